Context: an optimization exercise on an open-source flow, tuned for small area, a short achievable clock period and few clock cycles. The choices shown serve that exercise and are no tape-out recipe.
RTL that was checked went through simulation tests only; none was proved equivalent to the original.
The runs stand in the order in which they began. Some may have run side by side, so a run need not build on the results above it, and the first need not be the original design.
Some runs may be left out. An edit can pass the tests and still lose a function that they never use.
The RTL of runs 3, 4, 6, 7 and 12 to 15 was laid out without a check of its function.
Power figures rest on the tool's default switching activity, not on a simulated workload.

<file path="design/flow/config.mk">
export PLATFORM = sky130hd
export DESIGN_NAME = turf_dec
export DESIGN_NICKNAME = turf_dec
export VERILOG_FILES = /design/flow/design.v
export SDC_FILE = /design/flow/constraint.sdc
export NUM_CORES = 4
export LEC_CHECK = 0
export ABC_AREA = 1
export CAP_MARGIN = 20
export CORE_MARGIN = 2
export CORE_UTILIZATION = 55
export CTS_BUF_LIST = sky130_fd_sc_hd__clkbuf_16
export CTS_CLUSTER_DIAMETER = 100
export CTS_CLUSTER_SIZE = 30
export PLACE_DENSITY = 0.7
export SLEW_MARGIN = 20
</file>
<file path="design/flow/constraint.sdc">
create_clock -name core_clock -period 8.0 [get_ports {clk}]
set_input_delay 1.6000 -clock core_clock [delete_from_list [all_inputs] [get_ports {clk}]]
set_output_delay 1.6000 -clock core_clock [all_outputs]
set_load 0.01 [all_outputs]
</file>
<file path="design/flow/design.v">
module turf_dec (
    input  wire       clk,
    input  wire       rst,         
    input  wire       start,       
    input  wire [6:0] width_m1,    
    input  wire       in_valid,
    input  wire [7:0] in_data,
    output wire       in_ready,
    output reg        out_valid,
    output reg  [7:0] out_data,
    output reg        out_last,    
    input  wire       out_ready,
    output wire       err
);
    localparam QN = 2;             
    localparam QW = 1;             
    localparam [1:0] G_LIT = 2'd0,   
                     G_ABV = 2'd2,   
                     G_DLT = 2'd3;   
    localparam [2:0] P_IDLE = 3'd0,
                     P_HDR  = 3'd1,    
                     P_RAW  = 3'd2,    
                     P_TOK  = 3'd3,    
                     P_EXT  = 3'd4,    
                     P_LIT  = 3'd5,    
                     P_REPV = 3'd6,    
                     P_DLT  = 3'd7;    
    reg  [6:0] wm;                 
    reg        bv, skv;
    reg  [7:0] bd, sk;
    reg        p_pop;
    reg        irdy;               
    assign in_ready = irdy;
    wire   take     = in_valid && irdy;
    wire   skv_n    = !(rst || start) && !(!bv || p_pop) && (skv || take);
    always @(posedge clk) begin
        skv  <= skv_n;
        irdy <= !skv_n;
        if (rst || start) begin
            bv <= 1'b0;
        end else begin
            if (!bv || p_pop) begin
                bv <= skv || take;
                bd <= skv ? sk : in_data;
            end else if (take)
                sk <= in_data;
        end
    end
    reg  [2:0] ps;
    reg        perr;
    reg  [1:0] hcnt;
    reg  [8:0] brem;               
    reg        big;                
    reg  [7:0] xq;                 
    reg  [6:0] tokl;               
    reg  [1:0] ttyp;
    reg  [6:0] tq;                 
    reg        dodd;               
    reg        rdone;              
    reg        q_full;
    reg        push;
    reg  [1:0] push_t;
    reg  [6:0] push_c;
    reg  [2:0] ps_n;
    reg        perr_n;
    assign err = perr;
    wire body_end = !big && brem == 9'd0;
    wire body_one = !big && brem == 9'd1;    
    wire ext      = bd[5:1] == 5'b11111;      
    wire is_tok   = (ps == P_TOK);
    wire [7:0] lq    = is_tok ? {2'd0, bd[5:0]} : bd;       
    wire [6:0] mq    = is_tok ? {1'b0, bd[5:0]} : bd[6:0] + 7'd62;
    wire       m_ok  = !xq[7] && lq <= xq;
    wire       m_end = lq == xq;
    wire [7:0] xq_n  = xq + ~lq;
    wire       tend  = rdone ? body_one : 1'b0;
    wire p_nopush = (ps == P_HDR && hcnt != 2'd3) ||
                    (is_tok && (bd[7:6] != 2'd2 || ext)) ||
                    (ps == P_EXT && ttyp != 2'd2);
    wire p_run    = !perr && ps != P_IDLE;
    always @(*) begin
        p_pop  = bv && p_run && (!q_full || p_nopush);
        push   = 1'b0;
        push_t = G_LIT;
        push_c = 7'd0;
        ps_n   = ps;
        perr_n = 1'b0;
        case (ps)
            P_HDR: if (p_pop && hcnt == 2'd3) begin
                if (bd[7:2] != 6'd0 || bd[1:0] == 2'b11)
                    perr_n = 1'b1;
                if (bd[1:0] == 2'b01) begin
                    ps_n = P_RAW;
                    if (big || brem != {2'b0, wm} + 9'd1)
                        perr_n = 1'b1;
                end else if (bd[1:0] == 2'b10) begin
                    push   = 1'b1;
                    push_t = G_ABV;
                    push_c = wm;
                    if (!body_end)
                        perr_n = 1'b1;
                end else
                    ps_n = P_TOK;
            end
            P_RAW: if (p_pop) begin
                push = 1'b1;
                if (xq == 8'd0) ps_n = P_HDR;
            end
            P_TOK, P_EXT: begin
                if (body_end)
                    perr_n = 1'b1;
                if (p_pop) begin
                    if (is_tok && (tokl == 7'd0 || bd[5:0] == 6'd63))
                        perr_n = 1'b1;
                    if (is_tok && ext)
                        ps_n = P_EXT;
                    else begin
                        if (!m_ok)
                            perr_n = 1'b1;
                        case (is_tok ? bd[7:6] : ttyp)
                            2'd0: ps_n = P_LIT;
                            2'd1: ps_n = P_REPV;
                            2'd3: ps_n = P_DLT;
                            default: begin
                                push   = 1'b1;
                                push_t = G_ABV;
                                push_c = mq;
                                if (m_end) begin
                                    ps_n = P_HDR;
                                    if (!body_one) perr_n = 1'b1;
                                end else
                                    ps_n = P_TOK;
                            end
                        endcase
                    end
                end
            end
            P_LIT, P_REPV, P_DLT: begin
                if (body_end)
                    perr_n = 1'b1;
                if (p_pop) begin
                    push = 1'b1;
                    if (ps == P_REPV)
                        push_c = tq;
                    else if (ps == P_DLT) begin
                        push_t = G_DLT;
                        push_c = (tq == 7'd0 && dodd) ? 7'd0 : 7'd1;
                        if (tq == 7'd0 && dodd && bd[7:4] != 4'd0)
                            perr_n = 1'b1;
                    end
                    if (ps == P_REPV || tq == 7'd0) begin
                        if (rdone) begin
                            ps_n = P_HDR;
                            if (!body_one) perr_n = 1'b1;
                        end else
                            ps_n = P_TOK;
                    end
                end
            end
            default: ;
        endcase
    end
    always @(posedge clk) begin
        if (rst) begin
            ps   <= P_IDLE;
            perr <= 1'b0;
        end else if (start) begin
            ps   <= P_HDR;
            perr <= 1'b0;
            hcnt <= 2'd0;
            wm   <= width_m1;
        end else begin
            perr <= perr || perr_n;
            ps <= ps_n;
            if (p_pop) begin
                if (ps != P_HDR)
                    brem <= brem - 9'd1;
                case (ps)
                    P_HDR: begin
                        hcnt <= hcnt + 2'd1;
                        case (hcnt)
                            2'd0: begin brem[7:0] <= bd; big <= 1'b0; end
                            2'd1: begin brem[8] <= bd[0]; big <= bd[7:1] != 7'd0; end
                            2'd2: if (bd != 8'd0) big <= 1'b1;
                            default: begin
                                xq   <= {1'b0, wm};
                                tokl <= {1'b0, wm[6:1]} + 7'd17;
                            end
                        endcase
                    end
                    P_RAW: xq <= xq - 8'd1;
                    P_TOK: begin
                        tokl <= tokl - 7'd1;
                        ttyp <= bd[7:6];
                        if (ext)
                            xq <= xq - 8'd62;
                        else
                            xq <= xq_n;
                    end
                    P_EXT: xq <= xq_n;
                    P_LIT, P_DLT: tq <= tq - 7'd1;
                    default: ;
                endcase
                if ((is_tok && !ext) || ps == P_EXT) begin
                    tq    <= ((is_tok ? bd[7:6] : ttyp) == 2'd3) ? {1'b0, mq[6:1]} : mq;
                    dodd  <= !mq[0];
                    rdone <= m_end;
                end
            end
        end
    end
    reg  [1:0] qt [0:QN-1];
    reg  [6:0] qc [0:QN-1];
    reg  [7:0] qv [0:QN-1];
    reg  [QW-1:0] qwp, qrp;
    reg  [QW:0]   qn;
    reg        cv;                 
    reg  [1:0] ct;
    reg  [6:0] cc;
    reg  [7:0] cval;
    reg        okv;                
    reg  [7:0] okd;
    reg        okl;
    wire       emit    = cv && !okv;
    wire       cfree   = !cv || (emit && cc == 7'd0);
    wire       q_empty = (qn == 0);
    wire       q_pop   = cfree && !q_empty;
    wire       q_push  = push && !(cfree && q_empty);
    always @(posedge clk) begin
        if (rst || start) begin
            cv     <= 1'b0;
            qn     <= 0;
            qwp    <= 0;
            qrp    <= 0;
            q_full <= 1'b0;
        end else begin
            if (q_push) begin
                qt[qwp] <= push_t;
                qc[qwp] <= push_c;
                qv[qwp] <= bd;
                qwp     <= (qwp == QN - 1) ? 0 : qwp + 1;
            end
            if (q_pop)
                qrp <= (qrp == QN - 1) ? 0 : qrp + 1;
            if (q_push && !q_pop) begin
                qn     <= qn + 1;
                q_full <= (qn == QN - 1);
            end else if (q_pop && !q_push) begin
                qn     <= qn - 1;
                q_full <= 1'b0;
            end
            if (cfree) begin
                cv <= !q_empty || push;
                if (!q_empty) begin
                    ct   <= qt[qrp];
                    cc   <= qc[qrp];
                    cval <= qv[qrp];
                end else begin
                    ct   <= push_t;
                    cc   <= push_c;
                    cval <= bd;
                end
            end else if (emit) begin
                cc <= cc - 7'd1;
                if (ct == G_DLT)
                    cval <= {4'd0, cval[7:4]};
            end
        end
    end
    reg        frow;               
    reg        rs;                 
    reg  [6:0] ex;                 
    reg  [7:0] dl1;                
    wire [7:0] prev    = rs ? 8'd0 : dl1;
    wire [7:0] tap [0:7];
    wire [7:0] above   = frow ? 8'd0 : tap[7];
    wire [7:0] dpix    = prev + {{4{cval[3]}}, cval[3:0]};
    wire [7:0] pix     = (ct == G_ABV) ? above :
                         (ct == G_DLT) ? dpix : cval;
    wire       last    = (ex == wm);
    wire [6:0] dsel = wm;
    assign tap[0] = dl1;
    genvar gi;
    generate
        for (gi = 0; gi < 7; gi = gi + 1) begin : g_seg
            localparam integer L = 1 << (6 - gi);             
            reg [8*L-1:0] sr;
            if (L == 1) begin : g_one
                always @(posedge clk)
                    if (emit) sr <= tap[gi];
            end else begin : g_many
                always @(posedge clk)
                    if (emit) sr <= {sr[8*L-9:0], tap[gi]};
            end
            assign tap[gi + 1] = dsel[6 - gi] ? sr[8*L-1 -: 8] : tap[gi];
        end
    endgenerate
    always @(posedge clk) begin
        if (emit) begin
            dl1 <= pix;
        end
    end
    always @(posedge clk) begin
        if (rst || start) begin
            frow <= 1'b1;
            rs   <= 1'b1;
            ex   <= 7'd0;
        end else if (emit) begin
            rs <= last;
            if (last) begin
                ex   <= 7'd0;
                frow <= 1'b0;
            end else
                ex <= ex + 7'd1;
        end
    end
    reg  [7:0] ohd;
    reg        ohl;
    wire       ostall = out_valid && !out_ready;
    wire [7:0] onew   = okv ? okd : pix;
    wire       olnew  = okv ? okl : last;
    always @(posedge clk) begin
        out_valid <= !(rst || start) && (ostall || okv || emit);
        out_data  <= ostall ? ohd : onew;
        out_last  <= ostall ? ohl : olnew;
        ohd       <= ostall ? out_data : onew;
        ohl       <= ostall ? out_last : olnew;
        if (rst || start || !ostall)
            okv <= 1'b0;
        else if (emit) begin
            okv <= 1'b1;
            okd <= pix;
            okl <= last;
        end
    end
endmodule
</file>
<file path="design/flow/flow/run.sh">
#!/bin/bash
set -euo pipefail
K=("SETUP_SLACK_MARGIN=5.3" "IO_CONSTRAINTS=$PWD/flow/io.tcl")
bash standard.sh "${K[@]}" synth > make_synth.log 2>&1
bash standard.sh "${K[@]}" finish > make_finish.log 2>&1
</file>
<file path="design/flow/flow/io.tcl">
# Keep the pixel output port and its handshake together on the bottom edge.
set_io_pin_constraint -pin_names {out_valid out_ready out_last out_data[0] out_data[1] out_data[2] out_data[3] out_data[4] out_data[5] out_data[6] out_data[7]} -region bottom:*
</file>
<file path="design/flow/standard.sh">
#!/bin/bash
# synth_recipe.tcl (not shown) runs the flow's synth.tcl, then flattens the netlist and writes it again
# the make line also repeats each setting of config.mk as NAME=value (left out here)
make -C /OpenROAD-flow-scripts/flow DESIGN_CONFIG=/design/flow/config.mk WORK_HOME=/design/flow/orfs CLKGATE_MAP_FILE= SYNTH_SCRIPT=/design/flow/synth_recipe.tcl "${@:-finish}"
</file>
==> results of run 1 <==
[sequential cells by signal, summed over array words and instances (netlist names), 2 cells and up, named ones only]
name / cells
bd: 8
brem: 9
cc: 7
ct: 2
cval: 8
dl1: 8
ex: 7
g_seg.sr: 1016
hcnt: 2
ohd: 8
okd: 8
out_data: 8
ps: 3
qc: 14
qn: 2
qt: 4
qv: 16
sk: 8
tokl: 7
tq: 7
ttyp: 2
wm: 7
xq: 8
[cells in the final DEF (no fill, tap or decap), types with 4 or more instances in the layout]
cell type / count
o21ai_0: 59
ha_1: 46
nor2_2: 5
nand2_1: 341
inv_1: 182
buf_4: 50
a21oi_1: 44
nor2_4: 18
nand3_1: 80
edfxtp_1: 1145
buf_6: 14
dfxtp_2: 16
o211ai_1: 11
xnor2_1: 16
a21boi_1: 7
clkbuf_16: 48
o22ai_1: 10
xor2_1: 25
nor2_1: 131
o211ai_2: 4
a22oi_1: 5
dfxtp_1: 26
a31oi_1: 5
nor3_1: 11
inv_2: 14
clkinvlp_4: 5
mux2i_1: 5
nand3b_1: 5
or2_2: 26
o221ai_1: 7
clkdlybuf4s50_1: 17
nand4_1: 9
buf_12: 8
o32ai_1: 5
nand2_2: 8
[power by group through the flow]
stage	Sequential, mW	Combinational [mW]	Clock [mW]
6_report	6.75	0.188	2.80
5_1_grt	6.75	0.206	3.11
4_1_cts	6.75	0.178	2.91
3_5_place_dp	6.90	0.163	0
3_3_place_gp	6.90	0.161	0
2_1_floorplan	6.89	0.107	0
[metal layers]
metal | share of wire | track usage
met2 | 0.46 | 0.259
met1 | 0.47 | 0.253
met5 | 0 | 0
met4 | 0.029 | 0.0577
met3 | 0.042 | 0.0227
[cell type report]
class / count / area [µm²]
multi-input cells: 929 / 5190
well taps: 969 / 1210
repair buffers: 94 / 956
clock inverters: 19 / 128
clock buffers: 48 / 1200
fillers: 5336 / 29600
inverters: 194 / 756
flip-flops and latches: 1188 / 35300
[kinds of logic after synthesis]
group,after synthesis,synth area share
AO/OA/AOI/OAI,184,0.0283
XOR/XNOR,41,0.00872
adder cells (fa/ha/maj),48,0.0149
buffers and inverters,223,0.0209
flip-flops,1188,0.856
multiplexers,5,0.00122
AND/OR/NAND/NOR,650,0.0702
[final timing paths]
path,start,end,slack [ps],cells after the start
setup / recovery,out_valid,out_valid,5300,1
hold / removal,g_seg[0].sr[500],g_seg[0].sr[508],410,0
setup reg to reg,wm[5],okd[4],5430,10
hold reg to reg,g_seg[0].sr[500],g_seg[0].sr[508],410,0
[worst register-to-register path: cells and delay by family, from the launching register on]
| family | cells | cell delay (ps) |
|---|---|---|
| AO/OA/AOI/OAI | 1 | 480 |
| buffers and inverters | 2 | 630 |
| flip-flops | 1 | 340 |
| AND/OR/NAND/NOR | 7 | 890 |
[timing repair]
action                     4_1_cts  5_1_grt
pin swaps                        9        1
resized for setup               92       17
hold buffers                     0        0
setup endpoints to repair      299      187
setup buffers                   30       22
cloned                           2        0
==> run_results.csv, run 1 <==
group,metric,value,unit
synth,synth_edf_count,1145,
power,pwr-share-seq,0.694,
floorplanning,rows,100,
routing,vias,18262,
power,p_comb_frac,0.019,
cts,numCtsBuffers,46,
floorplanning,ios,32,
synth,ys_top_cells_by_count,"edfxtp_1 (1,145), nand2_1 (342), inv_1 (179)",
critical_path,max_stage_delay,380,ps
status,status,"no timing/DRC/antenna violations",
place,dpl.cell_count,3320,
floorplanning,die_y,278,µm
cts,htree_levels,2,
timing,min_period,2700,ps
synth,yosysSeqAreaShare,0.856,
synth,synth_flop_cell,"edfxtp_1",
synth,synth_area,41200,µm²
routing,drtAntennaViolNets,0,
timing,hold_ws,410,ps
critical_path,start_kind,"flip-flop",
place,gp_congestion,0.877,
cts,clk_latency,630,ps
critical_path,crit_path_top_delay_cell,"dfxtp_2",
global_routing,grt_pass1_vias,17510,
synth,synth.distinct_cells,59,
floorplanning,initial_utilization,0.554,
critical_path,required,6400,ps
power,p_clk_frac,0.287,
synth,synthArstFlopShare,0,
cts,clk_pin_slew_worst_paths,110,ps
critical_path,critPathCaptureType,"primary output",
synth,netlist_instances,2339,
global_routing,grt_overflow,0,
synth,synth-seq-cells,1188,
place,post-place-ws,3710,ps
timing,setup_viol,0,
timing,fin_crit_sh,0.338,
finish,post_route_cells_drive_above_1_share,0.102,
timing,max_freq,370,MHz
global_routing,grt_antenna_before_repair,0,
cts,clock-root-buffer,"clkbuf_16",
floorplanning,die_w,278,µm
timing,rsz0062_at_grt,"yes",
synth,synth_most_common_cell,"edfxtp_1",
min_path,hp-class,"flip-flop to flip-flop",
power,power,9.73,mW
critical_path,path_delay_family,"flip-flops",
power,power_leakage,15.0,nW
finish,finalNonFillerCells,3441,
cts,cts_tree,"done",
timing,drv_slew,0,
power,p_sw,1.82,mW
routing,drt_iter0_markers,1698,
power,irDropWorstVdd,0.169,mV
critical_path,path_buf_inv,1,
finish,final_util,0.602,
global_routing,grtUsageTotal,0.169,
timing,fin_skew,20.8,ps
synth,yosysWarnings,1,
cts,cts.sinks,1188,
power,powerDensity,218,nW/µm²
routing,vias_per_cell,5.31,
power,internal_power,7.91,mW
routing,route.detailed.drc,0,
floorplanning,coreArea,74300,µm²
global_routing,grt_max_degree,193,
critical_path,criticalPathCategory,"flip-flop to primary output",
critical_path,worst-path-max-fanout,2,
global_routing,grt_pass1_wl,100000,µm
flow_run,cap_violations,0,
cts,clock_path_buffers,3,
finish,synthToLayoutAreaGrowth,8.57,%
place,io_buffers,31,
place,hpwl,38900,µm
synth,syn_nets,2407,
synth,synth.top_cell.area_share,0.835,
power,switching_share,0.187,
finish,layout.nets,2521,
critical_path,path_cells,"buf_6",
synth,ys_top_cells_by_area,"edfxtp_1 (83%), nand2_1 (3.1%), dfxtp_1 (2.1%), inv_1 (1.6%), ha_1 (1.4%)",
routing,avgRoutedWirePerCell,19.0,µm
synth,netlist.top_cell.by_area,"edfxtp_1",
routing,drt_wl_total,65200,µm
routing,dr.pass1.iters,5,
synth,avgSynthCellArea,17.6,µm²
finish,n_antenna_cell,0,
place,placed_area,42800,µm²
timing,worst_slack,5300,ps
timing,hold_viol_final,0,
timing,worst_slew_pin_slew,1020,ps
finish,finalInstanceArea,44700,µm²
floorplanning,die_area,77100,µm²
critical_path,critPathArrivalTime,1100,ps
timing,tns,0,ps
timing,slew_headroom,0.321,
Testbench counts, summed over its fixed seeds: cycles 66,280.
==> run 2, diff against run 1 <==
--- a/design/flow/config.mk
+++ b/design/flow/config.mk
@@ -12,4 +12,4 @@
 export CTS_BUF_LIST = sky130_fd_sc_hd__clkbuf_16
-export CTS_CLUSTER_DIAMETER = 100
-export CTS_CLUSTER_SIZE = 30
+export CTS_CLUSTER_DIAMETER = 80
+export CTS_CLUSTER_SIZE = 24
 export PLACE_DENSITY = 0.7
==> run 2 against run 1 <==
  * Total power increased by 3.9%
  * Clock-buffer cell count increased by 12
  * First-iteration DRC count decreased by 5.8%
  * Still clean
  * Setup slack got worse by 26 ps
  * Synthesized cell count unchanged
  * Design area increased by 1.1%
  * Combinational power about the same
  * Critical path depth unchanged
  * Clock skew increased by 13 ps
  * Via count increased by 1.4%
  * Critical endpoint is now out_data[1]
  * Utilization increased by 0.64 points
==> run_results.csv, run 2 <==
group,metric,value,unit
timing,setup_viol,0,
power,powerDensity,224,nW/µm²
critical_path,critPathArrivalTime,1130,ps
synth,syn_nets,2407,
floorplanning,coreArea,74300,µm²
critical_path,critPathCaptureType,"primary output",
place,placed_area,42800,µm²
cts,cts.sinks,1188,
synth,synth_area,41200,µm²
synth,synth_edf_count,1145,
timing,hold_ws,401,ps
synth,yosysWarnings,1,
routing,wl_met1,30700,µm
finish,mostFrequentLayoutCells,"edfxtp_1 (1,145), nand2_1 (341), inv_1 (186)",
timing,fin_crit_sh,0.341,
critical_path,required,6400,ps
cts,htree_levels,2,
finish,post_route_cells_drive_above_1_share,0.113,
routing,wl_met2,30000,µm
critical_path,worst-path-max-fanout,2,
global_routing,grt_pass1_vias,17754,
min_path,hp-class,"flip-flop to flip-flop",
global_routing,grt_antenna_before_repair,1,
min_path,hold_depth,0,
synth,synth.distinct_cells,59,
critical_path,path_delay_family,"flip-flops",
synth,synthArstFlopShare,0,
power,power_leakage,15.3,nW
routing,drt_iter0_markers,1599,
critical_path,start_kind,"flip-flop",
floorplanning,rows,100,
timing,rsz0062_at_grt,"yes",
place,hpwl,38900,µm
finish,synthToLayoutAreaGrowth,9.72,%
global_routing,grt_max_degree,193,
critical_path,cp.depth,1,
global_routing,grt_pass1_wl,101000,µm
finish,layout.nets,2548,
timing,worst_slew_pin_slew,1020,ps
finish,nFillCells,5295,
routing,dr.pass1.iters,5,
synth,synth-seq-cells,1188,
timing,fin_skew,33.4,ps
critical_path,crit_path_top_delay_cell,"dfxtp_2",
cts,clk_pin_slew_worst_paths,90,ps
status,status,"no timing/DRC/antenna violations",
finish,n_antenna_cell,0,
floorplanning,initial_utilization,0.554,
timing,max_freq,367,MHz
finish,largest_reg_flops,1016,
synth,netlist_instances,2339,
global_routing,grtUsageTotal,0.170,
timing,slew_headroom,0.318,
synth,synth.top_cell.area_share,0.835,
global_routing,grt_overflow,0,
routing,drt_wl_total,66000,µm
floorplanning,die_y,278,µm
critical_path,ff2ff_path_depth,12,
place,io_buffers,31,
finish,ff_latch_area,35300,µm²
routing,vias_per_cell,5.33,
synth,ys_top_cells_by_count,"edfxtp_1 (1,145), nand2_1 (342), inv_1 (179)",
routing,wl_met3,3020,µm
flow_run,cap_violations,0,
timing,tns,0,ps
critical_path,criticalPathCategory,"flip-flop to primary output",
finish,reg_top3,"g_seg.sr x1016, qv x16, qc x14",
synth,netlist.top_cell.by_area,"edfxtp_1",
critical_path,path_buf_inv,1,
cts,clock-root-buffer,"clkbuf_16",
routing,top_layer,"met4",
routing,route.detailed.drc,0,
place,gp_congestion,0.877,
critical_path,path_cells,"buf_6",
cts,cts_hold_buf,0,
floorplanning,ios,32,
routing,drtAntennaViolNets,0,
cts,numCtsBuffers,58,
synth,ys_top_cells_by_area,"edfxtp_1 (83%), nand2_1 (3.1%), dfxtp_1 (2.1%), inv_1 (1.6%), ha_1 (1.4%)",
cts,cts_tree,"done",
power,irDropWorstVdd,0.200,mV
critical_path,max_stage_delay,360,ps
synth,yosysSeqAreaShare,0.856,
synth,synth_most_common_cell,"edfxtp_1",
timing,min_period,2730,ps
timing,drv_slew,0,
timing,hold_viol_final,0,
finish,final_common_cell,"edfxtp_1",
routing,avgRoutedWirePerCell,19.0,µm
cts,clk_latency,660,ps
synth,avgSynthCellArea,17.6,µm²
synth,synth_flop_cell,"edfxtp_1",
floorplanning,die_area,77100,µm²
finish,multi_input_area,5190,µm²
cts,clock_path_buffers,3,
routing,vias,18521,
floorplanning,die_w,278,µm
finish,finalInstanceArea,45200,µm²
==> run 2: cell count changes in the layout (fill, tap and decap cells not counted), moves of 4 or more <==
cell,delta
buf_4,+16
clkbuf_16,+12
clkinv_8,+4
inv_1,+4
==> run 2: area by class of cell <==
| class | count | area share |
|---|---|---|
| Multi-Input combinational cell | 929 | 0.115 |
| Sequential cell | 1188 | 0.780 |
| Clock buffer | 60 | 0.0332 |
| Timing Repair Buffer | 109 | 0.0233 |
| Tap cell | 969 | 0.0268 |
| Clock inverter | 27 | 0.00465 |
| Inverter | 194 | 0.0167 |
==> run 2: routing by layer <==
layer / track usage / vias up
met5: 0 / -
met4: 0.0649 / 0
met3: 0.0249 / 115
met2: 0.257 / 405
met1: 0.254 / 9256
li1: - / 8745
==> run 2: path summary, 6_finish.rpt <==
check,start,endpoint,slack [ps]
max,out_data[1],out_data[1],5270
max reg2reg,bd[1],xq[7],5450
min,g_seg[2].sr[100],g_seg[2].sr[108],400
min reg2reg,g_seg[2].sr[100],g_seg[2].sr[108],400
==> run 2: metrics by stage <==
stage	util	setup WS, ps	total power, mW	cells
4_1_cts	0.603	5230	10.2	3435
5_1_grt	0.608	5230	10.5	3476
6_report	0.608	5270	10.1	3476
3_5_place_dp	0.576	3710	7.06	3320
3_3_place_gp	0.576	3770	7.06	3320
2_1_floorplan	-	-10330	6.99	2339
==> run 2: kinds of logic (layout without fill, tap and decap cells) <==
logic type               count (synthesis)  after routing  synth area share
flip-flops                            1188           1188             0.856
AND/OR/NAND/NOR                        650            651            0.0702
buffers and inverters                  223            390            0.0209
AO/OA/AOI/OAI                          184            184            0.0283
adder cells (fa/ha/maj)                 48             48            0.0149
XOR/XNOR                                41             41           0.00872
multiplexers                             5              5           0.00122
==> run 2: worst reg2reg max path: cells and delay by family (launching register included) <==
kind            cells  cell delay (ps)
simple gates        8              700
compound gates      2              400
flops               1              510
buf+inv             1              360
fa+ha+maj           1              330
==> run 2: report_power, final <==
part	internal, mW	switching, mW
clock	1.38	1.80
combinational	0.0671	0.123
sequential	6.73	0.0171
==> run 2: repair_timing <==
action | CTS | global route
gates cloned | 2 | 0
setup endpoints to repair | 298 | 234
gates resized for setup | 92 | 13
pin swaps | 8 | 5
setup buffers | 26 | 41
==> run 3, diff against run 2 <==
--- a/design/flow/design.v
+++ b/design/flow/design.v
@@ -53,3 +53,3 @@
     reg        big;                
-    reg  [7:0] xq;                 
+    reg  [7:0] xr;                 
     reg  [6:0] tokl;               
@@ -70,8 +70,10 @@
     wire is_tok   = (ps == P_TOK);
-    wire [7:0] lq    = is_tok ? {2'd0, bd[5:0]} : bd;       
     wire [6:0] mq    = is_tok ? {1'b0, bd[5:0]} : bd[6:0] + 7'd62;
-    wire       m_ok  = !xq[7] && lq <= xq;
-    wire       m_end = lq == xq;
-    wire [7:0] xq_n  = xq + ~lq;
-    wire       tend  = rdone ? body_one : 1'b0;
+    wire [7:0] lq    = (ps == P_RAW) ? 8'd0 : !is_tok ? bd :
+                       ext ? 8'd61 : {2'd0, bd[5:0]};
+    wire [8:0] xr_s  = {1'b0, xr} + {1'b0, ~lq};
+    wire       m_ok  = xr_s[8];
+    wire [7:0] xr_n  = xr_s[7:0];
+    wire [7:0] xr_m1 = xr - 8'd1;
+    wire       m_end = lq == xr_m1;               
     wire p_nopush = (ps == P_HDR && hcnt != 2'd3) ||
@@ -106,3 +108,3 @@
                 push = 1'b1;
-                if (xq == 8'd0) ps_n = P_HDR;
+                if (xr == 8'd1) ps_n = P_HDR;
             end
@@ -114,5 +116,7 @@
                         perr_n = 1'b1;
-                    if (is_tok && ext)
+                    if (is_tok && ext) begin
                         ps_n = P_EXT;
-                    else begin
+                        if (!m_ok)
+                            perr_n = 1'b1;
+                    end else begin
                         if (!m_ok)
@@ -185,3 +189,3 @@
                             default: begin
-                                xq   <= {1'b0, wm};
+                                xr   <= {1'b0, wm} + 8'd1;
                                 tokl <= {1'b0, wm[6:1]} + 7'd17;
@@ -190,3 +194,3 @@
                     end
-                    P_RAW: xq <= xq - 8'd1;
+                    P_RAW: xr <= xr_n;
                     P_TOK: begin
@@ -194,8 +198,5 @@
                         ttyp <= bd[7:6];
-                        if (ext)
-                            xq <= xq - 8'd62;
-                        else
-                            xq <= xq_n;
+                        xr   <= xr_n;
                     end
-                    P_EXT: xq <= xq_n;
+                    P_EXT: xr <= xr_n;
                     P_LIT, P_DLT: tq <= tq - 7'd1;
@@ -271,3 +272,3 @@
     reg        rs;                 
-    reg  [6:0] ex;                 
+    reg  [6:0] exr;                
     reg  [7:0] dl1;                
@@ -279,3 +280,3 @@
                          (ct == G_DLT) ? dpix : cval;
-    wire       last    = (ex == wm);
+    wire       last    = (exr == 7'd0);
     wire [6:0] dsel = wm;
@@ -306,3 +307,3 @@
             rs   <= 1'b1;
-            ex   <= 7'd0;
+            exr  <= width_m1;
         end else if (emit) begin
@@ -310,6 +311,6 @@
             if (last) begin
-                ex   <= 7'd0;
+                exr  <= wm;
                 frow <= 1'b0;
             end else
-                ex <= ex + 7'd1;
+                exr <= exr - 7'd1;
         end
--- a/design/flow/config.mk
+++ b/design/flow/config.mk
@@ -12,4 +12,4 @@
 export CTS_BUF_LIST = sky130_fd_sc_hd__clkbuf_16
-export CTS_CLUSTER_DIAMETER = 80
-export CTS_CLUSTER_SIZE = 24
+export CTS_CLUSTER_DIAMETER = 100
+export CTS_CLUSTER_SIZE = 30
 export PLACE_DENSITY = 0.7
==> run 3 against run 2 <==
  * Utilization decreased by 0.54 points
  * Non-clock buffer count shrank 3
  * Clock-buffer cell count is 13 lower
  * Critical endpoint is now in_ready
  * Synthesized area down 0.61%
  * Highest routed layer unchanged
  * Largest power group unchanged
  * First-iteration DRC count is 6.4% lower
  * Sequential share of layout area is 1.1 points higher
  * Largest cell class unchanged
  * Wire length is 1.1% lower
==> run_results.csv, run 3 <==
group,metric,value,unit
finish,final_common_cell,"edfxtp_1",
min_path,hp-start,"g_seg[2].sr[46]",
routing,vias_per_cell,5.32,
finish,layout.nets,2507,
synth,synth.distinct_cells,60,
routing,drtAntennaViolNets,0,
routing,drt_iter0_markers,1496,
global_routing,grt_pass1_wl,99200,µm
min_path,whs_endpoint,"g_seg[2].sr[54]",
synth,netlist_instances,2325,
critical_path,crit_path_top_delay_cell,"dfxtp_2",
timing,hold_ws,400,ps
finish,synthToLayoutAreaGrowth,9.04,%
synth,synth_edf_count,1152,
synth,synth.top_cell.area_share,0.845,
critical_path,worst-path-max-fanout,2,
cts,clock-root-buffer,"clkbuf_16",
global_routing,grtUsageTotal,0.167,
timing,hold_viol_final,0,
floorplanning,rows,100,
finish,post_route_cells_drive_above_1_share,0.105,
synth,synth_area,40900,µm²
synth,ys_top_cells_by_area,"edfxtp_1 (85%), nand2_1 (3.3%), dfxtp_1 (1.8%), inv_1 (1.6%), nor2_1 (1.4%)",
flow_run,cap_violations,0,
cts,clock_path_buffers,3,
routing,drt_wl_total,65200,µm
finish,reg_top3,"g_seg.sr x1016, qv x16, qc x14",
critical_path,path_cells,"buf_6",
timing,rsz0062_at_grt,"yes",
synth,yosysWarnings,1,
finish,ff_latch_area,35300,µm²
critical_path,max_stage_delay,350,ps
status,status,"no timing/DRC/antenna violations",
cts,clk_latency,640,ps
floorplanning,ios,32,
routing,dr.pass1.iters,7,
power,powerDensity,228,nW/µm²
synth,ys_top_cells_by_count,"edfxtp_1 (1,152), nand2_1 (360), inv_1 (172)",
critical_path,required,6400,ps
timing,worst_slew_pin_slew,1030,ps
finish,nFillCells,5290,
critical_path,critPathCaptureType,"primary output",
floorplanning,die_y,277,µm
timing,tns,0,ps
critical_path,start_kind,"flip-flop",
synth,netlist.top_cell.by_area,"edfxtp_1",
cts,cts.sinks,1188,
power,power_leakage,14.6,nW
timing,setup_viol,0,
place,hpwl,38600,µm
min_path,hp-class,"flip-flop to flip-flop",
cts,cts_hold_buf,0,
timing,drv_slew,0,
global_routing,grt_overflow,0,
global_routing,grt_antenna_before_repair,2,
synth,yosysSeqAreaShare,0.863,
timing,fin_crit_sh,0.338,
timing,max_freq,370,MHz
finish,mostFrequentLayoutCells,"edfxtp_1 (1,152), nand2_1 (352), inv_1 (182)",
synth,synthArstFlopShare,0,
floorplanning,coreArea,74100,µm²
power,irDropWorstVdd,0.141,mV
critical_path,path_buf_inv,1,
critical_path,criticalPathCategory,"flip-flop to primary output",
cts,numCtsBuffers,46,
critical_path,reg2reg_slack,5330,ps
finish,finalInstanceArea,44600,µm²
finish,largest_reg_flops,1016,
critical_path,critPathArrivalTime,1100,ps
critical_path,r2r_start,"bd[1]",
timing,fin_skew,45.2,ps
synth,syn_nets,2383,
routing,avgRoutedWirePerCell,19.0,µm
cts,cts_tree,"done",
global_routing,grt_max_degree,200,
routing,route.detailed.drc,0,
cts,clk_pin_slew_worst_paths,110,ps
place,placed_area,42500,µm²
place,io_buffers,31,
finish,multi_input_area,5010,µm²
min_path,hold_depth,0,
cts,htree_levels,2,
synth,synth-seq-cells,1188,
routing,vias,18290,
floorplanning,initial_utilization,0.553,
place,gp_congestion,0.870,
synth,avgSynthCellArea,17.6,µm²
synth,synth_most_common_cell,"edfxtp_1",
finish,n_antenna_cell,0,
critical_path,timing.rr.end,"xr[6]",
critical_path,path_delay_family,"flip-flops",
critical_path,crit_start,"irdy",
timing,min_period,2700,ps
timing,slew_headroom,0.314,
floorplanning,die_w,277,µm
global_routing,grt_pass1_vias,17451,
synth,synth_flop_cell,"edfxtp_1",
floorplanning,die_area,76600,µm²
critical_path,ff2ff_path_depth,16,
run 3: cell count changes in the layout (fill, tap and decap cells not counted), moves of 8 or more:
cell,previous run,this run
clkbuf_16,60,48
o21ai_1,2,13
o21ai_0,60,69
nor2_1,131,140
ha_1,46,33
a31oi_1,5,13
xor2_1,25,14
nand2_1,341,352
nand3_1,80,65
run 3: how the worst max path moves through the flow:
stage / depth (start not counted) / slack (ps) / endpoint
after floorplan: 4 / -9690 / okd[0]
after global placement: 8 / 3480 / xr[2]
after detailed placement: 8 / 3420 / xr[1]
after CTS: 1 / 5250 / in_ready
after global routing: 16 / 5190 / xr[6]
final: 1 / 5300 / in_ready
run 3: routing by layer:
layer	wire (µm)	GRT usage
met2	29600	0.252
met1	30900	0.255
met3	2770	0.0243
met5	0	0
met4	1940	0.0578
run 3: cell families (layout without fill, tap and decap cells):
family          count (synthesis)  after routing  share of synthesized area
compound gates                210            210                     0.0321
fa+ha+maj                      38             38                     0.0120
mux                             3              3                   0.000734
buf+inv                       215            360                     0.0205
simple gates                  646            646                     0.0667
flops                        1188           1188                      0.863
xor+xnor                       25             25                    0.00535
run 3: what timing repair did:
action,4_1_cts,5_1_grt
hold endpoints to repair,0,0
setup buffers,40,22
endpoints found under the setup margin,378,933
pin swaps,8,16
resized for setup,111,39
cloned,1,1
run 3: layout make-up:
type | count | area share
Sequential cell | 1188 | 0.792
Multi-Input combinational cell | 922 | 0.112
Tap cell | 969 | 0.0272
Clock buffer | 47 | 0.0263
Timing Repair Buffer | 106 | 0.0230
Inverter | 184 | 0.0161
Clock inverter | 22 | 0.00328
Timing Repair inverter | 1 | 0.000168
run 3: report_power, final:
part	internal (mW)	total, mW	switching, mW
Combinational	0.108	0.375	0.267
Sequential	6.95	7.01	0.0568
Clock	1.09	2.78	1.69
run 3: through the flow:
step	std cells	power, mW	setup WS, ps	util
CTS	3416	10.3	5250	0.598
finish	3439	10.2	5300	0.603
global route	3439	10.5	5190	0.603
floorplan	2325	7.45	-9690	-
global placement	3305	7.48	3480	0.573
detailed placement	3306	7.49	3420	0.573
==> run 4, diff against run 3 <==
--- a/design/flow/design.v
+++ b/design/flow/design.v
@@ -53,3 +53,3 @@
     reg        big;                
-    reg  [7:0] xr;                 
+    reg  [7:0] xq;                 
     reg  [6:0] tokl;               
@@ -70,10 +70,8 @@
     wire is_tok   = (ps == P_TOK);
+    wire [7:0] lq    = is_tok ? {2'd0, bd[5:0]} : bd;       
     wire [6:0] mq    = is_tok ? {1'b0, bd[5:0]} : bd[6:0] + 7'd62;
-    wire [7:0] lq    = (ps == P_RAW) ? 8'd0 : !is_tok ? bd :
-                       ext ? 8'd61 : {2'd0, bd[5:0]};
-    wire [8:0] xr_s  = {1'b0, xr} + {1'b0, ~lq};
-    wire       m_ok  = xr_s[8];
-    wire [7:0] xr_n  = xr_s[7:0];
-    wire [7:0] xr_m1 = xr - 8'd1;
-    wire       m_end = lq == xr_m1;               
+    wire       m_ok  = !xq[7] && lq <= xq;
+    wire       m_end = lq == xq;
+    wire [7:0] xq_n  = xq + ~lq;
+    wire       tend  = rdone ? body_one : 1'b0;
     wire p_nopush = (ps == P_HDR && hcnt != 2'd3) ||
@@ -108,3 +106,3 @@
                 push = 1'b1;
-                if (xr == 8'd1) ps_n = P_HDR;
+                if (xq == 8'd0) ps_n = P_HDR;
             end
@@ -116,7 +114,5 @@
                         perr_n = 1'b1;
-                    if (is_tok && ext) begin
+                    if (is_tok && ext)
                         ps_n = P_EXT;
-                        if (!m_ok)
-                            perr_n = 1'b1;
-                    end else begin
+                    else begin
                         if (!m_ok)
@@ -189,3 +185,3 @@
                             default: begin
-                                xr   <= {1'b0, wm} + 8'd1;
+                                xq   <= {1'b0, wm};
                                 tokl <= {1'b0, wm[6:1]} + 7'd17;
@@ -194,3 +190,3 @@
                     end
-                    P_RAW: xr <= xr_n;
+                    P_RAW: xq <= xq - 8'd1;
                     P_TOK: begin
@@ -198,5 +194,8 @@
                         ttyp <= bd[7:6];
-                        xr   <= xr_n;
+                        if (ext)
+                            xq <= xq - 8'd62;
+                        else
+                            xq <= xq_n;
                     end
-                    P_EXT: xr <= xr_n;
+                    P_EXT: xq <= xq_n;
                     P_LIT, P_DLT: tq <= tq - 7'd1;
@@ -221,6 +220,4 @@
     reg  [7:0] cval;
-    reg        okv;                
-    reg  [7:0] okd;
-    reg        okl;
-    wire       emit    = cv && !okv;
+    wire       ostall  = out_valid && !out_ready;
+    wire       emit    = cv && !ostall;
     wire       cfree   = !cv || (emit && cc == 7'd0);
@@ -272,3 +269,3 @@
     reg        rs;                 
-    reg  [6:0] exr;                
+    reg  [6:0] ex;                 
     reg  [7:0] dl1;                
@@ -280,3 +277,3 @@
                          (ct == G_DLT) ? dpix : cval;
-    wire       last    = (exr == 7'd0);
+    wire       last    = (ex == wm);
     wire [6:0] dsel = wm;
@@ -307,3 +304,3 @@
             rs   <= 1'b1;
-            exr  <= width_m1;
+            ex   <= 7'd0;
         end else if (emit) begin
@@ -311,6 +308,6 @@
             if (last) begin
-                exr  <= wm;
+                ex   <= 7'd0;
                 frow <= 1'b0;
             end else
-                exr <= exr - 7'd1;
+                ex <= ex + 7'd1;
         end
@@ -319,18 +316,8 @@
     reg        ohl;
-    wire       ostall = out_valid && !out_ready;
-    wire [7:0] onew   = okv ? okd : pix;
-    wire       olnew  = okv ? okl : last;
     always @(posedge clk) begin
-        out_valid <= !(rst || start) && (ostall || okv || emit);
-        out_data  <= ostall ? ohd : onew;
-        out_last  <= ostall ? ohl : olnew;
-        ohd       <= ostall ? out_data : onew;
-        ohl       <= ostall ? out_last : olnew;
-        if (rst || start || !ostall)
-            okv <= 1'b0;
-        else if (emit) begin
-            okv <= 1'b1;
-            okd <= pix;
-            okl <= last;
-        end
+        out_valid <= !(rst || start) && (ostall || emit);
+        out_data  <= ostall ? ohd : pix;
+        out_last  <= ostall ? ohl : last;
+        ohd       <= ostall ? out_data : pix;
+        ohl       <= ostall ? out_last : last;
     end
==> run 4 against run 3 <==
  * Sequential share of layout area is 1.3 points lower
  * Hold slack gained 9.5 ps
  * Global-route usage increased by 1.1 points
  * Clock skew is 11 ps lower
  * Combinational power shrank 19%
  * Clock power grew 4%
  * Flip-flop and latch count down 10
  * Critical path depth is the same
  * Utilization up 1.1 points
  * Fmax fell by 1.4%
  * Total power is 2.1% lower
  * Synthesized area shrank 0.29%
==> run_results.csv, run 4 <==
group,metric,value,unit
synth,netlist_instances,2369,
critical_path,worst-path-max-fanout,2,
synth,netlist.top_cell.by_area,"edfxtp_1",
floorplanning,die_w,276,µm
floorplanning,rows,99,
synth,yosysWarnings,1,
finish,nFillCells,5140,
synth,ys_top_cells_by_count,"edfxtp_1 (1,136), nand2_1 (382), inv_1 (171)",
place,hpwl,40100,µm
critical_path,path_delay_family,"flip-flops",
finish,post_route_cells_drive_above_1_share,0.0966,
cts,cts_hold_buf,0,
synth,synth_flop_cell,"edfxtp_1",
critical_path,critPathCapture,"err",
critical_path,timing.rr.end,"perr",
global_routing,grtUsageTotal,0.179,
synth,ys_top_cells_by_area,"edfxtp_1 (84%), nand2_1 (3.5%), dfxtp_1 (2.1%), inv_1 (1.6%), nand3_1 (1.4%)",
cts,cts_tree,"done",
critical_path,start_kind,"flip-flop",
critical_path,crit_start,"perr",
finish,layout.nets,2567,
critical_path,max_stage_delay,380,ps
finish,ff_latch_area,35000,µm²
power,switching_share,0.199,
global_routing,grt_antenna_before_repair,2,
floorplanning,initial_utilization,0.558,
min_path,hp-class,"flip-flop to flip-flop",
critical_path,path_buf_inv,1,
finish,final_common_cell,"edfxtp_1",
critical_path,cp.depth,1,
global_routing,grt_pass1_wl,105000,µm
synth,synth.distinct_cells,54,
timing,hold_viol_final,0,
power,irDropWorstVdd,0.152,mV
timing,max_freq,365,MHz
cts,numCtsBuffers,47,
routing,dr.pass1.iters,5,
finish,mostFrequentLayoutCells,"edfxtp_1 (1,136), nand2_1 (381), inv_1 (176)",
critical_path,r2r_start,"wm[0]",
power,p_clk_frac,0.291,
finish,n_antenna_cell,0,
timing,worst_slew_pin_slew,785,ps
power,p_sw,1.98,mW
synth,synth.mux.area_fraction,0.000736,
timing,setup_viol,0,
floorplanning,ios,32,
cts,cts.sinks,1178,
finish,synthToLayoutAreaGrowth,10.0,%
floorplanning,die_y,276,µm
synth,synth_fa_ha_area_frac,0.0151,
flow_run,cap_violations,0,
timing,rsz0062_at_grt,"yes",
floorplanning,coreArea,73200,µm²
power,internal_power,7.98,mW
synth,syn_nets,2437,
synth,synth_most_common_cell,"edfxtp_1",
synth,synth_comb_area_leader,"simple AND/OR/NAND/NOR gates",
critical_path,path_cells,"buf_6",
timing,min_period,2740,ps
synth,synth_compound_area_frac,0.0229,
place,io_buffers,31,
global_routing,grt_max_degree,69,
cts,clk_latency,640,ps
synth,synthSimpleGateAreaFrac,0.0759,
finish,finalNonFillerCells,3475,
place,dpl.cell_count,3344,
synth,synth_area,40800,µm²
critical_path,critPathCaptureType,"primary output",
routing,drtAntennaViolNets,0,
cts,clock_path_buffers,3,
routing,vias,18813,
power,power_leakage,15.3,nW
power,powerDensity,222,nW/µm²
critical_path,reg2reg_slack,5390,ps
finish,multi_input_area,5150,µm²
power,pwr-share-seq,0.678,
timing,fin_crit_sh,0.342,
global_routing,grt_overflow,0,
synth,synth_xor_area_frac,0.00815,
global_routing,grt_pass1_vias,18124,
timing,hold_ws,410,ps
timing,drv_slew,0,
critical_path,crit_path_top_delay_cell,"dfxtp_4",
floorplanning,die_area,76400,µm²
finish,largest_reg_flops,1016,
routing,route.detailed.drc,0,
cts,clock-root-buffer,"clkbuf_16",
cts,htree_levels,2,
critical_path,critPathArrivalTime,1140,ps
synth,avgSynthCellArea,17.2,µm²
cts,clk_pin_slew_worst_paths,110,ps
status,status,"no timing/DRC/antenna violations",
routing,drt_iter0_markers,1845,
synth,synth-seq-cells,1178,
power,p_comb_frac,0.030,
critical_path,criticalPathCategory,"flip-flop to primary output",
synth,synth.top_cell.area_share,0.836,
critical_path,ff2ff_path_depth,11,
finish,reg_top3,"g_seg.sr x1016, qv x16, qc x14",
synth,yosysSeqAreaShare,0.856,
synth,synth_edf_count,1136,
critical_path,required,6400,ps
routing,drt_wl_total,69100,µm
routing,avgRoutedWirePerCell,19.9,µm
timing,slew_headroom,0.477,
place,gp_congestion,0.915,
timing,fin_skew,34.6,ps
routing,vias_per_cell,5.41,
power,power,9.95,mW
synth,synthArstFlopShare,0,
run 4: metrics by stage:
step	utilization	worst slack, ps	setup TNS [ps]	area, µm²
2_1_floorplan	-	-10650	-9546230	40800
3_3_place_gp	0.580	3190	0	42400
3_5_place_dp	0.580	3090	0	42400
4_1_cts	0.611	5230	0	44700
5_1_grt	0.613	5220	0	44900
6_report	0.613	5260	0	44900
run 4: timing repair:
item	CTS	global route
resized for setup	130	12
setup buffers	23	21
endpoints found under the setup margin	1166	72
cloned	20	1
endpoints found under the hold margin	0	0
pin swaps	7	3
run 4: per-layer routing:
layer  GRT usage  routed length [µm]  vias to the layer above
met5           0                   0                        -
met4      0.0608                2160                        0
met3      0.0217                2990                      105
met2       0.274               32000                      436
met1       0.269               32000                     9481
li1            -                   -                     8791
run 4: power groups by stage:
stage	clock (mW)	combinational, mW	sequential (mW)
after global placement	0	0.265	6.89
after detailed placement	0	0.272	6.89
after floorplan	0	0.183	6.89
final	2.90	0.303	6.75
after CTS	3.00	0.289	6.75
after global routing	3.20	0.333	6.75
run 4: layout make-up:
type | instances | share of cell area
Clock buffer | 48 | 0.0267
Timing Repair Buffer | 111 | 0.0322
Timing Repair inverter | 1 | 0.000167
Multi-Input combinational cell | 971 | 0.115
Sequential cell | 1178 | 0.779
Inverter | 189 | 0.0164
Clock inverter | 18 | 0.00451
Tap cell | 959 | 0.0267
run 4: how the worst min path moves through the flow:
stage / slack [ps] / to / from / cells after the start
floorplan: 400 / g_seg[0].sr[100] / g_seg[0].sr[92] / 0
global placement: 400 / g_seg[1].sr[70] / g_seg[1].sr[62] / 0
detailed placement: 400 / g_seg[0].sr[102] / g_seg[0].sr[94] / 0
CTS: 410 / g_seg[3].sr[19] / g_seg[3].sr[11] / 0
global route: 400 / g_seg[3].sr[19] / g_seg[3].sr[11] / 0
finish: 410 / g_seg[3].sr[19] / g_seg[3].sr[11] / 0
run 4: cell families (layout without fill, tap and decap cells):
kind of cell / Yosys count / count (layout)
DFF: 1178 / 1178
and+or+nand+nor: 717 / 720
buffers and inverters: 223 / 367
AOI/OAI and AO/OA: 162 / 162
adders and majority gates: 48 / 48
xor gates and xnor gates: 38 / 38
muxes: 3 / 3
==> run 5, diff against run 4 <==
--- a/design/flow/design.v
+++ b/design/flow/design.v
@@ -220,4 +220,6 @@
     reg  [7:0] cval;
-    wire       ostall  = out_valid && !out_ready;
-    wire       emit    = cv && !ostall;
+    reg        okv;                
+    reg  [7:0] okd;
+    reg        okl;
+    wire       emit    = cv && !okv;
     wire       cfree   = !cv || (emit && cc == 7'd0);
@@ -316,8 +318,18 @@
     reg        ohl;
+    wire       ostall = out_valid && !out_ready;
+    wire [7:0] onew   = okv ? okd : pix;
+    wire       olnew  = okv ? okl : last;
     always @(posedge clk) begin
-        out_valid <= !(rst || start) && (ostall || emit);
-        out_data  <= ostall ? ohd : pix;
-        out_last  <= ostall ? ohl : last;
-        ohd       <= ostall ? out_data : pix;
-        ohl       <= ostall ? out_last : last;
+        out_valid <= !(rst || start) && (ostall || okv || emit);
+        out_data  <= ostall ? ohd : onew;
+        out_last  <= ostall ? ohl : olnew;
+        ohd       <= ostall ? out_data : onew;
+        ohl       <= ostall ? out_last : olnew;
+        if (rst || start || !ostall)
+            okv <= 1'b0;
+        else if (emit) begin
+            okv <= 1'b1;
+            okd <= pix;
+            okl <= last;
+        end
     end
--- a/design/flow/config.mk
+++ b/design/flow/config.mk
@@ -10,3 +10,3 @@
 export CORE_MARGIN = 2
-export CORE_UTILIZATION = 55
+export CORE_UTILIZATION = 60
 export CTS_BUF_LIST = sky130_fd_sc_hd__clkbuf_16
@@ -14,3 +14,3 @@
 export CTS_CLUSTER_SIZE = 30
-export PLACE_DENSITY = 0.7
+export PLACE_DENSITY = 0.8
 export SLEW_MARGIN = 20
==> run 5 against run 4 <==
  * Register-to-register slack about the same
  * Setup slack better by 6.2 ps
  * Critical path type unchanged
  * Synthesized area up 0.90%
  * Hold slack better by 2.8 ps
  * Wire length down 0.81%
  * Global-route usage up 1.4 points
  * Clock-buffer cell count down 1
  * Fmax up 0.23%
==> run_results.csv, run 5 <==
group,metric,value,unit
place,hpwl,40500,µm
cts,clk_latency,630,ps
timing,setup_viol,0,
power,powerDensity,218,nW/µm²
global_routing,grt_overflow,0,
floorplanning,die_w,266,µm
cts,cts.sinks,1188,
timing,drv_slew,0,
global_routing,met2_usage,0.306,
critical_path,critPathCaptureType,"primary output",
finish,finalInstanceArea,44600,µm²
timing,worst_slew_pin_slew,936,ps
synth,netlist.top_cell.by_area,"edfxtp_1",
finish,synthToLayoutAreaGrowth,8.18,%
status,status,"no timing/DRC/antenna violations",
cts,numCtsBuffers,46,
synth,ys_top_cells_by_count,"edfxtp_1 (1,145), nand2_1 (342), inv_1 (179)",
timing,max_freq,366,MHz
synth,yosysWarnings,1,
timing,fin_skew,35.1,ps
finish,mostFrequentLayoutCells,"edfxtp_1 (1,145), nand2_1 (341), inv_1 (173)",
critical_path,crit_path_top_delay_cell,"dfxtp_4",
floorplanning,coreArea,68200,µm²
place,gp_congestion,0.899,
place,post-place-ws,3870,ps
routing,vias,18562,
routing,drt_iter0_markers,1837,
critical_path,path_delay_family,"flip-flops",
global_routing,grt_max_degree,176,
critical_path,start_kind,"flip-flop",
synth,syn_nets,2407,
synth,synthArstFlopShare,0,
synth,synth.distinct_cells,59,
floorplanning,die_y,266,µm
synth,synth_edf_count,1145,
finish,reg_top3,"g_seg.sr x1016, qv x16, qc x14",
critical_path,worst-path-max-fanout,2,
place,io_buffers,31,
synth,synth_flop_cell,"edfxtp_1",
finish,post_route_cells_drive_above_1_share,0.0993,
flow_run,cap_violations,0,
power,power_leakage,15.0,nW
global_routing,top_usage_layer,"met2",
cts,htree_levels,2,
critical_path,required,6400,ps
routing,avgRoutedWirePerCell,20.5,µm
synth,ys_top_cells_by_area,"edfxtp_1 (83%), nand2_1 (3.1%), dfxtp_1 (2.1%), inv_1 (1.6%), ha_1 (1.4%)",
cts,cts_tree,"done",
global_routing,grt_pass1_wl,103000,µm
routing,route.detailed.drc,0,
finish,n_antenna_cell,0,
synth,avgSynthCellArea,17.6,µm²
finish,largest_reg_flops,1016,
timing,rsz0062_at_grt,"yes",
timing,min_period,2730,ps
critical_path,critPathArrivalTime,1130,ps
critical_path,path_cells,"buf_6",
floorplanning,initial_utilization,0.604,
timing,hold_viol_final,0,
cts,clk_pin_slew_worst_paths,110,ps
finish,layout.nets,2515,
power,irDropWorstVdd,0.201,mV
synth,synth_area,41200,µm²
routing,drt_wl_total,68600,µm
global_routing,grt_util_met3,0.0242,
global_routing,use_met1,0.283,
routing,vias_per_cell,5.56,
synth,synth-seq-cells,1188,
critical_path,path_buf_inv,1,
global_routing,grt_antenna_before_repair,0,
critical_path,criticalPathCategory,"flip-flop to primary output",
floorplanning,die_area,70800,µm²
global_routing,grt_pass1_vias,17924,
critical_path,max_stage_delay,380,ps
timing,worst_slack,5270,ps
cts,clock_path_buffers,3,
synth,netlist_instances,2339,
timing,fin_crit_sh,0.342,
global_routing,grtUsageTotal,0.192,
synth,synth.top_cell.area_share,0.835,
finish,final_common_cell,"edfxtp_1",
place,placed_area,42700,µm²
cts,clock-root-buffer,"clkbuf_16",
synth,yosysSeqAreaShare,0.856,
routing,drtAntennaViolNets,0,
min_path,hp-class,"flip-flop to flip-flop",
floorplanning,rows,96,
routing,dr.pass1.iters,5,
timing,slew_headroom,0.374,
synth,synth_most_common_cell,"edfxtp_1",
floorplanning,ios,32,
-- run 5: changes by cell type after synthesis, moves of 7 or more --
cell,previous run,this run
nand3_1,118,80
clkbuf_1,25,13
edfxtp_1,1136,1145
nor2_4,3,11
inv_1,171,179
xnor2_1,9,16
nand2_1,382,342
a21oi_1,56,45
-- run 5: area by class of cell --
class / instances / area, µm²
tap: 882 / 1100
multi-input combinational: 928 / 5180
fill: 4481 / 23700
clock inverter: 10 / 96.3
sequential: 1188 / 35300
timing repair buffer: 89 / 970
inverter: 194 / 752
clock buffer: 47 / 1180
-- run 5: power by group --
group	total, mW	switching (mW)	internal [mW]
Combinational	0.188	0.124	0.0642
Sequential	6.75	0.0157	6.73
Clock	2.78	1.69	1.09
Total	9.72	1.83	7.88
-- run 5: logic make-up after synthesis --
logic type	synth area share
AOI/OAI and AO/OA	0.0283
DFF	0.856
buffers and inverters	0.0209
muxes	0.00122
adders and majority gates	0.0149
xor gates and xnor gates	0.00872
and+or+nand+nor	0.0702
-- run 5: worst paths after layout --
| kind | from | endpoint | slack [ps] | cells after the start |
|---|---|---|---|---|
| setup / recovery | out_valid | out_valid | 5270 | 1 |
| hold / removal | g_seg[0].sr[119] | g_seg[0].sr[127] | 410 | 0 |
| setup reg to reg | bd[1] | qc[1][5] | 5380 | 11 |
| hold reg to reg | g_seg[0].sr[119] | g_seg[0].sr[127] | 410 | 0 |
-- run 5: per-layer routing --
metal / up-vias / routed length, µm
met3: 125 / 3330
li1: 8646 / -
met2: 553 / 32600
met5: - / 0
met1: 9238 / 30400
met4: 0 / 2190
-- run 5: repair_timing --
| item | CTS | global route |
|---|---|---|
| gates resized for setup | 100 | 22 |
| hold buffers | 0 | 0 |
| pin swaps | 7 | 0 |
| setup endpoints to repair | 810 | 640 |
| gates cloned | 1 | 2 |
| setup buffers | 28 | 16 |
-- run 5: worst reg2reg max path, delay by kind of cell, from the launching register on --
family / cells / cell delay (ps)
fa+ha+maj: 1 / 270
buf+inv: 2 / 270
simple gates: 8 / 1260
flops: 1 / 550
-- run 5: metrics by stage --
step	TNS, ps	utilization	hold WS (ps)	cells	total power [mW]
floorplan	-8327180	-	400	2339	6.99
global placement	0	0.625	401	3234	7.05
global route	0	0.653	428	3338	10.0
detailed placement	0	0.625	405	3234	7.06
CTS	0	0.650	411	3320	9.80
finish	0	0.653	412	3338	9.72
Testbench counts for the RTL of run 5, summed over its fixed seeds: cycles 66,280.
==> run 6, diff against run 5 <==
--- a/design/flow/design.v
+++ b/design/flow/design.v
@@ -17,2 +17,3 @@
     localparam [1:0] G_LIT = 2'd0,   
+                     G_LT2 = 2'd1,   
                      G_ABV = 2'd2,   
@@ -80,4 +81,6 @@
     wire p_run    = !perr && ps != P_IDLE;
+    reg  tmerge;                   
+    wire p_lit    = (ps == P_RAW || ps == P_LIT);
     always @(*) begin
-        p_pop  = bv && p_run && (!q_full || p_nopush);
+        p_pop  = bv && p_run && (!q_full || p_nopush || (p_lit && tmerge));
         push   = 1'b0;
@@ -212,3 +215,3 @@
     reg  [1:0] qt [0:QN-1];
-    reg  [6:0] qc [0:QN-1];
+    reg  [7:0] qc [0:QN-1];
     reg  [7:0] qv [0:QN-1];
@@ -218,3 +221,3 @@
     reg  [1:0] ct;
-    reg  [6:0] cc;
+    reg  [7:0] cc;                 
     reg  [7:0] cval;
@@ -224,6 +227,7 @@
     wire       emit    = cv && !okv;
-    wire       cfree   = !cv || (emit && cc == 7'd0);
+    wire       cfree   = !cv || (emit && cc == 8'd0 && ct != G_LT2);
     wire       q_empty = (qn == 0);
     wire       q_pop   = cfree && !q_empty;
-    wire       q_push  = push && !(cfree && q_empty);
+    wire       merge   = push && p_lit && tmerge;    
+    wire       q_push  = push && !merge && !(cfree && q_empty);
     always @(posedge clk) begin
@@ -235,2 +239,3 @@
             q_full <= 1'b0;
+            tmerge <= 1'b0;
         end else begin
@@ -238,3 +243,3 @@
                 qt[qwp] <= push_t;
-                qc[qwp] <= push_c;
+                qc[qwp] <= {1'b0, push_c};
                 qv[qwp] <= bd;
@@ -242,2 +247,8 @@
             end
+            if (merge) begin
+                qt[qwp - 1'd1] <= G_LT2;
+                qc[qwp - 1'd1] <= bd;
+            end
+            tmerge <= (q_push && p_lit && !q_pop && qn == QN - 1) ||
+                      (tmerge && !merge && !q_pop && !q_push);
             if (q_pop)
@@ -259,3 +270,3 @@
                     ct   <= push_t;
-                    cc   <= push_c;
+                    cc   <= {1'b0, push_c};
                     cval <= bd;
@@ -263,5 +274,11 @@
             end else if (emit) begin
-                cc <= cc - 7'd1;
-                if (ct == G_DLT)
-                    cval <= {4'd0, cval[7:4]};
+                if (ct == G_LT2) begin
+                    ct   <= G_LIT;
+                    cc   <= 8'd0;
+                    cval <= cc;
+                end else begin
+                    cc <= cc - 8'd1;
+                    if (ct == G_DLT)
+                        cval <= {4'd0, cval[7:4]};
+                end
             end
==> run 6 against run 5 <==
  * Final cell count is 5.2% higher
  * Global-route usage is 1.4 points higher
  * Register-to-register slack about the same
  * Total power rose by 6.4%
  * Highest routed layer unchanged
  * Still clean
  * Largest power group unchanged
  * Sequential share of layout area is 1.0 points lower
  * Fmax increased by 0.49%
  * Sequential power rose by 2%
  * Setup slack better by 13 ps
  * Utilization up 0.70 points
==> run_results.csv, run 6 <==
group,metric,value,unit
status,status,"no timing/DRC/antenna violations",
finish,synthToLayoutAreaGrowth,9.10,%
synth,yosysSeqAreaShare,0.852,
cts,cts_tree,"done",
floorplanning,die_area,71300,µm²
critical_path,cp.depth,1,
finish,n_antenna_cell,0,
routing,avgRoutedWirePerCell,21.0,µm
power,internal_power,8.16,mW
power,p_clk_frac,0.280,
finish,nFillCells,4503,
cts,cts_hold_buf,0,
global_routing,grt_antenna_before_repair,1,
global_routing,grt_pass1_vias,18853,
timing,fin_crit_sh,0.340,
finish,reg_top3,"g_seg.sr x1016, qc x16, qv x16",
power,switching_share,0.211,
synth,synthArstFlopShare,0,
timing,fin_skew,26.9,ps
global_routing,grtUsageTotal,0.207,
synth,avgSynthCellArea,17.1,µm²
finish,final_common_cell,"edfxtp_1",
synth,synth-seq-cells,1192,
cts,clk_pin_slew_worst_paths,110,ps
timing,rsz0062_at_grt,"yes",
synth,ys_top_cells_by_count,"edfxtp_1 (1,148), nand2_1 (383), inv_1 (194)",
cts,clk_latency,640,ps
finish,ff_latch_area,35400,µm²
power,p_sw,2.18,mW
cts,clock_path_buffers,3,
finish,post_route_cells_drive_above_1_share,0.100,
critical_path,r2r_start,"bd[1]",
floorplanning,ios,32,
timing,max_freq,368,MHz
critical_path,start_kind,"flip-flop",
flow_run,cap_violations,0,
power,p_comb_frac,0.052,
place,io_buffers,31,
floorplanning,coreArea,68600,µm²
critical_path,max_stage_delay,380,ps
timing,hold_ws,406,ps
routing,vias_per_cell,5.53,
min_path,hp-class,"flip-flop to flip-flop",
global_routing,grt_max_degree,215,
synth,yosysWarnings,1,
synth,netlist_instances,2430,
global_routing,grt_overflow,0,
critical_path,critPathCapture,"err",
cts,clock-root-buffer,"clkbuf_16",
critical_path,crit_start,"perr",
synth,netlist.top_cell.by_area,"edfxtp_1",
finish,multi_input_area,5450,µm²
timing,hold_viol_final,0,
critical_path,critPathCaptureType,"primary output",
timing,slew_headroom,0.273,
routing,vias,19432,
power,powerDensity,228,nW/µm²
critical_path,required,6400,ps
cts,htree_levels,2,
power,pwr-share-seq,0.668,
critical_path,reg2reg_slack,5390,ps
cts,cts.sinks,1192,
floorplanning,initial_utilization,0.605,
global_routing,grt_pass1_wl,110000,µm
finish,finalNonFillerCells,3512,
finish,largest_reg_flops,1016,
min_path,hp-start,"g_seg[3].sr[31]",
timing,setup_viol,0,
routing,drt_iter0_markers,1958,
synth,synth_most_common_cell,"edfxtp_1",
synth,synth_edf_count,1148,
timing,drv_slew,0,
power,power_leakage,15.4,nW
critical_path,path_delay_family,"flip-flops",
critical_path,timing.rr.end,"qc[0][3]",
routing,route.detailed.drc,0,
routing,drt_wl_total,73600,µm
synth,ys_top_cells_by_area,"edfxtp_1 (83%), nand2_1 (3.5%), dfxtp_1 (2.1%), inv_1 (1.8%), nor2_1 (1.3%)",
place,dpl.cell_count,3369,
critical_path,crit_path_top_delay_cell,"dfxtp_4",
critical_path,criticalPathCategory,"flip-flop to primary output",
critical_path,path_buf_inv,1,
place,gp_congestion,0.885,
timing,worst_slew_pin_slew,1090,ps
synth,synth.top_cell.area_share,0.831,
synth,syn_nets,2494,
cts,numCtsBuffers,47,
finish,layout.nets,2617,
timing,min_period,2720,ps
synth,synth_flop_cell,"edfxtp_1",
critical_path,worst-path-max-fanout,2,
critical_path,critPathArrivalTime,1120,ps
routing,dr.pass1.iters,6,
floorplanning,die_y,267,µm
finish,mostFrequentLayoutCells,"edfxtp_1 (1,148), nand2_1 (378), inv_1 (203)",
critical_path,ff2ff_path_depth,13,
synth,synth_area,41500,µm²
synth,synth.distinct_cells,55,
floorplanning,die_w,267,µm
critical_path,path_cells,"buf_6",
place,hpwl,42600,µm
floorplanning,rows,96,
routing,drtAntennaViolNets,0,
power,irDropWorstVdd,0.191,mV
-- run 6: changes by cell type in the layout (fill, tap and decap cells not counted), sizes merged, moves of 4 or more --
| cell | change |
|---|---|
| nand2 | +36 |
| buf | +18 |
| inv | +25 |
| o32ai | -4 |
| nand4 | +6 |
| xnor2 | -4 |
| o21ai | +16 |
| ha | -4 |
| o22ai | -5 |
| nand3 | +16 |
-- run 6: worst min path at each step --
stage | cells past startpoint | slack [ps] | endpoint
floorplan | 0 | 400 | g_seg[0].sr[100]
global placement | 0 | 400 | g_seg[1].sr[10]
detailed placement | 0 | 400 | g_seg[0].sr[150]
CTS | 0 | 390 | g_seg[3].sr[39]
global route | 0 | 420 | g_seg[3].sr[39]
finish | 0 | 410 | g_seg[3].sr[39]
-- run 6: layout make-up --
cell class | instances | area share
Clock buffer | 48 | 0.0265
Clock inverter | 29 | 0.00481
Inverter | 202 | 0.0178
Multi-Input combinational cell | 1002 | 0.120
Sequential cell | 1192 | 0.782
Tap cell | 931 | 0.0257
Timing Repair Buffer | 107 | 0.0230
Timing Repair inverter | 1 | 0.000166
-- run 6: stage by stage --
stage	TNS [ps]	util	power [mW]	worst slack, ps	area (µm²)
after floorplan	-9031150	-	7.38	-9040	41500
after global placement	0	0.626	7.50	3580	43000
after detailed placement	0	0.626	7.51	3390	43000
after CTS	0	0.655	10.4	5250	44900
after global routing	0	0.660	10.7	5230	45300
final	0	0.660	10.3	5280	45300
-- run 6: power groups by stage --
stage               clock network (mW)  registers (mW)  logic, mW
floorplan                            0            7.05      0.326
global placement                     0            7.04      0.454
detailed placement                   0            7.05      0.458
CTS                               2.99            6.91      0.489
global route                      3.17            6.91      0.598
finish                            2.90            6.90      0.540
-- run 6: repair_timing --
item / CTS / global route
pin swaps: 6 / 9
setup endpoints to repair: 310 / 124
gates resized for setup: 126 / 31
cloned: 3 / 1
setup buffers: 27 / 35
-- run 6: logic make-up after synthesis --
family | Yosys count | share of synthesized area
multiplexers | 7 | 0.00169
AO/OA/AOI/OAI | 201 | 0.0291
flip-flops | 1192 | 0.852
adder cells (fa/ha/maj) | 44 | 0.0136
XOR/XNOR | 40 | 0.00862
AND/OR/NAND/NOR | 709 | 0.0732
buffers and inverters | 237 | 0.0218
-- run 6: routing by layer --
layer / GRT usage / wire (µm) / up-vias
met4: 0.0601 / 2060 / 0
met5: 0 / 0 / -
met3: 0.0239 / 3840 / 113
li1: - / - / 9021
met1: 0.293 / 31400 / 9687
met2: 0.345 / 36300 / 611
==> run 7, diff against run 6 <==
--- a/design/flow/config.mk
+++ b/design/flow/config.mk
@@ -10,3 +10,3 @@
 export CORE_MARGIN = 2
-export CORE_UTILIZATION = 60
+export CORE_UTILIZATION = 55
 export CTS_BUF_LIST = sky130_fd_sc_hd__clkbuf_16
@@ -14,3 +14,3 @@
 export CTS_CLUSTER_SIZE = 30
-export PLACE_DENSITY = 0.8
+export PLACE_DENSITY = 0.7
 export SLEW_MARGIN = 20
==> run 7 against run 6 <==
  * Hold slack improved by 4.2 ps
  * Critical path type unchanged
  * Sequential share of layout area about the same
  * Still clean on timing, DRC and antenna
  * Highest routed layer unchanged
  * Combinational power decreased by 3.9%
  * Total power decreased by 0.45%
==> run_results.csv, run 7 <==
group,metric,value,unit
synth,avgSynthCellArea,17.1,µm²
cts,clock-root-buffer,"clkbuf_16",
timing,fin_skew,33.7,ps
synth,synth_area,41500,µm²
finish,finalInstanceArea,45200,µm²
cts,clk_latency,640,ps
synth,synth-seq-cells,1192,
min_path,whs_endpoint,"g_seg[3].sr[22]",
critical_path,worst-path-max-fanout,2,
status,status,"no timing/DRC/antenna violations",
routing,drt_iter0_markers,1918,
timing,fin_crit_sh,0.338,
critical_path,path_delay_family,"flip-flops",
finish,finalNonFillerCells,3545,
critical_path,path_buf_inv,1,
timing,hold_viol_final,0,
synth,ys_top_cells_by_count,"edfxtp_1 (1,148), nand2_1 (383), inv_1 (194)",
power,powerDensity,228,nW/µm²
global_routing,grt_pass1_vias,18429,
critical_path,reg2reg_slack,5390,ps
critical_path,timing.rr.end,"qc[0][1]",
finish,largest_reg_flops,1016,
power,irDropWorstVdd,0.162,mV
flow_run,cap_violations,0,
synth,synth_edf_count,1148,
critical_path,ff2ff_path_depth,11,
critical_path,crit_path_top_delay_cell,"dfxtp_2",
routing,drt_wl_total,66800,µm
power,switching_share,0.208,
timing,rsz0062_at_grt,"yes",
finish,synthToLayoutAreaGrowth,9.05,%
timing,min_period,2700,ps
place,placed_area,43000,µm²
critical_path,r2r_start,"ps[0]",
global_routing,grt_overflow,0,
global_routing,grt_antenna_before_repair,0,
routing,drtAntennaViolNets,0,
critical_path,start_kind,"flip-flop",
synth,synth.distinct_cells,55,
critical_path,criticalPathCategory,"flip-flop to primary output",
critical_path,max_stage_delay,350,ps
timing,worst_slew_pin_slew,1050,ps
cts,numCtsBuffers,47,
timing,setup_viol,0,
cts,clk_pin_slew_worst_paths,110,ps
routing,vias,19254,
synth,synth_most_common_cell,"edfxtp_1",
floorplanning,rows,100,
critical_path,required,6400,ps
synth,synth_flop_cell,"edfxtp_1",
cts,cts.sinks,1192,
finish,post_route_cells_drive_above_1_share,0.0986,
finish,nFillCells,5372,
place,dpl.cell_count,3408,
floorplanning,die_w,279,µm
critical_path,critPathCaptureType,"primary output",
global_routing,grtUsageTotal,0.171,
routing,route.detailed.drc,0,
power,p_clk_frac,0.279,
routing,avgRoutedWirePerCell,18.9,µm
place,gp_congestion,0.913,
timing,drv_slew,0,
synth,yosysSeqAreaShare,0.852,
synth,synthArstFlopShare,0,
timing,slew_headroom,0.302,
cts,cts_hold_buf,0,
min_path,hp-class,"flip-flop to flip-flop",
floorplanning,die_area,77700,µm²
timing,max_freq,370,MHz
place,io_buffers,31,
critical_path,path_cells,"buf_6",
finish,mostFrequentLayoutCells,"edfxtp_1 (1,148), nand2_1 (380), inv_1 (197)",
power,p_comb_frac,0.050,
timing,hold_ws,410,ps
cts,clock_path_buffers,3,
power,pwr-share-seq,0.671,
critical_path,critPathArrivalTime,1100,ps
finish,n_antenna_cell,0,
floorplanning,ios,32,
finish,reg_top3,"g_seg.sr x1016, qc x16, qv x16",
routing,dr.pass1.iters,6,
synth,syn_nets,2494,
floorplanning,die_y,279,µm
cts,htree_levels,2,
power,power_leakage,15.3,nW
place,hpwl,40200,µm
global_routing,grt_max_degree,220,
finish,layout.nets,2618,
min_path,hp-start,"g_seg[3].sr[14]",
min_path,hold_depth,0,
synth,netlist.top_cell.by_area,"edfxtp_1",
cts,cts_tree,"done",
finish,final_common_cell,"edfxtp_1",
synth,netlist_instances,2430,
routing,vias_per_cell,5.43,
power,power,10.3,mW
floorplanning,initial_utilization,0.556,
floorplanning,coreArea,74600,µm²
synth,synth.top_cell.area_share,0.831,
synth,ys_top_cells_by_area,"edfxtp_1 (83%), nand2_1 (3.5%), dfxtp_1 (2.1%), inv_1 (1.8%), nor2_1 (1.3%)",
synth,yosysWarnings,1,
finish,final_util,0.607,
power,internal_power,8.16,mW
global_routing,grt_pass1_wl,103000,µm
power,p_sw,2.14,mW
-- run 7: kinds of logic (layout without fill, tap and decap cells) --
logic type      count (synthesis)  count (layout)  synth area share
flops                        1192            1192             0.852
compound gates                201             202            0.0291
simple gates                  709             710            0.0732
mux                             7               7           0.00169
buf+inv                       237             381            0.0218
xor+xnor                       40              40           0.00862
fa+ha+maj                      44              44            0.0136
-- run 7: cell type report --
type                    count  area [µm²]  share of cell area
clock buffers              47        1180              0.0260
clock inverters            24         223             0.00492
inverters                 202         805              0.0178
multi-input cells        1003        5450               0.121
flip-flops and latches   1192       35400               0.782
well taps                 969        1210              0.0268
repair buffers            107         996              0.0220
repair inverters            1        5.00            0.000111
-- run 7: per-stage QoR --
| stage | setup slack, ps | TNS, ps |
|---|---|---|
| floorplan | -9040 | -9031150 |
| global placement | 3450 | 0 |
| detailed placement | 3290 | 0 |
| CTS | 5260 | 0 |
| global route | 5240 | 0 |
| finish | 5300 | 0 |
-- run 7: worst max-delay path by stage --
stage | end | cells after the start | slack [ps] | from
final | out_data[0] | 1 | 5300 | out_data[0]
after global routing | out_data[4] | 1 | 5240 | out_data[4]
after global placement | qc[0][1] | 7 | 3450 | start
after floorplan | ex[5] | 6 | -9040 | cv
after CTS | out_valid | 1 | 5260 | out_valid
after detailed placement | qc[0][5] | 7 | 3290 | start
-- run 7: layer usage --
layer / GRT usage / part of all wire
met1: 0.255 / 0.46
met2: 0.259 / 0.46
met3: 0.0236 / 0.049
met4: 0.0653 / 0.036
met5: 0 / 0
-- run 7: what timing repair did --
item | CTS | global route
endpoints found under the setup margin | 752 | 310
cloned | 3 | 0
setup buffers | 34 | 28
resized for setup | 131 | 26
pin swaps | 6 | 8
-- run 7: power groups by stage --
stage	registers [mW]	logic (mW)	clock network, mW
after floorplan	7.05	0.326	0
after global placement	7.04	0.452	0
after detailed placement	7.04	0.459	0
after CTS	6.91	0.493	2.99
after global routing	6.92	0.572	3.18
final	6.91	0.519	2.87
==> run 8, diff against run 7 <==
==> design/flow/design.v: back to that of run 1 <==
--- a/design/flow/config.mk
+++ b/design/flow/config.mk
@@ -11,5 +11,5 @@
 export CORE_UTILIZATION = 55
-export CTS_BUF_LIST = sky130_fd_sc_hd__clkbuf_16
-export CTS_CLUSTER_DIAMETER = 100
-export CTS_CLUSTER_SIZE = 30
+export CTS_BUF_LIST = sky130_fd_sc_hd__clkbuf_8 sky130_fd_sc_hd__clkbuf_16
+export CTS_CLUSTER_DIAMETER = 70
+export CTS_CLUSTER_SIZE = 20
 export PLACE_DENSITY = 0.7
==> run 8 against run 7 <==
  * Flip-flop and latch count is 4 lower
  * Largest cell class unchanged
  * Wire length is 0.54% higher
  * Die area is 0.73% lower
  * Still clean
  * Largest power group unchanged
  * Sequential power is 2% lower
  * Critical endpoint is now err
  * Clock-buffer cell count is 28 higher
  * Clock power is 28% higher
  * Highest routed layer unchanged
  * Synthesized cell count is 3.7% lower
==> run_results.csv, run 8 <==
group,metric,value,unit
timing,worst_slew_pin_slew,1080,ps
synth,synthArstFlopShare,0,
finish,post_route_cells_drive_above_1_share,0.114,
synth,syn_nets,2407,
critical_path,required,6400,ps
synth,yosysWarnings,1,
global_routing,grt_antenna_before_repair,0,
floorplanning,die_y,278,µm
place,hpwl,38900,µm
routing,dr.pass1.iters,6,
power,powerDensity,233,nW/µm²
critical_path,path_cells,"buf_6",
critical_path,criticalPathCategory,"flip-flop to primary output",
finish,layout.nets,2541,
synth,synth_area,41200,µm²
finish,final_common_cell,"edfxtp_1",
floorplanning,coreArea,74300,µm²
synth,synth.distinct_cells,59,
critical_path,crit_path_top_delay_cell,"dfxtp_4",
floorplanning,die_w,278,µm
flow_run,cap_violations,0,
cts,clock_path_buffers,3,
global_routing,grt_overflow,0,
timing,fin_skew,27.2,ps
timing,rsz0062_at_grt,"yes",
place,io_buffers,31,
place,gp_congestion,0.877,
power,p_sw,2.07,mW
synth,synth_most_common_cell,"edfxtp_1",
synth,yosysSeqAreaShare,0.856,
cts,cts.sinks,1188,
floorplanning,ios,32,
power,irDropWorstVdd,0.136,mV
routing,vias,18557,
finish,mostFrequentLayoutCells,"edfxtp_1 (1,145), nand2_1 (341), inv_1 (179)",
finish,reg_top3,"g_seg.sr x1016, qv x16, qc x14",
global_routing,grt_pass1_wl,103000,µm
finish,n_antenna_cell,0,
floorplanning,rows,100,
critical_path,start_kind,"flip-flop",
power,power_leakage,15.4,nW
finish,ff_latch_area,35300,µm²
timing,max_freq,370,MHz
global_routing,grt_max_degree,193,
routing,drt_wl_total,67200,µm
routing,vias_per_cell,5.35,
place,dpl.cell_count,3320,
finish,largest_reg_flops,1016,
routing,route.detailed.drc,0,
power,p_comb_frac,0.018,
cts,cts_tree,"done",
timing,hold_viol_final,0,
synth,ys_top_cells_by_area,"edfxtp_1 (83%), nand2_1 (3.1%), dfxtp_1 (2.1%), inv_1 (1.6%), ha_1 (1.4%)",
floorplanning,initial_utilization,0.554,
power,switching_share,0.195,
timing,slew_headroom,0.277,
cts,clock-root-buffer,"clkbuf_16",
finish,multi_input_area,5220,µm²
cts,numCtsBuffers,74,
synth,netlist.top_cell.by_area,"edfxtp_1",
timing,fin_crit_sh,0.338,
floorplanning,die_area,77100,µm²
cts,cts_hold_buf,0,
cts,clk_latency,630,ps
synth,synth_flop_cell,"edfxtp_1",
critical_path,path_buf_inv,1,
routing,drt_iter0_markers,1734,
finish,nFillCells,5231,
synth,synth-seq-cells,1188,
global_routing,grtUsageTotal,0.174,
critical_path,critPathCaptureType,"primary output",
cts,htree_levels,3,
power,p_clk_frac,0.346,
cts,clk_pin_slew_worst_paths,80,ps
timing,min_period,2700,ps
critical_path,critPathArrivalTime,1100,ps
timing,tns,0,ps
finish,synthToLayoutAreaGrowth,10.4,%
routing,drtAntennaViolNets,0,
min_path,hp-class,"flip-flop to flip-flop",
status,status,"no timing/DRC/antenna violations",
synth,ys_top_cells_by_count,"edfxtp_1 (1,145), nand2_1 (342), inv_1 (179)",
critical_path,worst-path-max-fanout,2,
synth,synth.top_cell.area_share,0.835,
power,internal_power,8.53,mW
synth,avgSynthCellArea,17.6,µm²
synth,netlist_instances,2339,
critical_path,path_delay_family,"flip-flops",
finish,finalNonFillerCells,3467,
global_routing,grt_pass1_vias,17887,
critical_path,max_stage_delay,360,ps
power,pwr-share-seq,0.637,
routing,avgRoutedWirePerCell,19.4,µm
synth,synth_edf_count,1145,
timing,setup_viol,0,
timing,drv_slew,0,
==> run 8: changes by cell type after synthesis, sizes merged, moves of 6 or more <==
| cell | delta |
|---|---|
| inv | -8 |
| nand4 | -6 |
| clkbuf | -11 |
| nand2 | -36 |
| o21ai | -16 |
| nand3 | -16 |
==> run 8: final cells by class <==
type	instances	area share
timing repair buffer	86	0.0193
clock buffer	75	0.0413
multi-input combinational	929	0.115
inverter	194	0.0165
sequential	1188	0.776
clock inverter	26	0.00542
tap	969	0.0267
==> run 8: layer usage <==
layer / up-vias / wire (µm) / track usage
met1: 9251 / 30600 / 0.255
met5: - / 0 / 0
met4: 0 / 2490 / 0.0669
li1: 8728 / - / -
met3: 125 / 3220 / 0.0304
met2: 453 / 30800 / 0.265
==> run 8: final timing paths <==
path | from | endpoint | slack, ps | depth (start not counted)
worst max-delay path | perr | err | 5300 | 1
worst min-delay path | g_seg[1].sr[206] | g_seg[1].sr[214] | 410 | 0
worst max register to register | bd[2] | xq[7] | 5340 | 12
worst min register to register | g_seg[1].sr[206] | g_seg[1].sr[214] | 410 | 0
==> run 8: timing repair <==
item                       in CTS  in global routing
setup buffers                  27                 17
pin swaps                       9                  3
cloned                          2                  0
resized for setup              94                 17
setup endpoints to repair     301                193
==> run 8: stage by stage <==
stage               power, mW  hold slack (ps)  area, µm²  worst slack, ps   util
floorplan                6.99              400      41300           -10330      -
global placement         7.06              400      42800             3770  0.576
detailed placement       7.06              405      42800             3710  0.576
CTS                      10.7              401      45300             5220  0.609
global route             10.9              414      45500             5220  0.612
finish                   10.6              406      45500             5300  0.612
==> run 8: cell families (layout without fill, tap and decap cells) <==
family                   after synthesis  after routing  share of synthesized area
flip-flops                          1188           1188                      0.856
AND/OR/NAND/NOR                      650            651                     0.0702
buffers and inverters                223            381                     0.0209
AO/OA/AOI/OAI                        184            184                     0.0283
adder cells (fa/ha/maj)               48             48                     0.0149
XOR/XNOR                              41             41                    0.00872
multiplexers                           5              5                    0.00122
==> run 8: power by group through the flow <==
stage | registers [mW] | clock network [mW] | logic [mW]
after global placement | 6.90 | 0 | 0.161
after global routing | 6.75 | 3.99 | 0.205
after detailed placement | 6.90 | 0 | 0.163
after CTS | 6.75 | 3.79 | 0.177
after floorplan | 6.89 | 0 | 0.107
final | 6.75 | 3.66 | 0.187
Testbench counts for the RTL of run 8, summed over its fixed seeds: cycles 66,280.
==> run 9, diff against run 8 <==
--- a/design/flow/config.mk
+++ b/design/flow/config.mk
@@ -11,5 +11,5 @@
 export CORE_UTILIZATION = 55
-export CTS_BUF_LIST = sky130_fd_sc_hd__clkbuf_8 sky130_fd_sc_hd__clkbuf_16
-export CTS_CLUSTER_DIAMETER = 70
-export CTS_CLUSTER_SIZE = 20
+export CTS_BUF_LIST = sky130_fd_sc_hd__clkbuf_8
+export CTS_CLUSTER_DIAMETER = 50
+export CTS_CLUSTER_SIZE = 15
 export PLACE_DENSITY = 0.7
==> run 9 against run 8 <==
  * Utilization is 0.28 points lower
  * Die area did not move
  * Still clean on timing, DRC and antenna
  * Clock skew up 6.9 ps
  * Global-route usage decreased by 0.13 points
  * Synthesized area unchanged
  * Clock power shrank 11%
  * Critical path depth is the same
  * Total power is 3.7% lower
  * Via count up 1.4%
  * Clock-buffer cell count up 30
==> run_results.csv, run 9 <==
group,metric,value,unit
cts,cts.sinks,1188,
finish,mostFrequentLayoutCells,"edfxtp_1 (1,145), nand2_1 (341), inv_1 (186)",
status,status,"no timing/DRC/antenna violations",
min_path,hold_depth,0,
global_routing,grt_antenna_before_repair,3,
finish,finalNonFillerCells,3527,
cts,cts_tree,"done",
routing,wl_met3,3190,µm
power,power_leakage,15.4,nW
synth,synthArstFlopShare,0,
critical_path,crit_path_top_delay_cell,"dfxtp_2",
routing,top_layer,"met4",
power,p_sw,2.06,mW
floorplanning,initial_utilization,0.554,
critical_path,crit_start,"out_valid",
global_routing,grt_pass1_wl,102000,µm
finish,post_route_cells_drive_above_1_share,0.128,
power,internal_power,8.15,mW
cts,numCtsBuffers,101,
synth,synth_flop_cell,"edfxtp_1",
floorplanning,coreArea,74300,µm²
critical_path,ff2ff_path_depth,15,
critical_path,critPathCaptureType,"primary output",
flow_run,cap_violations,0,
routing,drt_wl_total,66800,µm
routing,vias,18826,
place,dpl.cell_count,3320,
synth,synth_most_common_cell,"edfxtp_1",
floorplanning,ios,32,
synth,ys_top_cells_by_count,"edfxtp_1 (1,145), nand2_1 (342), inv_1 (179)",
timing,slew_headroom,0.313,
floorplanning,rows,100,
place,gp_congestion,0.877,
cts,cts_hold_buf,0,
power,switching_share,0.201,
synth,ys_top_cells_by_area,"edfxtp_1 (83%), nand2_1 (3.1%), dfxtp_1 (2.1%), inv_1 (1.6%), ha_1 (1.4%)",
critical_path,worst-path-max-fanout,2,
finish,final_common_cell,"edfxtp_1",
place,io_buffers,31,
timing,drv_slew,0,
timing,worst_slack,5190,ps
synth,synth_edf_count,1145,
critical_path,path_cells,"buf_6",
routing,wl_met1,30700,µm
critical_path,path_delay_family,"flip-flops",
synth,netlist.top_cell.by_area,"edfxtp_1",
timing,hold_ws,403,ps
routing,vias_per_cell,5.34,
place,hpwl,38900,µm
critical_path,path_buf_inv,1,
critical_path,criticalPathCategory,"flip-flop to primary output",
critical_path,required,6400,ps
synth,synth.top_cell.area_share,0.835,
timing,worst_slew_pin_slew,1030,ps
routing,drtAntennaViolNets,0,
finish,layout.nets,2573,
critical_path,timing.rr.end,"perr",
critical_path,critPathArrivalTime,1210,ps
timing,min_period,2810,ps
routing,avgRoutedWirePerCell,18.9,µm
global_routing,grt_overflow,0,
synth,netlist_instances,2339,
cts,htree_levels,3,
critical_path,r2r_start,"bd[7]",
global_routing,grtUsageTotal,0.173,
routing,route.detailed.drc,0,
timing,max_freq,356,MHz
power,powerDensity,226,nW/µm²
synth,syn_nets,2407,
synth,yosysWarnings,1,
global_routing,grt_max_degree,193,
timing,rsz0062_at_grt,"yes",
critical_path,reg2reg_slack,5390,ps
timing,fin_skew,34.1,ps
cts,clk_latency,740,ps
place,placed_area,42800,µm²
power,irDropWorstVdd,0.146,mV
place,post-place-ws,3710,ps
power,p_clk_frac,0.320,
global_routing,grt_pass1_vias,18189,
cts,clock-root-buffer,"clkbuf_8",
synth,avgSynthCellArea,17.6,µm²
critical_path,start_kind,"flip-flop",
synth,yosysSeqAreaShare,0.856,
synth,synth-seq-cells,1188,
finish,synthToLayoutAreaGrowth,9.85,%
synth,synth.distinct_cells,59,
timing,hold_viol_final,0,
routing,wl_met2,30300,µm
cts,clock_path_buffers,3,
timing,fin_crit_sh,0.351,
finish,largest_reg_flops,1016,
timing,setup_viol,0,
cts,clk_pin_slew_worst_paths,90,ps
min_path,hp-start,"g_seg[0].sr[12]",
power,pwr-share-seq,0.661,
floorplanning,die_w,278,µm
routing,dr.pass1.iters,6,
power,p_comb_frac,0.018,
finish,final_util,0.609,
min_path,hp-class,"flip-flop to flip-flop",
finish,finalInstanceArea,45200,µm²
min_path,whs_endpoint,"g_seg[0].sr[20]",
synth,synth_area,41200,µm²
floorplanning,die_y,278,µm
routing,drt_iter0_markers,1653,
critical_path,max_stage_delay,370,ps
floorplanning,die_area,77100,µm²
finish,reg_top3,"g_seg.sr x1016, qv x16, qc x14",
==> run 9: routing by layer <==
metal  track usage  vias to the layer above
met4        0.0740                        0
met5             0                        -
li1              -                     8810
met3        0.0320                      159
met1         0.253                     9387
met2         0.258                      470
==> run 9: logic make-up (layout without fill, tap and decap cells) <==
| kind of cell | after synthesis | in the layout | synth area share |
|---|---|---|---|
| flops | 1188 | 1188 | 0.856 |
| simple gates | 650 | 651 | 0.0702 |
| buf+inv | 223 | 440 | 0.0209 |
| compound gates | 184 | 184 | 0.0283 |
| fa+ha+maj | 48 | 48 | 0.0149 |
| xor+xnor | 41 | 41 | 0.00872 |
| mux | 5 | 5 | 0.00122 |
| other cells | 0 | 1 | 0 |
==> run 9: final cells by class <==
cell class	count	area, µm²
sequential	1188	35300
fill	5265	29100
multi-input combinational	929	5200
clock buffer	105	1450
tap	969	1210
timing repair buffer	91	925
inverter	194	752
clock inverter	50	445
antenna	1	2.50
==> run 9: power by group through the flow <==
| stage | logic [mW] | clock network [mW] | registers [mW] |
|---|---|---|---|
| after floorplan | 0.107 | 0 | 6.89 |
| after global placement | 0.161 | 0 | 6.90 |
| after detailed placement | 0.163 | 0 | 6.90 |
| after CTS | 0.177 | 3.41 | 6.75 |
| after global routing | 0.203 | 3.62 | 6.75 |
| final | 0.186 | 3.27 | 6.75 |
==> run 9: stage by stage <==
step                 TNS, ps  power [mW]
finish                     0        10.2
global route               0        10.6
global placement           0        7.06
detailed placement         0        7.06
floorplan           -8327180        6.99
CTS                        0        10.3
==> run 9: worst max-delay path by stage <==
stage                            to  cells past startpoint
after floorplan              okd[0]                      4
after global placement        xq[0]                      8
after detailed placement      xq[0]                      8
after CTS                 out_valid                      1
after global routing      out_valid                      1
final                     out_valid                      1
==> run 9: what timing repair did <==
item / 4_1_cts / 5_1_grt
pin swaps: 7 / 3
setup endpoints to repair: 293 / 220
gates resized for setup: 91 / 15
cloned: 2 / 0
setup buffers: 24 / 25
==> run 10, diff against run 9 <==
--- a/design/flow/config.mk
+++ b/design/flow/config.mk
@@ -7,3 +7,3 @@
 export LEC_CHECK = 0
-export ABC_AREA = 1
+export ABC_CLOCK_PERIOD_IN_PS = 2700
 export CAP_MARGIN = 20
@@ -11,5 +11,5 @@
 export CORE_UTILIZATION = 55
-export CTS_BUF_LIST = sky130_fd_sc_hd__clkbuf_8
-export CTS_CLUSTER_DIAMETER = 50
-export CTS_CLUSTER_SIZE = 15
+export CTS_BUF_LIST = sky130_fd_sc_hd__clkbuf_16
+export CTS_CLUSTER_DIAMETER = 100
+export CTS_CLUSTER_SIZE = 30
 export PLACE_DENSITY = 0.7
==> run 10 against run 9 <==
  * Final cell count decreased by 9.1%
  * Combinational power is 18% higher
  * Setup slack gained 69 ps
==> run_results.csv, run 10 <==
group,metric,value,unit
status,status,"no timing/DRC/antenna violations",
critical_path,r2r_start,"brem[5]",
floorplanning,coreArea,74400,µm²
power,p_clk_frac,0.291,
finish,reg_top3,"g_seg.sr x1016, qv x16, qc x14",
routing,drt_wl_total,66500,µm
timing,max_freq,365,MHz
synth,synth_flop_cell,"edfxtp_1",
synth,synth.distinct_cells,81,
critical_path,path_cells,"buf_6",
critical_path,max_stage_delay,400,ps
finish,final_common_cell,"edfxtp_1",
synth,syn_nets,2213,
timing,slew_headroom,0.203,
floorplanning,die_w,278,µm
synth,ys_top_cells_by_count,"edfxtp_1 (1,145), nand2_1 (107), nor2_1 (100)",
routing,vias_per_cell,5.62,
floorplanning,die_y,278,µm
synth,synth-seq-cells,1188,
place,placed_area,42800,µm²
floorplanning,initial_utilization,0.555,
cts,cts_tree,"done",
synth,avgSynthCellArea,19.3,µm²
timing,drv_slew,0,
synth,ys_top_cells_by_area,"edfxtp_1 (83%), dfxtp_1 (2.1%), ha_1 (1.4%), nand2_1 (0.97%), nor2_1 (0.91%)",
critical_path,ff2ff_path_depth,6,
power,p_sw,1.91,mW
synth,synth.top_cell.area_share,0.832,
routing,drtAntennaViolNets,0,
synth,netlist.top_cell.by_area,"edfxtp_1",
power,power_leakage,14.2,nW
routing,dr.pass1.iters,7,
cts,clock_path_buffers,3,
critical_path,worst-path-max-fanout,2,
timing,worst_slew_pin_slew,1190,ps
critical_path,reg2reg_slack,5330,ps
critical_path,required,6400,ps
timing,rsz0062_at_grt,"yes",
finish,layout.nets,2282,
synth,synth_most_common_cell,"edfxtp_1",
finish,nFillCells,5234,
synth,yosysWarnings,1,
critical_path,cp.depth,1,
critical_path,critPathArrivalTime,1140,ps
power,powerDensity,222,nW/µm²
timing,hold_ws,405,ps
synth,synth_edf_count,1145,
power,irDropWorstVdd,0.206,mV
cts,clk_pin_slew_worst_paths,110,ps
routing,drt_iter0_markers,1714,
critical_path,criticalPathCategory,"flip-flop to primary output",
routing,vias,18025,
timing,fin_crit_sh,0.342,
flow_run,cap_violations,0,
place,gp_congestion,0.887,
global_routing,grt_overflow,0,
synth,yosysSeqAreaShare,0.853,
critical_path,timing.rr.end,"perr",
place,hpwl,39400,µm
place,post-place-ws,4100,ps
timing,min_period,2740,ps
timing,tns,0,ps
finish,finalInstanceArea,44700,µm²
finish,finalNonFillerCells,3206,
cts,htree_levels,2,
global_routing,grt_pass1_vias,17208,
timing,setup_viol,0,
critical_path,start_kind,"flip-flop",
floorplanning,die_area,77300,µm²
critical_path,crit_path_top_delay_cell,"dfxtp_4",
global_routing,grt_antenna_before_repair,1,
floorplanning,rows,100,
critical_path,critPathCaptureType,"primary output",
synth,synthArstFlopShare,0,
cts,cts.sinks,1188,
power,p_comb_frac,0.022,
routing,avgRoutedWirePerCell,20.8,µm
critical_path,path_buf_inv,1,
synth,synth_area,41300,µm²
finish,synthToLayoutAreaGrowth,8.27,%
finish,final_util,0.601,
power,internal_power,8.00,mW
critical_path,critPathCapture,"err",
finish,largest_reg_flops,1016,
min_path,hp-class,"flip-flop to flip-flop",
critical_path,path_delay_family,"flip-flops",
global_routing,grt_max_degree,173,
routing,route.detailed.drc,0,
critical_path,crit_start,"perr",
finish,mostFrequentLayoutCells,"edfxtp_1 (1,145), nand2_1 (105), nor2_1 (96)",
timing,fin_skew,52.2,ps
cts,clk_latency,660,ps
timing,worst_slack,5260,ps
global_routing,grtUsageTotal,0.171,
synth,netlist_instances,2145,
place,dpl.cell_count,3103,
cts,clock-root-buffer,"clkbuf_16",
power,switching_share,0.193,
power,power,9.91,mW
finish,post_route_cells_drive_above_1_share,0.101,
cts,numCtsBuffers,47,
power,pwr-share-seq,0.687,
finish,n_antenna_cell,0,
global_routing,grt_pass1_wl,102000,µm
cts,cts_hold_buf,0,
floorplanning,ios,32,
timing,hold_viol_final,0,
place,io_buffers,31,
-- run 10: power by group through the flow --
stage | clock [mW] | sequential (mW) | combinational [mW]
3_3_place_gp | 0 | 6.95 | 0.201
6_report | 2.89 | 6.81 | 0.220
5_1_grt | 3.21 | 6.81 | 0.240
3_5_place_dp | 0 | 6.95 | 0.207
4_1_cts | 3.02 | 6.81 | 0.218
2_1_floorplan | 0 | 6.94 | 0.137
-- run 10: cells by family after synthesis --
kind of cell    Yosys count  synth area share
simple gates            383            0.0460
compound gates          291            0.0469
flops                  1188             0.853
mux                      58            0.0152
fa+ha+maj                48            0.0149
buf+inv                 120            0.0120
xor+xnor                 57            0.0121
-- run 10: worst min-delay path by stage --
stage | slack, ps | start | depth (start not counted) | end
after floorplan | 400 | g_seg[0].sr[92] | 0 | g_seg[0].sr[100]
after global placement | 400 | g_seg[1].sr[146] | 0 | g_seg[1].sr[154]
after detailed placement | 400 | g_seg[0].sr[101] | 0 | g_seg[0].sr[109]
after CTS | 390 | g_seg[0].sr[7] | 0 | g_seg[0].sr[15]
after global routing | 400 | g_seg[0].sr[7] | 0 | g_seg[0].sr[15]
final | 400 | g_seg[0].sr[7] | 0 | g_seg[0].sr[15]
-- run 10: repair_timing --
item,in CTS,in global routing
gates resized for setup,102,15
setup endpoints to repair,636,101
cloned,2,0
setup buffers,22,7
pin swaps,3,3
endpoints found under the hold margin,0,0
-- run 10: per-layer routing --
metal	part of all wire	wire, µm	track usage	vias to the layer above
li1	-	-	-	8373
met1	0.47	31400	0.259	9177
met2	0.46	30700	0.261	385
met3	0.038	2500	0.0224	90
met4	0.028	1890	0.0571	0
met5	0	0	0	-
-- run 10: area by class of cell --
type                            instances  area [µm²]  share of cell area
Inverter                               56         218             0.00487
Timing Repair Buffer                   84         870              0.0194
Multi-Input combinational cell        837        5750               0.129
Tap cell                              969        1210              0.0271
Clock buffer                           47        1180              0.0263
Clock inverter                         25         235             0.00526
Sequential cell                      1188       35300               0.788
==> run 11, diff against run 10 <==
--- a/design/flow/config.mk
+++ b/design/flow/config.mk
@@ -7,3 +7,3 @@
 export LEC_CHECK = 0
-export ABC_CLOCK_PERIOD_IN_PS = 2700
+export ABC_AREA = 1
 export CAP_MARGIN = 20
@@ -14,3 +14,3 @@
 export CTS_CLUSTER_SIZE = 30
-export PLACE_DENSITY = 0.7
+export PLACE_DENSITY = 0.65
 export SLEW_MARGIN = 20
==> run 11 against run 10 <==
  * Global-route usage increased by 0.21 points
  * Still clean
  * Sequential share of layout area decreased by 0.24 points
  * Die area decreased by 0.32%
  * Highest routed layer unchanged
  * Synthesized area decreased by 0.32%
  * First-iteration DRC count decreased by 4.1%
  * Hold slack about the same
  * Final cell count increased by 7.3%
  * Critical path depth unchanged
  * Total power decreased by 0.68%
  * Clock skew decreased by 3.2 ps
  * Critical path type unchanged
==> run_results.csv, run 11 <==
group,metric,value,unit
critical_path,crit_path_top_delay_cell,"dfxtp_2",
finish,layout.nets,2516,
routing,dr.pass1.iters,5,
power,power,9.85,mW
synth,synth_most_common_cell,"edfxtp_1",
cts,cts.sinks,1188,
synth,synth.distinct_cells,59,
place,post-place-ws,3670,ps
synth,ys_top_cells_by_area,"edfxtp_1 (83%), nand2_1 (3.1%), dfxtp_1 (2.1%), inv_1 (1.6%), ha_1 (1.4%)",
timing,rsz0062_at_grt,"yes",
finish,reg_top3,"g_seg.sr x1016, qv x16, qc x14",
place,gp_congestion,0.879,
timing,max_freq,368,MHz
finish,finalInstanceArea,44900,µm²
routing,route.detailed.drc,0,
global_routing,grt_antenna_before_repair,3,
finish,synthToLayoutAreaGrowth,8.94,%
synth,syn_nets,2407,
flow_run,cap_violations,0,
place,placed_area,42800,µm²
global_routing,top_usage_layer,"met1",
synth,ys_top_cells_by_count,"edfxtp_1 (1,145), nand2_1 (342), inv_1 (179)",
floorplanning,die_area,77100,µm²
floorplanning,rows,100,
floorplanning,coreArea,74300,µm²
timing,worst_slack,5280,ps
global_routing,use_met1,0.267,
cts,numCtsBuffers,48,
cts,cts_tree,"done",
finish,final_util,0.604,
cts,clk_pin_slew_worst_paths,110,ps
cts,clk_latency,650,ps
cts,cts_hold_buf,0,
global_routing,grt_pass1_wl,103000,µm
cts,clock-root-buffer,"clkbuf_16",
place,dpl.cell_count,3321,
critical_path,path_delay_family,"flip-flops",
routing,drtAntennaViolNets,0,
timing,min_period,2720,ps
floorplanning,initial_utilization,0.554,
floorplanning,ios,32,
synth,synth_area,41200,µm²
critical_path,path_cells,"buf_6",
timing,slew_headroom,0.490,
power,irDropWorstVdd,0.182,mV
synth,synth_edf_count,1145,
critical_path,start_kind,"flip-flop",
finish,post_route_cells_drive_above_1_share,0.103,
routing,vias,18290,
timing,setup_viol,0,
synth,synthArstFlopShare,0,
global_routing,grt_overflow,0,
finish,largest_reg_flops,1016,
critical_path,required,6400,ps
global_routing,grt_max_degree,223,
critical_path,criticalPathCategory,"flip-flop to primary output",
global_routing,grt_pass1_vias,17685,
status,status,"no timing/DRC/antenna violations",
place,hpwl,40200,µm
critical_path,worst-path-max-fanout,2,
routing,drt_wl_total,67200,µm
critical_path,critPathCaptureType,"primary output",
timing,worst_slew_pin_slew,764,ps
timing,hold_ws,405,ps
timing,fin_skew,49.0,ps
timing,tns,0,ps
routing,vias_per_cell,5.32,
critical_path,critPathArrivalTime,1120,ps
routing,drt_iter0_markers,1643,
cts,htree_levels,2,
synth,yosysSeqAreaShare,0.856,
place,io_buffers,31,
synth,synth.top_cell.area_share,0.835,
floorplanning,die_w,278,µm
critical_path,max_stage_delay,370,ps
synth,synth_flop_cell,"edfxtp_1",
critical_path,path_buf_inv,1,
global_routing,met2_usage,0.258,
finish,mostFrequentLayoutCells,"edfxtp_1 (1,145), nand2_1 (341), inv_1 (181)",
timing,fin_crit_sh,0.340,
synth,netlist.top_cell.by_area,"edfxtp_1",
synth,avgSynthCellArea,17.6,µm²
global_routing,grt_util_met3,0.0246,
finish,final_common_cell,"edfxtp_1",
min_path,hp-class,"flip-flop to flip-flop",
finish,finalNonFillerCells,3439,
routing,avgRoutedWirePerCell,19.5,µm
floorplanning,die_y,278,µm
synth,yosysWarnings,1,
power,power_leakage,15.1,nW
power,powerDensity,219,nW/µm²
synth,synth-seq-cells,1188,
timing,hold_viol_final,0,
cts,clock_path_buffers,3,
synth,netlist_instances,2339,
timing,drv_slew,0,
global_routing,grtUsageTotal,0.173,
run 11: worst reg2reg max path: stages, from the launching register on:
cell	delay [ps]
edfxtp_1	480
inv_1	100
nor2_1	100
ha_1	170
inv_1	60
fa_1	400
nand3b_1	180
nand2_1	100
nand2_1	70
nand2_1	60
a21oi_1	60
xor2_1	150
a22oi_1	180
nand2_1	200
run 11: final cells by class:
class                      instances  area (µm²)
antenna                            1        2.50
clock inverter                    22         213
fill                            5432       29500
clock buffer                      49        1230
inverter                         194         759
timing repair buffer              88         977
sequential                      1188       35300
tap                              969        1210
multi-input combinational        928        5210
run 11: what timing repair did:
| item | in CTS | in global routing |
|---|---|---|
| resized for setup | 93 | 15 |
| pin swaps | 8 | 1 |
| setup buffers | 24 | 18 |
| endpoints found under the setup margin | 721 | 546 |
| cloned | 1 | 2 |
run 11: path summary, 6_finish.rpt:
kind                    startpoint          endpoint  slack (ps)  cells past startpoint
hold reg to reg   g_seg[1].sr[239]  g_seg[1].sr[247]         410                      0
setup / recovery       out_data[0]       out_data[0]        5280                      1
setup reg to reg            dl1[0]            dl1[6]        5400                     13
hold / removal    g_seg[1].sr[239]  g_seg[1].sr[247]         410                      0
run 11: cells by family after synthesis:
| logic type | Yosys count | share of synthesized area |
|---|---|---|
| fa+ha+maj | 48 | 0.0149 |
| compound gates | 184 | 0.0283 |
| xor+xnor | 41 | 0.00872 |
| simple gates | 650 | 0.0702 |
| mux | 5 | 0.00122 |
| buf+inv | 223 | 0.0209 |
| flops | 1188 | 0.856 |
run 11: power breakdown:
group | internal, mW | leakage (nW) | switching [mW]
combinational | 0.0659 | 3.66 | 0.125
sequential | 6.73 | 10.7 | 0.0166
clock | 1.15 | 0.738 | 1.75
total | 7.95 | 15.1 | 1.89
run 11: layer usage:
| metal | share of wire | vias up |
|---|---|---|
| li1 | - | 8667 |
| met1 | 0.47 | 9187 |
| met2 | 0.45 | 327 |
| met3 | 0.047 | 109 |
| met4 | 0.032 | 0 |
| met5 | 0 | - |
==> run 12, diff against run 11 <==
--- a/design/flow/design.v
+++ b/design/flow/design.v
@@ -53,3 +53,3 @@
     reg        big;                
-    reg  [7:0] xq;                 
+    reg  [7:0] xr;                 
     reg  [6:0] tokl;               
@@ -66,2 +66,3 @@
     assign err = perr;
+    wire [8:0] brem_m1 = brem - 9'd1;
     wire body_end = !big && brem == 9'd0;
@@ -70,8 +71,10 @@
     wire is_tok   = (ps == P_TOK);
-    wire [7:0] lq    = is_tok ? {2'd0, bd[5:0]} : bd;       
     wire [6:0] mq    = is_tok ? {1'b0, bd[5:0]} : bd[6:0] + 7'd62;
-    wire       m_ok  = !xq[7] && lq <= xq;
-    wire       m_end = lq == xq;
-    wire [7:0] xq_n  = xq + ~lq;
-    wire       tend  = rdone ? body_one : 1'b0;
+    wire [7:0] lq    = (ps == P_RAW) ? 8'd0 : !is_tok ? bd :
+                       ext ? 8'd61 : {2'd0, bd[5:0]};
+    wire [8:0] xr_s  = {1'b0, xr} + {1'b0, ~lq};
+    wire       m_ok  = xr_s[8];
+    wire [7:0] xr_n  = xr_s[7:0];
+    wire [7:0] xr_m1 = xr - 8'd1;
+    wire       m_end = lq == xr_m1;               
     wire p_nopush = (ps == P_HDR && hcnt != 2'd3) ||
@@ -93,3 +96,3 @@
                     ps_n = P_RAW;
-                    if (big || brem != {2'b0, wm} + 9'd1)
+                    if (big || brem_m1 != {2'b0, wm})
                         perr_n = 1'b1;
@@ -106,3 +109,3 @@
                 push = 1'b1;
-                if (xq == 8'd0) ps_n = P_HDR;
+                if (xr == 8'd1) ps_n = P_HDR;
             end
@@ -114,5 +117,7 @@
                         perr_n = 1'b1;
-                    if (is_tok && ext)
+                    if (is_tok && ext) begin
                         ps_n = P_EXT;
-                    else begin
+                        if (!m_ok)
+                            perr_n = 1'b1;
+                    end else begin
                         if (!m_ok)
@@ -176,3 +181,3 @@
                 if (ps != P_HDR)
-                    brem <= brem - 9'd1;
+                    brem <= brem_m1;
                 case (ps)
@@ -185,3 +190,3 @@
                             default: begin
-                                xq   <= {1'b0, wm};
+                                xr   <= {1'b0, wm} + 8'd1;
                                 tokl <= {1'b0, wm[6:1]} + 7'd17;
@@ -190,3 +195,3 @@
                     end
-                    P_RAW: xq <= xq - 8'd1;
+                    P_RAW: xr <= xr_n;
                     P_TOK: begin
@@ -194,8 +199,5 @@
                         ttyp <= bd[7:6];
-                        if (ext)
-                            xq <= xq - 8'd62;
-                        else
-                            xq <= xq_n;
+                        xr   <= xr_n;
                     end
-                    P_EXT: xq <= xq_n;
+                    P_EXT: xr <= xr_n;
                     P_LIT, P_DLT: tq <= tq - 7'd1;
@@ -271,3 +273,3 @@
     reg        rs;                 
-    reg  [6:0] ex;                 
+    reg  [6:0] exr;                
     reg  [7:0] dl1;                
@@ -279,3 +281,3 @@
                          (ct == G_DLT) ? dpix : cval;
-    wire       last    = (ex == wm);
+    wire       last    = (exr == 7'd0);
     wire [6:0] dsel = wm;
@@ -306,3 +308,3 @@
             rs   <= 1'b1;
-            ex   <= 7'd0;
+            exr  <= width_m1;
         end else if (emit) begin
@@ -310,6 +312,6 @@
             if (last) begin
-                ex   <= 7'd0;
+                exr  <= wm;
                 frow <= 1'b0;
             end else
-                ex <= ex + 7'd1;
+                exr <= exr - 7'd1;
         end
--- a/design/flow/config.mk
+++ b/design/flow/config.mk
@@ -10,3 +10,3 @@
 export CORE_MARGIN = 2
-export CORE_UTILIZATION = 55
+export CORE_UTILIZATION = 60
 export CTS_BUF_LIST = sky130_fd_sc_hd__clkbuf_16
@@ -14,3 +14,3 @@
 export CTS_CLUSTER_SIZE = 30
-export PLACE_DENSITY = 0.65
+export PLACE_DENSITY = 0.8
 export SLEW_MARGIN = 20
==> run 12 against run 11 <==
  * Wire length up 3.6%
  * Combinational power up about 90%
  * Via count up 2.7%
  * Critical path type unchanged
  * Critical path depth unchanged
  * Largest power group unchanged
  * Highest routed layer unchanged
==> run_results.csv, run 12 <==
group,metric,value,unit
critical_path,r2r_start,"bd[1]",
cts,clock-root-buffer,"clkbuf_16",
synth,yosysWarnings,1,
routing,vias,18778,
timing,worst_slew_pin_slew,844,ps
power,irDropWorstVdd,0.181,mV
critical_path,max_stage_delay,380,ps
finish,final_util,0.658,
finish,layout.nets,2503,
global_routing,grt_overflow,0,
timing,fin_crit_sh,0.340,
routing,avgRoutedWirePerCell,20.9,µm
global_routing,grt_pass1_vias,18351,
timing,max_freq,367,MHz
finish,multi_input_area,5020,µm²
routing,drt_iter0_markers,1981,
critical_path,critPathArrivalTime,1120,ps
critical_path,required,6400,ps
timing,setup_viol,0,
place,io_buffers,31,
synth,synth_most_common_cell,"edfxtp_1",
power,power,10.1,mW
synth,syn_nets,2394,
cts,clk_pin_slew_worst_paths,120,ps
min_path,hp-class,"flip-flop to flip-flop",
power,internal_power,8.11,mW
critical_path,critPathCaptureType,"primary output",
synth,synth_flop_cell,"edfxtp_1",
synth,yosysSeqAreaShare,0.863,
synth,synth_area,40900,µm²
synth,ys_top_cells_by_area,"edfxtp_1 (85%), nand2_1 (3.6%), dfxtp_1 (1.8%), inv_1 (1.4%), nor2_1 (1.3%)",
floorplanning,ios,32,
power,p_comb_frac,0.036,
synth,netlist_instances,2336,
place,hpwl,41600,µm
finish,largest_reg_flops,1016,
global_routing,grt_max_degree,222,
floorplanning,die_w,265,µm
critical_path,ff2ff_path_depth,21,
timing,hold_viol_final,0,
floorplanning,die_y,265,µm
critical_path,start_kind,"flip-flop",
synth,synth.top_cell.area_share,0.845,
cts,htree_levels,2,
flow_run,cap_violations,0,
finish,ff_latch_area,35300,µm²
status,status,"no timing/DRC/antenna violations",
finish,nFillCells,4290,
power,power_leakage,14.6,nW
power,powerDensity,229,nW/µm²
global_routing,grt_antenna_before_repair,0,
finish,n_antenna_cell,0,
synth,netlist.top_cell.by_area,"edfxtp_1",
min_path,hp-start,"g_seg[0].sr[193]",
synth,synth-seq-cells,1188,
timing,min_period,2720,ps
finish,final_common_cell,"edfxtp_1",
timing,tns,0,ps
place,dpl.cell_count,3226,
min_path,hold_depth,0,
critical_path,cp.depth,1,
global_routing,grt_pass1_wl,105000,µm
finish,reg_top3,"g_seg.sr x1016, qv x16, qc x14",
finish,post_route_cells_drive_above_1_share,0.0975,
timing,rsz0062_at_grt,"yes",
synth,synth_edf_count,1152,
critical_path,path_cells,"buf_6",
power,p_sw,2.03,mW
power,p_clk_frac,0.275,
timing,fin_skew,23.4,ps
finish,synthToLayoutAreaGrowth,8.29,%
cts,cts.sinks,1188,
critical_path,worst-path-max-fanout,2,
cts,numCtsBuffers,46,
place,placed_area,42400,µm²
finish,finalNonFillerCells,3335,
routing,vias_per_cell,5.63,
critical_path,path_buf_inv,1,
timing,drv_slew,0,
timing,slew_headroom,0.437,
cts,clk_latency,640,ps
critical_path,crit_path_top_delay_cell,"dfxtp_2",
power,pwr-share-seq,0.689,
finish,finalInstanceArea,44300,µm²
power,switching_share,0.200,
routing,drt_wl_total,69600,µm
synth,avgSynthCellArea,17.5,µm²
synth,synthArstFlopShare,0,
synth,synth.distinct_cells,55,
routing,dr.pass1.iters,5,
finish,mostFrequentLayoutCells,"edfxtp_1 (1,152), nand2_1 (387), inv_1 (155)",
place,gp_congestion,0.859,
routing,route.detailed.drc,0,
cts,clock_path_buffers,3,
critical_path,criticalPathCategory,"flip-flop to primary output",
routing,drtAntennaViolNets,0,
floorplanning,rows,95,
critical_path,path_delay_family,"flip-flops",
floorplanning,coreArea,67400,µm²
global_routing,grtUsageTotal,0.197,
synth,ys_top_cells_by_count,"edfxtp_1 (1,152), nand2_1 (391), inv_1 (149)",
floorplanning,initial_utilization,0.607,
floorplanning,die_area,70300,µm²
cts,cts_tree,"done",
critical_path,crit_start,"out_data[1]",
## run 12: cell types whose count changed after synthesis, sizes merged, moves of 8 or more
| cell | before | now |
|---|---|---|
| clkbuf | 13 | 26 |
| inv | 190 | 166 |
| ha | 46 | 36 |
| a21boi | 8 | 0 |
| nand2 | 351 | 399 |
| buf | 16 | 6 |
| nor2 | 154 | 141 |
| o21ai | 66 | 90 |
## run 12: cell type report
type,instances,share of cell area
Clock buffer,46,0.0260
Tap cell,873,0.0246
Inverter,171,0.0148
Timing Repair Buffer,93,0.0206
Clock inverter,19,0.00344
Sequential cell,1188,0.797
Multi-Input combinational cell,945,0.113
## run 12: routing by layer
metal	vias to the layer above	global-route usage	part of all wire
met4	0	0.0583	0.027
met5	-	0	0
li1	8692	-	-
met1	9405	0.284	0.43
met3	121	0.0238	0.053
met2	560	0.323	0.49
## run 12: kinds of logic (layout without fill, tap and decap cells)
family,after synthesis,after routing,synth area share
DFF,1188,1188,0.863
AOI/OAI and AO/OA,203,203,0.0299
adders and majority gates,38,38,0.0120
and+or+nand+nor,672,672,0.0694
buffers and inverters,203,329,0.0190
muxes,4,4,0.000978
xor gates and xnor gates,28,28,0.00599
## run 12: metrics by stage
| step | setup slack (ps) | hold slack [ps] |
|---|---|---|
| finish | 5280 | 412 |
| global route | 5160 | 418 |
| CTS | 5250 | 402 |
| detailed placement | 3730 | 405 |
| global placement | 3860 | 401 |
| floorplan | -9690 | 400 |
## run 12: final timing paths
path / endpoint / slack, ps
max: out_data[1] / 5280
min: g_seg[0].sr[201] / 410
max reg2reg: perr / 5370
min reg2reg: g_seg[0].sr[201] / 410
## run 12: what timing repair did
item / CTS / global route
resized for setup: 120 / 22
setup buffers: 21 / 21
pin swaps: 14 / 11
setup endpoints to repair: 728 / 464
cloned: 0 / 2
hold buffers: 0 / 0
## run 12: power groups by stage
stage | clock network (mW) | registers [mW] | logic [mW]
finish | 2.79 | 6.99 | 0.363
detailed placement | 0 | 7.14 | 0.332
global placement | 0 | 7.13 | 0.317
CTS | 2.88 | 7.00 | 0.350
global route | 3.06 | 7.01 | 0.400
floorplan | 0 | 7.20 | 0.219
==> run 13, diff against run 12 <==
--- a/design/flow/config.mk
+++ b/design/flow/config.mk
@@ -10,3 +10,3 @@
 export CORE_MARGIN = 2
-export CORE_UTILIZATION = 60
+export CORE_UTILIZATION = 55
 export CTS_BUF_LIST = sky130_fd_sc_hd__clkbuf_16
@@ -14,3 +14,3 @@
 export CTS_CLUSTER_SIZE = 30
-export PLACE_DENSITY = 0.8
+export PLACE_DENSITY = 0.7
 export SLEW_MARGIN = 20
==> run 13 against run 12 <==
  * Highest routed layer unchanged
  * Via count down 1.2%
  * Critical path type unchanged
  * Non-clock buffer count down 1
  * Combinational power about the same
  * Final cell count up 2.7%
  * Clock power up 3%
  * Largest power group unchanged
  * Utilization down 5.5 points
  * Critical endpoint is now err
  * Sequential share of layout area down 0.50 points
==> run_results.csv, run 13 <==
group,metric,value,unit
finish,synthToLayoutAreaGrowth,8.98,%
critical_path,path_delay_family,"flip-flops",
critical_path,crit_path_top_delay_cell,"dfxtp_2",
synth,synth_flop_cell,"edfxtp_1",
timing,setup_viol,0,
synth,synth-seq-cells,1188,
routing,dr.pass1.iters,8,
synth,netlist_instances,2336,
cts,cts_hold_buf,0,
timing,slew_headroom,0.311,
cts,clk_pin_slew_worst_paths,110,ps
finish,reg_top3,"g_seg.sr x1016, qv x16, qc x14",
critical_path,crit_start,"perr",
timing,hold_viol_final,0,
power,power_leakage,14.6,nW
routing,vias_per_cell,5.41,
cts,clk_latency,660,ps
critical_path,worst-path-max-fanout,2,
power,p_clk_frac,0.281,
finish,finalNonFillerCells,3426,
critical_path,start_kind,"flip-flop",
timing,fin_skew,35.9,ps
place,dpl.cell_count,3318,
synth,yosysWarnings,1,
floorplanning,coreArea,74100,µm²
critical_path,max_stage_delay,370,ps
power,internal_power,8.18,mW
global_routing,grt_pass1_vias,18044,
finish,n_antenna_cell,0,
cts,cts_tree,"done",
critical_path,required,6400,ps
synth,synth_area,40900,µm²
global_routing,grt_antenna_before_repair,2,
routing,drt_iter0_markers,1717,
timing,rsz0062_at_grt,"yes",
synth,synth_most_common_cell,"edfxtp_1",
timing,worst_slew_pin_slew,1030,ps
routing,vias,18551,
critical_path,r2r_start,"bd[1]",
routing,drtAntennaViolNets,0,
synth,netlist.top_cell.by_area,"edfxtp_1",
finish,largest_reg_flops,1016,
synth,yosysSeqAreaShare,0.863,
cts,numCtsBuffers,47,
cts,clock-root-buffer,"clkbuf_16",
finish,final_common_cell,"edfxtp_1",
flow_run,cap_violations,0,
synth,synth.top_cell.area_share,0.845,
power,pwr-share-seq,0.684,
routing,route.detailed.drc,0,
critical_path,path_cells,"buf_6",
routing,drt_wl_total,67500,µm
synth,ys_top_cells_by_area,"edfxtp_1 (85%), nand2_1 (3.6%), dfxtp_1 (1.8%), inv_1 (1.4%), nor2_1 (1.3%)",
cts,cts.sinks,1188,
finish,mostFrequentLayoutCells,"edfxtp_1 (1,152), nand2_1 (387), inv_1 (143)",
min_path,hp-class,"flip-flop to flip-flop",
synth,synthArstFlopShare,0,
power,powerDensity,229,nW/µm²
synth,ys_top_cells_by_count,"edfxtp_1 (1,152), nand2_1 (391), inv_1 (149)",
floorplanning,die_y,277,µm
timing,max_freq,367,MHz
routing,avgRoutedWirePerCell,19.7,µm
place,io_buffers,31,
floorplanning,die_area,76600,µm²
power,irDropWorstVdd,0.175,mV
finish,nFillCells,5334,
place,gp_congestion,0.855,
synth,synth_edf_count,1152,
power,p_comb_frac,0.036,
global_routing,grt_pass1_wl,103000,µm
timing,min_period,2730,ps
critical_path,critPathCaptureType,"primary output",
place,hpwl,39400,µm
critical_path,path_buf_inv,1,
power,p_sw,2.05,mW
power,switching_share,0.201,
finish,layout.nets,2504,
synth,avgSynthCellArea,17.5,µm²
cts,clock_path_buffers,3,
finish,post_route_cells_drive_above_1_share,0.0993,
critical_path,critPathArrivalTime,1130,ps
floorplanning,die_w,277,µm
finish,final_util,0.602,
timing,drv_slew,0,
min_path,hp-start,"g_seg[0].sr[148]",
synth,syn_nets,2394,
timing,fin_crit_sh,0.341,
floorplanning,ios,32,
global_routing,grtUsageTotal,0.175,
floorplanning,initial_utilization,0.553,
cts,htree_levels,2,
critical_path,criticalPathCategory,"flip-flop to primary output",
synth,synth.distinct_cells,55,
status,status,"no timing/DRC/antenna violations",
global_routing,grt_max_degree,213,
floorplanning,rows,100,
global_routing,grt_overflow,0,
==> run 13: cell counts after synthesis <==
No cell type changed its count.
==> run 13: metrics by stage <==
stage	TNS (ps)	area, µm²	setup slack, ps	total power, mW	hold slack, ps
after global placement	0	42500	3660	7.45	402
after CTS	0	44300	5240	10.3	380
after detailed placement	0	42500	3480	7.46	405
after floorplan	-8274230	40900	-9690	7.42	400
final	0	44600	5270	10.2	396
after global routing	0	44600	5100	10.6	406
==> run 13: timing repair <==
action                     CTS  global route
gates cloned                 1             3
gates resized for setup    116            29
setup buffers               29            15
pin swaps                   11            10
setup endpoints to repair  405           670
==> run 13: power by group through the flow <==
stage / clock (mW) / combinational [mW] / sequential [mW]
floorplan: 0 / 0.219 / 7.20
global placement: 0 / 0.313 / 7.14
detailed placement: 0 / 0.324 / 7.14
CTS: 2.99 / 0.350 / 7.00
global route: 3.17 / 0.404 / 7.01
finish: 2.87 / 0.364 / 6.99
==> run 13: cell type report <==
type,instances,area [µm²],share of cell area
sequential,1188,35300,0.792
multi-input combinational,945,5000,0.112
tap,969,1210,0.0272
clock buffer,47,1180,0.0264
timing repair buffer,92,1010,0.0226
inverter,171,662,0.0148
clock inverter,13,196,0.00440
timing repair inverter,1,7.51,0.000168
==> run 13: path summary, 6_finish.rpt <==
kind | endpoint | slack (ps) | cells past startpoint
worst max-delay path | err | 5270 | 1
worst min-delay path | g_seg[0].sr[156] | 400 | 0
worst max register to register | xr[7] | 5390 | 18
worst min register to register | g_seg[0].sr[156] | 400 | 0
==> run 13: logic make-up after synthesis <==
kind of cell    after synthesis  share of synthesized area
flops                      1188                      0.863
simple gates                672                     0.0694
compound gates              203                     0.0299
buf+inv                     203                     0.0190
fa+ha+maj                    38                     0.0120
xor+xnor                     28                    0.00599
mux                           4                   0.000978
==> run 13: layer usage <==
layer	wire, µm	global-route usage	vias up
li1	-	-	8676
met1	30700	0.256	9305
met2	31500	0.275	448
met3	3340	0.0261	122
met4	1980	0.0556	0
met5	0	0	-
==> run 14, diff against run 13 <==
--- a/design/flow/design.v
+++ b/design/flow/design.v
@@ -53,3 +53,3 @@
     reg        big;                
-    reg  [7:0] xr;                 
+    reg  [7:0] xq;                 
     reg  [6:0] tokl;               
@@ -66,3 +66,2 @@
     assign err = perr;
-    wire [8:0] brem_m1 = brem - 9'd1;
     wire body_end = !big && brem == 9'd0;
@@ -71,10 +70,8 @@
     wire is_tok   = (ps == P_TOK);
+    wire [7:0] lq    = is_tok ? {2'd0, bd[5:0]} : bd;       
     wire [6:0] mq    = is_tok ? {1'b0, bd[5:0]} : bd[6:0] + 7'd62;
-    wire [7:0] lq    = (ps == P_RAW) ? 8'd0 : !is_tok ? bd :
-                       ext ? 8'd61 : {2'd0, bd[5:0]};
-    wire [8:0] xr_s  = {1'b0, xr} + {1'b0, ~lq};
-    wire       m_ok  = xr_s[8];
-    wire [7:0] xr_n  = xr_s[7:0];
-    wire [7:0] xr_m1 = xr - 8'd1;
-    wire       m_end = lq == xr_m1;               
+    wire       m_ok  = !xq[7] && lq <= xq;
+    wire       m_end = lq == xq;
+    wire [7:0] xq_n  = xq + ~lq;
+    wire       tend  = rdone ? body_one : 1'b0;
     wire p_nopush = (ps == P_HDR && hcnt != 2'd3) ||
@@ -96,3 +93,3 @@
                     ps_n = P_RAW;
-                    if (big || brem_m1 != {2'b0, wm})
+                    if (big || brem != {2'b0, wm} + 9'd1)
                         perr_n = 1'b1;
@@ -109,3 +106,3 @@
                 push = 1'b1;
-                if (xr == 8'd1) ps_n = P_HDR;
+                if (xq == 8'd0) ps_n = P_HDR;
             end
@@ -117,7 +114,5 @@
                         perr_n = 1'b1;
-                    if (is_tok && ext) begin
+                    if (is_tok && ext)
                         ps_n = P_EXT;
-                        if (!m_ok)
-                            perr_n = 1'b1;
-                    end else begin
+                    else begin
                         if (!m_ok)
@@ -181,3 +176,3 @@
                 if (ps != P_HDR)
-                    brem <= brem_m1;
+                    brem <= brem - 9'd1;
                 case (ps)
@@ -190,3 +185,3 @@
                             default: begin
-                                xr   <= {1'b0, wm} + 8'd1;
+                                xq   <= {1'b0, wm};
                                 tokl <= {1'b0, wm[6:1]} + 7'd17;
@@ -195,3 +190,3 @@
                     end
-                    P_RAW: xr <= xr_n;
+                    P_RAW: xq <= xq - 8'd1;
                     P_TOK: begin
@@ -199,5 +194,8 @@
                         ttyp <= bd[7:6];
-                        xr   <= xr_n;
+                        if (ext)
+                            xq <= xq - 8'd62;
+                        else
+                            xq <= xq_n;
                     end
-                    P_EXT: xr <= xr_n;
+                    P_EXT: xq <= xq_n;
                     P_LIT, P_DLT: tq <= tq - 7'd1;
@@ -273,3 +271,3 @@
     reg        rs;                 
-    reg  [6:0] exr;                
+    reg  [6:0] ex;                 
     reg  [7:0] dl1;                
@@ -281,3 +279,3 @@
                          (ct == G_DLT) ? dpix : cval;
-    wire       last    = (exr == 7'd0);
+    wire       last    = (ex == wm);
     wire [6:0] dsel = wm;
@@ -308,3 +306,3 @@
             rs   <= 1'b1;
-            exr  <= width_m1;
+            ex   <= 7'd0;
         end else if (emit) begin
@@ -312,10 +310,8 @@
             if (last) begin
-                exr  <= wm;
+                ex   <= 7'd0;
                 frow <= 1'b0;
             end else
-                exr <= exr - 7'd1;
+                ex <= ex + 7'd1;
         end
     end
-    reg  [7:0] ohd;
-    reg        ohl;
     wire       ostall = out_valid && !out_ready;
@@ -325,6 +321,6 @@
         out_valid <= !(rst || start) && (ostall || okv || emit);
-        out_data  <= ostall ? ohd : onew;
-        out_last  <= ostall ? ohl : olnew;
-        ohd       <= ostall ? out_data : onew;
-        ohl       <= ostall ? out_last : olnew;
+        if (!ostall) begin
+            out_data <= onew;
+            out_last <= olnew;
+        end
         if (rst || start || !ostall)
==> run 14 against run 13 <==
  * Design area is 0.50% lower
  * Die area is essentially flat
  * Via count decreased by 1.3%
  * Highest routed layer unchanged
  * Wire length decreased by 2.3%
  * Critical endpoint is now out_data[2]
  * Utilization increased by 0.30 points
  * Final cell count is 1.3% lower
  * Critical path depth did not move
  * Setup slack got worse by 93 ps
  * Sequential share of layout area barely moved
==> run_results.csv, run 14 <==
group,metric,value,unit
status,status,"no timing/DRC/antenna violations",
synth,synth_area,40900,µm²
timing,tns,0,ps
routing,vias_per_cell,5.42,
critical_path,path_buf_inv,1,
synth,synth_xor_area_frac,0.00771,
flow_run,cap_violations,0,
finish,synthToLayoutAreaGrowth,8.54,%
routing,dr.pass1.iters,5,
place,gp_congestion,0.870,
critical_path,crit_start,"out_data[2]",
finish,mostFrequentLayoutCells,"edfxtp_1 (1,154), nand2_1 (334), inv_1 (160)",
cts,clock-root-buffer,"clkbuf_16",
synth,synth_compound_area_frac,0.0284,
critical_path,r2r_start,"bd[5]",
cts,clk_pin_slew_worst_paths,110,ps
floorplanning,die_w,277,µm
synth,avgSynthCellArea,17.8,µm²
critical_path,critPathCaptureType,"primary output",
finish,final_util,0.605,
place,dpl.cell_count,3265,
synth,synth_fa_ha_area_frac,0.0154,
synth,syn_nets,2361,
global_routing,grt_max_degree,223,
timing,fin_crit_sh,0.352,
global_routing,grt_pass1_vias,17228,
floorplanning,initial_utilization,0.558,
timing,worst_slew_pin_slew,887,ps
synth,ys_top_cells_by_count,"edfxtp_1 (1,154), nand2_1 (336), inv_1 (162)",
finish,layout.nets,2476,
place,io_buffers,31,
routing,avgRoutedWirePerCell,19.5,µm
critical_path,critPathArrivalTime,1220,ps
floorplanning,die_y,277,µm
critical_path,start_kind,"flip-flop",
synth,yosysSeqAreaShare,0.860,
floorplanning,coreArea,73300,µm²
timing,rsz0062_at_grt,"yes",
synth,synth_comb_area_leader,"simple AND/OR/NAND/NOR gates",
floorplanning,die_area,76500,µm²
synth,synth.mux.area_fraction,0.000245,
finish,finalNonFillerCells,3380,
synth,ys_top_cells_by_area,"edfxtp_1 (85%), nand2_1 (3.1%), inv_1 (1.5%), ha_1 (1.4%), nor2_1 (1.3%)",
power,powerDensity,219,nW/µm²
finish,reg_top3,"g_seg.sr x1016, qv x16, qc x14",
synth,synth_most_common_cell,"edfxtp_1",
global_routing,use_met1,0.263,
cts,cts_hold_buf,0,
synth,synth.top_cell.area_share,0.848,
critical_path,required,6400,ps
timing,setup_viol,0,
global_routing,grt_antenna_before_repair,4,
critical_path,path_delay_family,"flip-flops",
global_routing,grt_overflow,0,
power,irDropWorstVdd,0.225,mV
routing,drtAntennaViolNets,0,
critical_path,path_cells,"buf_2",
cts,clk_latency,630,ps
critical_path,crit_path_top_delay_cell,"edfxtp_1",
finish,post_route_cells_drive_above_1_share,0.101,
timing,drv_slew,0,
timing,min_period,2820,ps
place,hpwl,39500,µm
finish,final_common_cell,"edfxtp_1",
floorplanning,ios,32,
routing,drt_wl_total,66000,µm
synth,netlist_instances,2292,
routing,vias,18312,
floorplanning,rows,99,
synth,yosysWarnings,1,
synth,synth-seq-cells,1179,
synth,netlist.top_cell.by_area,"edfxtp_1",
routing,drt_iter0_markers,2027,
power,power_leakage,14.8,nW
critical_path,worst-path-max-fanout,1,
cts,htree_levels,2,
cts,numCtsBuffers,46,
min_path,hp-class,"flip-flop to flip-flop",
global_routing,grt_util_met3,0.0385,
global_routing,top_usage_layer,"met1",
global_routing,grtUsageTotal,0.168,
timing,slew_headroom,0.409,
global_routing,met2_usage,0.242,
cts,cts_tree,"done",
synth,synth.distinct_cells,64,
cts,clock_path_buffers,3,
critical_path,criticalPathCategory,"flip-flop to primary output",
timing,fin_skew,29.0,ps
timing,max_freq,355,MHz
timing,hold_viol_final,0,
finish,largest_reg_flops,1016,
global_routing,grt_pass1_wl,99100,µm
synth,synthSimpleGateAreaFrac,0.0683,
min_path,hp-start,"g_seg[1].sr[21]",
routing,route.detailed.drc,0,
cts,cts.sinks,1179,
synth,synthArstFlopShare,0,
critical_path,max_stage_delay,430,ps
synth,synth_flop_cell,"edfxtp_1",
synth,synth_edf_count,1154,
## run 14: cell types whose count changed after synthesis, sizes merged, moves of 10 or more
cell    change
dfxtp      -11
ha         +11
nand2      -53
clkbuf     -10
o21ai      -31
inv        +10
## run 14: power by group
part	total, mW	leakage [nW]	internal, mW	switching (mW)
registers	6.73	10.6	6.71	0.0189
logic	0.238	3.48	0.0779	0.161
clock network	2.77	0.658	1.09	1.68
## run 14: per-stage QoR
step	hold WS, ps	total power [mW]	setup slack, ps	instance area, µm²
floorplan	400	7.01	-9690	41000
global placement	400	7.09	4210	42500
detailed placement	405	7.09	4180	42500
CTS	420	9.83	5090	43900
global route	425	10.1	5120	44400
finish	417	9.74	5180	44400
## run 14: path summary, 6_finish.rpt
| kind | endpoint | slack, ps | cells past startpoint |
|---|---|---|---|
| setup / recovery | out_data[2] | 5180 | 1 |
| hold / removal | g_seg[1].sr[29] | 420 | 0 |
| setup reg to reg | qv[1][0] | 5420 | 13 |
| hold reg to reg | g_seg[1].sr[29] | 420 | 0 |
## run 14: timing repair
| action | in CTS | in global routing |
|---|---|---|
| endpoints found under the hold margin | 0 | 0 |
| gates cloned | 0 | 4 |
| setup buffers | 21 | 27 |
| endpoints found under the setup margin | 448 | 668 |
| pin swaps | 5 | 5 |
| resized for setup | 66 | 30 |
## run 14: cell families after synthesis
| family | Yosys count |
|---|---|
| AOI/OAI and AO/OA | 183 |
| xor gates and xnor gates | 36 |
| and+or+nand+nor | 635 |
| adders and majority gates | 49 |
| buffers and inverters | 209 |
| muxes | 1 |
| DFF | 1179 |
## run 14: layer usage
layer / part of all wire / vias up
met4: 0.020 / 0
met2: 0.44 / 553
li1: - / 8572
met5: 0 / -
met1: 0.46 / 9100
met3: 0.080 / 87
## run 14: cell type report
type | instances | area (µm²)
Timing Repair Buffer | 96 | 971
Inverter | 180 | 712
Clock buffer | 47 | 1180
Clock inverter | 14 | 116
Multi-Input combinational cell | 904 | 5030
Fill cell | 5169 | 29000
Antenna cell | 1 | 2.50
Sequential cell | 1179 | 35200
Tap cell | 959 | 1200
==> run 15, diff against run 14 <==
--- a/design/flow/config.mk
+++ b/design/flow/config.mk
@@ -10,3 +10,3 @@
 export CORE_MARGIN = 2
-export CORE_UTILIZATION = 55
+export CORE_UTILIZATION = 60
 export CTS_BUF_LIST = sky130_fd_sc_hd__clkbuf_16
@@ -14,3 +14,3 @@
 export CTS_CLUSTER_SIZE = 30
-export PLACE_DENSITY = 0.7
+export PLACE_DENSITY = 0.8
 export SLEW_MARGIN = 20
==> run 15 against run 14 <==
  * Still clean on timing, DRC and antenna
  * Global-route usage is 3.1 points higher
  * Design area decreased by 0.63%
  * Sequential power is essentially flat
  * First-iteration DRC count rose by 8.4%
  * Synthesized cell count unchanged
  * Fmax shrank 2.1%
  * Clock skew decreased by 8.1 ps
  * Largest cell class unchanged
==> run_results.csv, run 15 <==
group,metric,value,unit
finish,finalNonFillerCells,3276,
critical_path,r2r_start,"wm[2]",
place,placed_area,42300,µm²
floorplanning,coreArea,67300,µm²
finish,largest_reg_flops,1016,
power,p_clk_frac,0.284,
cts,clock_path_buffers,3,
cts,htree_levels,2,
critical_path,timing.rr.end,"out_data[2]",
synth,netlist_instances,2292,
global_routing,grt_pass1_wl,105000,µm
power,irDropWorstVdd,0.208,mV
global_routing,grt_max_degree,191,
global_routing,grt_overflow,0,
global_routing,grtUsageTotal,0.199,
routing,vias_per_cell,5.65,
timing,fin_skew,20.9,ps
global_routing,grt_util_met3,0.0263,
finish,n_antenna_cell,0,
timing,max_freq,347,MHz
floorplanning,die_y,265,µm
finish,nFillCells,4411,
global_routing,top_usage_layer,"met2",
power,power,9.74,mW
synth,synth-seq-cells,1179,
global_routing,grt_pass1_vias,17856,
power,pwr-share-seq,0.691,
synth,netlist.top_cell.by_area,"edfxtp_1",
cts,clock-root-buffer,"clkbuf_16",
synth,synth_edf_count,1154,
routing,drt_wl_total,69600,µm
cts,cts_hold_buf,0,
synth,synth.top_cell.area_share,0.848,
synth,yosysWarnings,1,
timing,worst_slack,5120,ps
synth,ys_top_cells_by_area,"edfxtp_1 (85%), nand2_1 (3.1%), inv_1 (1.5%), ha_1 (1.4%), nor2_1 (1.3%)",
synth,synth_most_common_cell,"edfxtp_1",
synth,synth_area,40900,µm²
finish,synthToLayoutAreaGrowth,7.86,%
status,status,"no timing/DRC/antenna violations",
cts,cts_tree,"done",
flow_run,cap_violations,0,
timing,setup_viol,0,
routing,drt_iter0_markers,2198,
synth,avgSynthCellArea,17.8,µm²
routing,avgRoutedWirePerCell,21.3,µm
critical_path,critPathCapture,"out_data[2]",
power,switching_share,0.191,
timing,worst_slew_pin_slew,1020,ps
critical_path,path_cells,"buf_2",
timing,tns,0,ps
cts,clk_pin_slew_worst_paths,110,ps
critical_path,path_delay_family,"flip-flops",
timing,min_period,2880,ps
global_routing,use_met1,0.307,
finish,layout.nets,2462,
critical_path,crit_path_top_delay_cell,"edfxtp_1",
routing,route.detailed.drc,0,
synth,synth_flop_cell,"edfxtp_1",
synth,synthArstFlopShare,0,
critical_path,ff2ff_path_depth,8,
critical_path,critPathCaptureType,"primary output",
timing,slew_headroom,0.322,
critical_path,path_buf_inv,1,
critical_path,criticalPathCategory,"flip-flop to primary output",
finish,final_common_cell,"edfxtp_1",
power,p_sw,1.86,mW
finish,reg_top3,"g_seg.sr x1016, qv x16, qc x14",
power,power_leakage,14.7,nW
timing,rsz0062_at_grt,"yes",
routing,dr.pass1.iters,6,
cts,numCtsBuffers,46,
power,p_comb_frac,0.024,
place,post-place-ws,4100,ps
timing,fin_crit_sh,0.360,
power,powerDensity,221,nW/µm²
critical_path,required,6400,ps
routing,drtAntennaViolNets,0,
floorplanning,initial_utilization,0.608,
global_routing,met2_usage,0.310,
critical_path,cp.depth,1,
synth,syn_nets,2361,
critical_path,start_kind,"flip-flop",
place,dpl.cell_count,3174,
routing,vias,18504,
timing,drv_slew,0,
finish,mostFrequentLayoutCells,"edfxtp_1 (1,154), nand2_1 (335), inv_1 (158)",
place,hpwl,41900,µm
place,gp_congestion,0.896,
floorplanning,die_area,70200,µm²
min_path,hp-class,"flip-flop to flip-flop",
finish,post_route_cells_drive_above_1_share,0.0957,
synth,yosysSeqAreaShare,0.860,
finish,finalInstanceArea,44100,µm²
floorplanning,die_w,265,µm
place,io_buffers,31,
critical_path,worst-path-max-fanout,1,
timing,hold_viol_final,0,
power,internal_power,7.88,mW
synth,ys_top_cells_by_count,"edfxtp_1 (1,154), nand2_1 (336), inv_1 (162)",
floorplanning,ios,32,
floorplanning,rows,95,
critical_path,crit_start,"out_data[2]",
critical_path,critPathArrivalTime,1280,ps
cts,clk_latency,620,ps
global_routing,grt_antenna_before_repair,1,
synth,synth.distinct_cells,64,
critical_path,max_stage_delay,480,ps
cts,cts.sinks,1179,
critical_path,reg2reg_slack,5400,ps
==> run 15: changes by cell type in the layout (fill, tap and decap cells not counted), moves of 2 or more <==
cell / before / now
buf_4: 49 / 39
clkbuf_16: 51 / 47
clkinv_8: 2 / 4
inv_1: 160 / 158
inv_2: 13 / 15
nor2_1: 129 / 125
nor2_2: 7 / 11
==> run 15: worst min path at each step <==
stage | startpoint | to | slack [ps] | depth (start not counted)
2_1_floorplan | g_seg[0].sr[92] | g_seg[0].sr[100] | 400 | 0
3_3_place_gp | g_seg[3].sr[44] | g_seg[3].sr[52] | 400 | 0
3_5_place_dp | g_seg[0].sr[127] | g_seg[0].sr[135] | 400 | 0
4_1_cts | g_seg[2].sr[1] | g_seg[2].sr[9] | 420 | 0
5_1_grt | g_seg[0].sr[317] | g_seg[0].sr[325] | 430 | 0
6_report | g_seg[0].sr[317] | g_seg[0].sr[325] | 410 | 0
==> run 15: repair_timing <==
action | CTS | global route
setup buffers | 29 | 14
cloned | 1 | 0
gates resized for setup | 69 | 22
pin swaps | 7 | 1
setup endpoints to repair | 240 | 207
==> run 15: cell type report <==
type	count	area (µm²)	share of cell area
clock buffers	47	1180	0.0267
clock inverters	11	123	0.00278
inverters	180	706	0.0160
multi-input cells	904	5010	0.114
flip-flops and latches	1179	35200	0.797
well taps	873	1090	0.0248
repair buffers	82	823	0.0187
==> run 15: metal layers <==
metal / vias up / routed length, µm
li1: 8514 / -
met1: 9237 / 31200
met2: 658 / 32400
met3: 95 / 4560
met4: 0 / 1390
met5: - / 0
==> run 15: cells by family (layout without fill, tap and decap cells) <==
group	count (synthesis)	after routing	synth area share
DFF	1179	1179	0.860
and+or+nand+nor	635	635	0.0683
buffers and inverters	209	320	0.0202
AOI/OAI and AO/OA	183	183	0.0284
adders and majority gates	49	49	0.0154
xor gates and xnor gates	36	36	0.00771
muxes	1	1	0.000245
==> run 15: stage by stage <==
step | util | hold slack, ps
2_1_floorplan | - | 400
3_3_place_gp | 0.629 | 400
3_5_place_dp | 0.629 | 405
4_1_cts | 0.653 | 415
5_1_grt | 0.655 | 427
6_report | 0.655 | 413
==> run 15: power groups by stage <==
stage	clock network, mW	logic (mW)	registers (mW)
finish	2.77	0.238	6.73
detailed placement	0	0.205	6.89
global placement	0	0.200	6.88
floorplan	0	0.142	6.87
global route	3.04	0.261	6.74
CTS	2.86	0.223	6.74

[separate check: timing with driven ports]
How much do the figures lean on ideal ports? The routed layouts below were timed once more, with nothing changed but the port constraints. Step 1 (the two cells are an assumption about what drives the block):
set clk [get_ports {clk}]
set_driving_cell -lib_cell sky130_fd_sc_hd__clkbuf_16 $clk
set_driving_cell -lib_cell sky130_fd_sc_hd__buf_2 [delete_from_list [all_inputs] $clk]
Step 2 adds t to the input delays and takes it off the output delays; t is the mean of the earliest and latest rising clock arrival at the registers after step 1. Input paths then give back, and output paths get back, about the clock's delay inside the block. a / b / c = ideal / step 1 / step 2; a / b = the first two.
run	t, ns	setup slack, ns	worst hold slack (ns)	worst setup path at the end
run 1	0.679	5.299 / 5.235 / 4.733	0.410 / 0.410 / 0.410	input to register
run 2	0.696	5.273 / 5.215 / 4.682	0.401 / 0.401 / 0.401	input to register
run 3	0.684	5.298 / 5.236 / 4.762	0.400 / 0.400 / 0.400	input to register
run 4	0.691	5.261 / 5.201 / 4.710	0.410 / 0.410 / 0.410	input to register
run 5	0.678	5.267 / 5.208 / 4.676	0.412 / 0.412 / 0.412	input to register
run 6	0.688	5.280 / 5.214 / 4.763	0.406 / 0.406 / 0.406	input to register
run 7	0.686	5.300 / 5.236 / 4.665	0.410 / 0.410 / 0.410	input to register
run 8	0.681	5.297 / 5.236 / 4.777	0.406 / 0.406 / 0.406	input to register
run 9	0.781	5.193 / 5.134 / 4.606	0.403 / 0.403 / 0.403	input to register
run 10	0.702	5.261 / 5.198 / 4.726	0.405 / 0.405 / 0.405	input to register
run 11	0.691	5.280 / 5.215 / 4.762	0.405 / 0.405 / 0.405	input to register
run 12	0.685	5.276 / 5.216 / 4.783	0.412 / 0.412 / 0.412	input to register
run 13	0.698	5.274 / 5.214 / 4.792	0.396 / 0.396 / 0.396	input to register
run 14	0.667	5.181 / 5.126 / 4.748	0.417 / 0.417 / 0.417	input to register
run 15	0.669	5.121 / 5.059 / 4.762	0.413 / 0.413 / 0.413	input to register
After both steps every run listed still meets setup and hold. For run 7, which loses most, drivers alone change the setup slack by -0.064 ns; drivers and shift together by -0.635 ns.
